Context: an optimization exercise on an open-source flow, tuned for small area. The choices shown serve that exercise and are no tape-out recipe.
Where RTL was checked, it was by simulation tests only, not by an equivalence proof against the original.
Order is by start time. A run may have started before the one above it ended, and the first run may already hold edits.
Not every run is shown, and edits may drop behaviour that the tests do not exercise.
For runs 3 and 4, only the layout was checked, not whether the RTL still works.
Power and IR drop assume default switching activity.

`design/flow/design.v`:
```
module tinker_engine (
    input  wire        clk,
    input  wire        rst,
    input  wire [31:0] cfg_insel,    
    input  wire [15:0] cfg_div,      
    input  wire [7:0]  cfg_shcfg,    
    input  wire [57:0] src_ext,
    input  wire        start,
    input  wire        resume,
    input  wire        stop,
    input  wire        clear_err,
    input  wire        irq_clr,
    input  wire        rx_wr,
    input  wire [31:0] rx_wdata,
    input  wire        tx_rd,
    output wire [31:0] tx_rdata,
    input  wire        sr_wr,
    input  wire [31:0] sr_wdata,
    output wire        lut_rd,
    output wire [9:0]  lut_addr,
    input  wire [71:0] lut_rdata,
    output reg  [7:0]  outs,
    output reg         flag,
    output reg         irq,
    output reg  [5:0]  state,
    output reg         running,
    output reg         stalled,
    output wire        in_delay,
    output reg         rx_overrun,
    output reg         tx_underrun,
    output reg         lut_error,
    output wire        shift_done,
    output wire [3:0]  rx_fill,
    output wire [3:0]  tx_fill,
    output reg  [31:0] sr,
    output reg  [5:0]  sh_count
);
    localparam [2:0] ACT_NONE  = 3'd0;
    localparam [2:0] ACT_SHIN  = 3'd1;
    localparam [2:0] ACT_SHOUT = 3'd2;
    localparam [2:0] ACT_PUSH  = 3'd3;
    localparam [2:0] ACT_PULL  = 3'd4;
    localparam [2:0] ACT_FLAG  = 3'd5;
    localparam [2:0] ACT_IRQ   = 3'd6;
    reg [31:0] rx_mem [0:7];
    reg [2:0]  rx_rp, rx_wp;
    reg [3:0]  rx_cnt;
    reg [31:0] tx_mem [0:7];
    reg [2:0]  tx_rp, tx_wp;
    reg [3:0]  tx_cnt;
    wire        rx_ne   = (rx_cnt != 4'd0);
    wire        rx_full = (rx_cnt == 4'd8);
    wire        tx_ne   = (tx_cnt != 4'd0);
    wire        tx_full = (tx_cnt == 4'd8);
    wire [31:0] rx_head = rx_ne ? rx_mem[rx_rp] : 32'd0;
    assign rx_fill  = rx_cnt;
    assign tx_fill  = tx_cnt;
    assign tx_rdata = tx_ne ? tx_mem[tx_rp] : 32'd0;
    wire [5:0] sh_len = cfg_shcfg[5:0];
    wire       sh_msb = cfg_shcfg[6];
    assign shift_done = ({2'b00, sh_count} >= {2'b00, sh_len});
    wire [63:0] src = {sr[0], shift_done, tx_full, rx_head[7], rx_head[6], rx_ne, src_ext};
    wire [3:0]  b   = {src[cfg_insel[29:24]], src[cfg_insel[21:16]],
                       src[cfg_insel[13:8]],  src[cfg_insel[5:0]]};
    reg  [15:0] div_cnt;
    reg  [15:0] delay_cnt;
    wire        boundary = running && (div_cnt == 16'd0);
    wire        step_due = boundary && (delay_cnt == 16'd0);
    assign lut_rd   = step_due && !stalled;
    assign lut_addr = {state, b};
    assign in_delay = running && (delay_cnt != 16'd0);
    localparam [63:0] H0 = 64'hdf04225844b12cb7;
    localparam [63:0] H1 = 64'hef0844a88952555b;
    localparam [63:0] H2 = 64'hf710893112649a6d;
    localparam [63:0] H3 = 64'h7b2111c22388e38e;
    localparam [63:0] H4 = 64'hbd421e043c0f03f0;
    localparam [63:0] H5 = 64'h3e83e007c00ffc00;
    localparam [63:0] H6 = 64'hc0fc0007fff00000;
    localparam [63:0] H7 = 64'h00fffff800000000;
    wire [63:0] raw_data  = lut_rdata[63:0];
    wire [7:0]  raw_check = lut_rdata[71:64];
    wire [7:0]  syndrome  = raw_check ^ {^(raw_data & H7), ^(raw_data & H6),
                                         ^(raw_data & H5), ^(raw_data & H4),
                                         ^(raw_data & H3), ^(raw_data & H2),
                                         ^(raw_data & H1), ^(raw_data & H0)};
    reg [63:0] fix;
    reg        fix_check;
    integer    i;
    always @(*) begin
        for (i = 0; i < 64; i = i + 1)
            fix[i] = (syndrome == {H7[i], H6[i], H5[i], H4[i], H3[i], H2[i], H1[i], H0[i]});
        fix_check = (syndrome == 8'h01) || (syndrome == 8'h02) || (syndrome == 8'h04) ||
                    (syndrome == 8'h08) || (syndrome == 8'h10) || (syndrome == 8'h20) ||
                    (syndrome == 8'h40) || (syndrome == 8'h80);
    end
    wire [63:0] entry_data    = raw_data ^ fix;
    wire        uncorrectable = (syndrome != 8'h00) && !fix_check && (fix == 64'd0);
    reg  [5:0]  hold_next;
    reg  [7:0]  hold_outs;
    reg  [2:0]  hold_act;
    reg  [15:0] hold_delay;
    wire [5:0]  e_next  = stalled ? hold_next  : entry_data[5:0];
    wire [7:0]  e_outs  = stalled ? hold_outs  : entry_data[15:8];
    wire [2:0]  e_act   = stalled ? hold_act   : entry_data[18:16];
    wire        e_fval  = entry_data[19];
    wire [15:0] e_delay = stalled ? hold_delay : entry_data[39:24];
    wire can_complete = !((e_act == ACT_PULL) && !rx_ne) && !((e_act == ACT_PUSH) && tx_full);
    wire lut_fail     = lut_rd && uncorrectable;
    wire do_step      = step_due && !lut_fail && can_complete;
    wire do_stall     = step_due && !lut_fail && !can_complete;
    wire do_push  = do_step && (e_act == ACT_PUSH);
    wire do_pull  = do_step && (e_act == ACT_PULL);
    wire host_wr  = rx_wr && !rx_full;
    wire host_rd  = tx_rd && tx_ne;
    wire shout_bit = sh_msb ? sr[31] : sr[0];
    always @(posedge clk) begin
        if (host_wr) rx_mem[rx_wp] <= rx_wdata;
        if (do_push) tx_mem[tx_wp] <= sr;
    end
    always @(posedge clk) begin
        if (rst) begin
            rx_rp       <= 3'd0;
            rx_wp       <= 3'd0;
            rx_cnt      <= 4'd0;
            tx_rp       <= 3'd0;
            tx_wp       <= 3'd0;
            tx_cnt      <= 4'd0;
            outs        <= 8'd0;
            flag        <= 1'b0;
            irq         <= 1'b0;
            state       <= 6'd0;
            running     <= 1'b0;
            stalled     <= 1'b0;
            rx_overrun  <= 1'b0;
            tx_underrun <= 1'b0;
            lut_error   <= 1'b0;
            sr          <= 32'd0;
            sh_count    <= 6'd0;
            div_cnt     <= 16'd0;
            delay_cnt   <= 16'd0;
            hold_next   <= 6'd0;
            hold_outs   <= 8'd0;
            hold_act    <= 3'd0;
            hold_delay  <= 16'd0;
        end else begin
            if (host_wr) rx_wp <= rx_wp + 3'd1;
            if (do_pull) rx_rp <= rx_rp + 3'd1;
            rx_cnt <= rx_cnt + {3'd0, host_wr} - {3'd0, do_pull};
            if (do_push) tx_wp <= tx_wp + 3'd1;
            if (host_rd) tx_rp <= tx_rp + 3'd1;
            tx_cnt <= tx_cnt + {3'd0, do_push} - {3'd0, host_rd};
            if (clear_err) begin
                rx_overrun  <= 1'b0;
                tx_underrun <= 1'b0;
            end
            if (rx_wr && rx_full) rx_overrun <= 1'b1;
            if (tx_rd && !tx_ne)  tx_underrun <= 1'b1;
            if (irq_clr) irq <= 1'b0;
            if (sr_wr && !running) sr <= sr_wdata;
            if (running) begin
                if (div_cnt != 16'd0) begin
                    div_cnt <= div_cnt - 16'd1;
                end else if (delay_cnt != 16'd0) begin
                    delay_cnt <= delay_cnt - 16'd1;
                    div_cnt   <= cfg_div;
                end
            end
            if (lut_fail) begin
                running   <= 1'b0;
                lut_error <= 1'b1;
            end
            if (do_stall) begin
                stalled    <= 1'b1;
                hold_next  <= e_next;
                hold_outs  <= e_outs;
                hold_act   <= e_act;
                hold_delay <= e_delay;
                div_cnt    <= cfg_div;
            end
            if (do_step) begin
                stalled   <= 1'b0;
                state     <= e_next;
                outs      <= e_outs;
                delay_cnt <= e_delay;
                div_cnt   <= cfg_div;
                case (e_act)
                    ACT_SHIN: begin
                        sr <= sh_msb ? {sr[30:0], b[0]} : {b[0], sr[31:1]};
                        if (sh_count != 6'd32) sh_count <= sh_count + 6'd1;
                    end
                    ACT_SHOUT: begin
                        sr      <= sh_msb ? {sr[30:0], 1'b0} : {1'b0, sr[31:1]};
                        outs[0] <= shout_bit;
                        if (sh_count != 6'd32) sh_count <= sh_count + 6'd1;
                    end
                    ACT_PUSH: sh_count <= 6'd0;
                    ACT_PULL: begin
                        sr       <= rx_head;
                        sh_count <= 6'd0;
                    end
                    ACT_FLAG: flag <= e_fval;
                    ACT_IRQ:  irq  <= 1'b1;
                    default: ;
                endcase
            end
            if (stop) begin
                running   <= 1'b0;
                stalled   <= 1'b0;
                delay_cnt <= 16'd0;
                div_cnt   <= 16'd0;
            end else if (start && !lut_fail) begin
                if (!running) begin
                    running   <= 1'b1;
                    stalled   <= 1'b0;
                    lut_error <= 1'b0;
                    if (!resume) begin
                        state <= 6'd0;
                        flag  <= 1'b0;
                    end
                end
                delay_cnt <= 16'd0;
                div_cnt   <= 16'd0;
            end
        end
    end
endmodule
```
`design/flow/run.sh`:
```
#!/bin/bash
# synth_recipe.tcl (not shown) runs the flow's synth.tcl, then flattens the netlist and writes it again
# the make line also repeats each setting of config.mk as NAME=value (left out here)
make -C /OpenROAD-flow-scripts/flow DESIGN_CONFIG=/design/flow/config.mk WORK_HOME=/design/flow/orfs CLKGATE_MAP_FILE= SYNTH_SCRIPT=/design/flow/synth_recipe.tcl finish
```
`design/flow/config.mk`:
```
export PLATFORM = sky130hd
export DESIGN_NAME = tinker_engine
export DESIGN_NICKNAME = tinker_engine
export VERILOG_FILES = /design/flow/design.v
export SDC_FILE = /design/flow/constraint.sdc
export NUM_CORES = 4
export LEC_CHECK = 0
export CAP_MARGIN = 20
export CORE_MARGIN = 2
export CORE_UTILIZATION = 40
export SLEW_MARGIN = 20
```
`design/flow/constraint.sdc`:
```
create_clock -name core_clock -period 10.0 [get_ports {clk}]
set_input_delay 2.0000 -clock core_clock [delete_from_list [all_inputs] [get_ports {clk}]]
set_output_delay 2.0000 -clock core_clock [all_outputs]
set_load 0.01 [all_outputs]
```
==> results of run 1 <==
[cells by family (layout without fill, tap and decap cells)]
family,Yosys count,count (layout),share of synthesized area
AO/OA/AOI/OAI,264,264,0.0567
XOR/XNOR,194,194,0.0671
adder cells (fa/ha/maj),27,27,0.0110
buffers and inverters,167,572,0.0219
flip-flops,662,662,0.572
multiplexers,371,371,0.196
other,0,4,0
AND/OR/NAND/NOR,490,490,0.0757
[layout make-up]
cell class | count | area share
Inverter | 29 | 0.00276
Clock buffer | 96 | 0.0519
Tap cell | 1050 | 0.0333
Timing Repair Buffer | 409 | 0.101
Multi-Input combinational cell | 1346 | 0.333
Sequential cell | 662 | 0.466
Antenna cell | 4 | 0.000254
Clock inverter | 38 | 0.0120
[flip-flops by register name, summed over array words and instances (netlist names), 3 cells and up, named ones only]
signal	cells
tx_wp	3
tx_cnt	4
tx_rp	3
outs	8
delay_cnt	16
rx_mem	256
hold_act	3
rx_cnt	4
hold_next	6
tx_mem	256
rx_rp	3
div_cnt	16
hold_delay	16
rx_wp	3
hold_outs	8
state	6
sr	32
sh_count	6
[cells in the mapped netlist, types with 12 or more instances]
| master | instances | area (sq um) |
|---|---|---|
| sky130_fd_sc_hd__edfxtp_1 | 512 | 15400 |
| sky130_fd_sc_hd__mux4_2 | 205 | 4620 |
| sky130_fd_sc_hd__mux2i_1 | 162 | 1620 |
| sky130_fd_sc_hd__nor2_1 | 151 | 567 |
| sky130_fd_sc_hd__dfxtp_1 | 150 | 3000 |
| sky130_fd_sc_hd__xnor2_1 | 129 | 1130 |
| sky130_fd_sc_hd__nand2_1 | 97 | 364 |
| sky130_fd_sc_hd__clkbuf_1 | 84 | 315 |
| sky130_fd_sc_hd__o21ai_0 | 66 | 330 |
| sky130_fd_sc_hd__nor3_1 | 59 | 295 |
| sky130_fd_sc_hd__a21oi_1 | 55 | 275 |
| sky130_fd_sc_hd__nand3_1 | 37 | 185 |
| sky130_fd_sc_hd__o22ai_1 | 37 | 231 |
| sky130_fd_sc_hd__xor2_1 | 31 | 272 |
| sky130_fd_sc_hd__inv_1 | 29 | 109 |
| sky130_fd_sc_hd__ha_1 | 25 | 313 |
| sky130_fd_sc_hd__nand2b_1 | 24 | 150 |
| sky130_fd_sc_hd__buf_1 | 22 | 82.6 |
| sky130_fd_sc_hd__xnor3_1 | 22 | 495 |
| sky130_fd_sc_hd__buf_2 | 20 | 100 |
| sky130_fd_sc_hd__nor4_1 | 20 | 125 |
| sky130_fd_sc_hd__o22a_1 | 16 | 140 |
| sky130_fd_sc_hd__nand4_1 | 15 | 93.8 |
| sky130_fd_sc_hd__nand3b_1 | 14 | 105 |
| sky130_fd_sc_hd__a211oi_1 | 12 | 90.1 |
| sky130_fd_sc_hd__or3_1 | 12 | 75.1 |
[worst max-delay path, delay by kind of cell]
kind / cells / cell delay [ns]
adders and majority gates: 3 / 0.93
buffers and inverters: 2 / 0.51
AOI/OAI and AO/OA: 4 / 1.33
and+or+nand+nor: 4 / 1.77
xor gates and xnor gates: 4 / 1.83
[metrics by stage]
stage	cells	util	power (W)	instance area [sq um]
floorplan	2175	-	0.00534	32100
global placement	3495	0.466	0.00645	36900
detailed placement	3495	0.466	0.00646	36900
CTS	3629	0.498	0.00927	39400
global route	3633	0.498	0.00962	39500
finish	3634	0.498	0.00923	39500
[how the worst min path moves through the flow]
stage,to,from
6_report,hold_act[1],hold_act[1]
5_1_grt,hold_act[1],hold_act[1]
4_1_cts,hold_act[1],hold_act[1]
3_5_place_dp,hold_act[1],hold_act[1]
3_3_place_gp,hold_act[1],hold_act[1]
2_1_floorplan,hold_act[1],hold_act[1]
[power by group through the flow]
stage	clock, W	combinational (W)	sequential, W
2_1_floorplan	0	0.00207	0.00327
3_3_place_gp	0	0.00313	0.00332
3_5_place_dp	0	0.00313	0.00333
4_1_cts	0.00285	0.00315	0.00327
5_1_grt	0.00295	0.00338	0.00329
6_report	0.00280	0.00316	0.00327
[layer usage]
layer	vias up	wire length, um
li1	9198	-
met1	10500	39000
met2	672	43700
met3	112	6070
met4	6	1790
met5	-	33
[placed cells by master, fill, tap and decap left out, types with 31 or more instances in the layout]
master	netlist	routed
sky130_fd_sc_hd__a21oi_1	55	55
sky130_fd_sc_hd__buf_4	9	47
sky130_fd_sc_hd__clkbuf_16	0	77
sky130_fd_sc_hd__clkdlybuf4s50_1	0	360
sky130_fd_sc_hd__dfxtp_1	150	143
sky130_fd_sc_hd__edfxtp_1	512	512
sky130_fd_sc_hd__mux2i_1	162	162
sky130_fd_sc_hd__mux4_2	205	205
sky130_fd_sc_hd__nand2_1	97	95
sky130_fd_sc_hd__nand3_1	37	37
sky130_fd_sc_hd__nor2_1	151	148
sky130_fd_sc_hd__nor3_1	59	51
sky130_fd_sc_hd__o21ai_0	66	66
sky130_fd_sc_hd__o22ai_1	37	37
sky130_fd_sc_hd__xnor2_1	129	129
sky130_fd_sc_hd__xor2_1	31	31
==> tab_implementation.tex, run 1 <==
\begin{tabular}{lr}
\hline
Metric & Value \\
\hline
\multicolumn{2}{l}{\textbf{Detailed routing}} \\
Number of DRC markers after the initial detailed-route iteration & 1915 \\
Via count & 20500 \\
Number of iterations in the first detailed-routing pass & 5 \\
Drt total wl & 90.5 mm \\
DR vias/cell & 5.64 \\
Routed length per instance & 24.9 um \\
Antenna viol nets, final & 0 \\
Remaining design rule violation count & 0 \\
\multicolumn{2}{l}{\textbf{Layout}} \\
Fraction of layout cells with a size suffix above 1 & 0.169 \\
Total area of sequential cells & 18400 sq um \\
Layout area overhead & 22.9\% \\
Multi-input gate area in the final layout & 13100 sq um \\
Filler cell count in the final layout & 6755 \\
Post-layout nets & 2808 \\
\multicolumn{2}{l}{\textbf{Worst setup path}} \\
Crit path launch & lut\_rdata[49] \\
Crit Reg-Reg Startpoint & div\_cnt[0] \\
Critical Path Sink Type & flop \\
Worst R2R Path Depth & 18 \\
Worst path cell trace & clkdlybuf4s50\_1 > xnor2\_1 > xnor2\_1 > xnor3\_1 > xor3\_1 > nand4\_1 > o31a\_1 > o31a\_1 > nor3\_4 > a221oi\_1 > o21ai\_2 > or2\_1 > ha\_1 > inv\_1 > ha\_1 > fa\_1 > nor2b\_1 \\
Peak fanout along the critical path & 14 \\
Arrival time of the worst setup path & 8.38 ns \\
Required time worst endpoint & 10.47 ns \\
R2R Setup Slk & 4.45 ns \\
Worst R2R End & tx\_cnt[1] \\
Classification of the worst setup path & in -> reg \\
Critical path startpoint category & input pin \\
Cell type of the slowest stage on the worst timing path & sky130\_fd\_sc\_hd\_\_xor3\_1 \\
Endpoint of the most critical setup path & tx\_cnt[1] \\
Slowest Stage Delay on Critical Path & 0.87 ns \\
\multicolumn{2}{l}{\textbf{Clock network}} \\
Clock tree from TritonCTS & built \\
Root cell of the clock tree & sky130\_fd\_sc\_hd\_\_clkbuf\_16 \\
Setup bufs post-CTS & 0 \\
Number of buffers added by the clock tree synthesis step & 73 \\
Clock sink total & 662 \\
Clock transition at path regs & 0.06 ns \\
CTS HTree Levels & 3 \\
Number of resized instances in the post-cts repair step & 0 \\
Number of buffers on the longest clock path & 3 \\
Post-CTS Hold Buffers & 0 \\
Clock latency on the worst-skew pair & 0.62 ns \\
\multicolumn{2}{l}{\textbf{Global route}} \\
Fraction of met1 tracks used by global routing & 0.297 \\
Busiest grt layer & met2 \\
Global routing met2 resource utilization & 0.353 \\
Via count of the first global-routing pass & 20800 \\
Met3 track utilization from global routing & 0.0389 \\
Number of antenna violations at the first check in global routing & 7 \\
First-pass GRT wire length & 133 mm \\
Largest net degree at the start of global routing & 72 \\
Total congestion overflow after global routing & 0 \\
GR Util All Layers & 0.216 \\
\multicolumn{2}{l}{\textbf{STA}} \\
Fin Clk Skew & 0.0281 ns \\
Pin slew with the least headroom to its limit & 1.05 ns \\
RSZ-0062 raised after global routing & no \\
Final worst path period share & 0.791 \\
Highest Clock Rate & 0.126 GHz \\
Period minus WS final & 7.91 ns \\
Final setup violating endpoints & 0 \\
Post-route setup TNS & 0 ns \\
Worst slew slack as a fraction of its limit & 0.294 \\
Worst hold slack across all endpoints & 0.468 ns \\
Count of final max-slew check failures & 0 \\
Number of hold violations in the final report & 0 \\
Setup slack after layout & 2.09 ns \\
\multicolumn{2}{l}{\textbf{Power}} \\
Combinational power share & 0.343 \\
Peak supply drop & 127 uV \\
Clock Power Share & 0.303 \\
Cell internal power dissipation & 0.00611 W \\
Sequential cell fraction of total power & 0.354 \\
Switch share & 0.337 \\
Power density cells & 234 nW/um\^{}2 \\
Switching power & 0.00311 W \\
Leakage & 13.0 nW \\
\multicolumn{2}{l}{\textbf{Synthesis}} \\
Synthesized instance count & 2175 \\
Post-synth net total & 2462 \\
Flops \& latches, synth & 662 \\
Number of flops mapped to enable cells by yosys & 512 \\
Post-synthesis sequential area ratio & 0.572 \\
Average cell area after synthesis & 14.8 sq um \\
Count of cell types in the netlist & 86 \\
Flip-flop cell with the highest count after synthesis & sky130\_fd\_sc\_hd\_\_edfxtp\_1 \\
Syn Std Cell Area & 32100 sq um \\
Warnings from Yosys & 1 \\
Proportion of synthesized flip-flops having asynchronous set or reset & 0 \\
\multicolumn{2}{l}{\textbf{Placement}} \\
Buffers on Ports & 362 \\
Routability congestion estimate from global placement & 0.920 \\
Worst setup slack after placement & 1.51 ns \\
Post-DP HPWL & 61.5 mm \\
\multicolumn{2}{l}{\textbf{Die}} \\
Die area & 82600 sq um \\
Width of the chip & 287 um \\
Count of boundary I/O pins & 372 \\
Die height & 287 um \\
Initial core utilization & 0.405 \\
\# rows & 103 \\
Core region area & 79300 sq um \\
\multicolumn{2}{l}{\textbf{Worst hold path}} \\
Hold path cells & 2 \\
Hold Crit Class & reg -> reg \\
\multicolumn{2}{l}{\textbf{Run}} \\
Max-cap violation count & 0 \\
\multicolumn{2}{l}{\textbf{Run status}} \\
Result of the run & timing/DRC/antenna clean \\
\hline
\end{tabular}
==> inputs of run 2 (changes only) <==
==> design/flow/design.v (replaced) <==
module tinker_engine (
    input  wire        clk,
    input  wire        rst,
    input  wire [31:0] cfg_insel,    
    input  wire [15:0] cfg_div,      
    input  wire [7:0]  cfg_shcfg,    
    input  wire [57:0] src_ext,
    input  wire        start,
    input  wire        resume,
    input  wire        stop,
    input  wire        clear_err,
    input  wire        irq_clr,
    input  wire        rx_wr,
    input  wire [31:0] rx_wdata,
    input  wire        tx_rd,
    output wire [31:0] tx_rdata,
    input  wire        sr_wr,
    input  wire [31:0] sr_wdata,
    output wire        lut_rd,
    output wire [9:0]  lut_addr,
    input  wire [71:0] lut_rdata,
    output reg  [7:0]  outs,
    output reg         flag,
    output reg         irq,
    output reg  [5:0]  state,
    output reg         running,
    output reg         stalled,
    output wire        in_delay,
    output reg         rx_overrun,
    output reg         tx_underrun,
    output reg         lut_error,
    output wire        shift_done,
    output wire [3:0]  rx_fill,
    output wire [3:0]  tx_fill,
    output reg  [31:0] sr,
    output reg  [5:0]  sh_count
);
    localparam [2:0] ACT_SHIN  = 3'd1;
    localparam [2:0] ACT_SHOUT = 3'd2;
    localparam [2:0] ACT_PUSH  = 3'd3;
    localparam [2:0] ACT_PULL  = 3'd4;
    localparam [2:0] ACT_FLAG  = 3'd5;
    localparam [2:0] ACT_IRQ   = 3'd6;
    reg [31:0] rx_mem [0:7];
    reg [2:0]  rx_rp, rx_wp;
    reg [3:0]  rx_cnt;
    reg [31:0] tx_mem [0:7];
    reg [2:0]  tx_rp, tx_wp;
    reg [3:0]  tx_cnt;
    wire rx_ne   = (rx_cnt != 4'd0);
    wire rx_full = rx_cnt[3];
    wire tx_ne   = (tx_cnt != 4'd0);
    wire tx_full = tx_cnt[3];
    wire [7:0] rx_sel = rx_ne ? (8'd1 << rx_rp) : 8'd0;
    wire [7:0] tx_sel = tx_ne ? (8'd1 << tx_rp) : 8'd0;
    reg [31:0] rx_head, tx_head;
    integer k;
    always @(*) begin
        rx_head = 32'd0;
        tx_head = 32'd0;
        for (k = 0; k < 8; k = k + 1) begin
            rx_head = rx_head | (rx_mem[k] & {32{rx_sel[k]}});
            tx_head = tx_head | (tx_mem[k] & {32{tx_sel[k]}});
        end
    end
    assign rx_fill  = rx_cnt;
    assign tx_fill  = tx_cnt;
    assign tx_rdata = tx_head;
    wire [5:0] sh_len = cfg_shcfg[5:0];
    wire       sh_msb = cfg_shcfg[6];
    assign shift_done = (sh_count >= sh_len);
    wire [63:0] src = {sr[0], shift_done, tx_full, rx_head[7], rx_head[6], rx_ne, src_ext};
    wire [3:0]  b   = {src[cfg_insel[29:24]], src[cfg_insel[21:16]],
                       src[cfg_insel[13:8]],  src[cfg_insel[5:0]]};
    reg  [3:0]  hold_b;
    reg  [15:0] div_cnt;
    reg  [15:0] delay_cnt;
    wire        div_zero   = (div_cnt == 16'd0);
    wire        delay_zero = (delay_cnt == 16'd0);
    wire        step_due   = running && div_zero && delay_zero;
    assign lut_rd   = step_due && !stalled;
    assign lut_addr = {state, stalled ? hold_b : b};
    assign in_delay = !delay_zero;       
    wire [63:0] raw_data  = lut_rdata[63:0];
    wire [7:0]  raw_check = lut_rdata[71:64];
    wire [7:0]  synd;
    wire x0 = raw_data[0] ^ raw_data[1];
    wire x1 = raw_data[10] ^ raw_data[11];
    wire x2 = raw_data[13] ^ raw_data[16];
    wire x3 = raw_data[2] ^ raw_data[36];
    wire x4 = raw_data[26] ^ raw_data[30];
    wire x5 = raw_data[35] ^ raw_data[38];
    wire x6 = raw_data[4] ^ raw_data[5];
    wire x7 = x1 ^ x2;
    wire x8 = raw_data[12] ^ raw_data[14];
    wire x9 = raw_data[17] ^ raw_data[27];
    wire x10 = raw_data[24] ^ raw_data[3];
    wire x11 = raw_data[31] ^ x8;
    wire x12 = raw_data[37] ^ raw_data[39];
    wire x13 = raw_data[8] ^ x10;
    wire x14 = raw_data[15] ^ raw_data[18];
    wire x15 = raw_data[25] ^ raw_data[28];
    wire x16 = raw_data[32] ^ x14;
    wire x17 = raw_data[19] ^ raw_data[29];
    wire x18 = raw_data[9] ^ x17;
    wire x19 = raw_data[33] ^ raw_data[34];
    assign synd[0] = x0 ^ x3 ^ x4 ^ x5 ^ x6 ^ x7 ^ raw_check[0];
    assign synd[1] = raw_data[10] ^ raw_data[35] ^ raw_data[4] ^ x0 ^ x11 ^ x12 ^ x13 ^ x9 ^ raw_check[1];
    assign synd[2] = raw_data[0] ^ raw_data[11] ^ raw_data[12] ^ raw_data[3] ^ raw_data[37] ^ raw_data[5] ^ raw_data[9] ^ x15 ^ x16 ^ x3 ^ raw_check[2];
    assign synd[3] = raw_data[1] ^ raw_data[13] ^ raw_data[14] ^ raw_data[15] ^ raw_data[2] ^ raw_data[25] ^ raw_data[33] ^ raw_data[38] ^ raw_data[39] ^ x13 ^ x18 ^ raw_check[3];
    assign synd[4] = raw_data[16] ^ raw_data[18] ^ raw_data[26] ^ raw_data[28] ^ raw_data[34] ^ raw_data[8] ^ x18 ^ x6 ^ x9 ^ raw_check[4];
    assign synd[5] = raw_data[17] ^ raw_data[19] ^ raw_data[30] ^ x11 ^ x16 ^ x19 ^ x7 ^ raw_check[5];
    assign synd[6] = raw_data[24] ^ raw_data[27] ^ raw_data[29] ^ raw_data[31] ^ raw_data[32] ^ x15 ^ x19 ^ x4 ^ raw_check[6];
    assign synd[7] = raw_data[36] ^ x12 ^ x5 ^ raw_check[7];
    wire [39:0] ent;
    assign ent[7:6]   = 2'd0;
    assign ent[23:20] = 4'd0;
    assign ent[0] = raw_data[0] ^ (synd[0] & synd[1] & synd[2]);
    assign ent[1] = raw_data[1] ^ (synd[0] & synd[1] & synd[3]);
    assign ent[2] = raw_data[2] ^ (synd[0] & synd[2] & synd[3]);
    assign ent[3] = raw_data[3] ^ (synd[1] & synd[2] & synd[3]);
    assign ent[4] = raw_data[4] ^ (synd[0] & synd[1] & synd[4]);
    assign ent[5] = raw_data[5] ^ (synd[0] & synd[2] & synd[4]);
    assign ent[8] = raw_data[8] ^ (synd[1] & synd[3] & synd[4]);
    assign ent[9] = raw_data[9] ^ (synd[2] & synd[3] & synd[4]);
    assign ent[10] = raw_data[10] ^ (synd[0] & synd[1] & synd[5]);
    assign ent[11] = raw_data[11] ^ (synd[0] & synd[2] & synd[5]);
    assign ent[12] = raw_data[12] ^ (synd[1] & synd[2] & synd[5]);
    assign ent[13] = raw_data[13] ^ (synd[0] & synd[3] & synd[5]);
    assign ent[14] = raw_data[14] ^ (synd[1] & synd[3] & synd[5]);
    assign ent[15] = raw_data[15] ^ (synd[2] & synd[3] & synd[5]);
    assign ent[16] = raw_data[16] ^ (synd[0] & synd[4] & synd[5]);
    assign ent[17] = raw_data[17] ^ (synd[1] & synd[4] & synd[5]);
    assign ent[18] = raw_data[18] ^ (synd[2] & synd[4] & synd[5]);
    assign ent[19] = raw_data[19] ^ (synd[3] & synd[4] & synd[5]);
    assign ent[24] = raw_data[24] ^ (synd[1] & synd[3] & synd[6]);
    assign ent[25] = raw_data[25] ^ (synd[2] & synd[3] & synd[6]);
    assign ent[26] = raw_data[26] ^ (synd[0] & synd[4] & synd[6]);
    assign ent[27] = raw_data[27] ^ (synd[1] & synd[4] & synd[6]);
    assign ent[28] = raw_data[28] ^ (synd[2] & synd[4] & synd[6]);
    assign ent[29] = raw_data[29] ^ (synd[3] & synd[4] & synd[6]);
    assign ent[30] = raw_data[30] ^ (synd[0] & synd[5] & synd[6]);
    assign ent[31] = raw_data[31] ^ (synd[1] & synd[5] & synd[6]);
    assign ent[32] = raw_data[32] ^ (synd[2] & synd[5] & synd[6]);
    assign ent[33] = raw_data[33] ^ (synd[3] & synd[5] & synd[6]);
    assign ent[34] = raw_data[34] ^ (synd[4] & synd[5] & synd[6]);
    assign ent[35] = raw_data[35] ^ (synd[0] & synd[1] & synd[7]);
    assign ent[36] = raw_data[36] ^ (synd[0] & synd[2] & synd[7]);
    assign ent[37] = raw_data[37] ^ (synd[1] & synd[2] & synd[7]);
    assign ent[38] = raw_data[38] ^ (synd[0] & synd[3] & synd[7]);
    assign ent[39] = raw_data[39] ^ (synd[1] & synd[3] & synd[7]);
    wire [4:0] rres;
    wire [5:0] cres;
    assign rres[0] = raw_data[6] | raw_data[7] | raw_data[20] | raw_data[21] | raw_data[22] | raw_data[23];
    assign rres[1] = raw_data[40] | raw_data[41] | raw_data[42] | raw_data[43] | raw_data[44] | raw_data[45];
    assign rres[2] = raw_data[46] | raw_data[47] | raw_data[48] | raw_data[49] | raw_data[50] | raw_data[51];
    assign rres[3] = raw_data[52] | raw_data[53] | raw_data[54] | raw_data[55] | raw_data[56] | raw_data[57];
    assign rres[4] = raw_data[58] | raw_data[59] | raw_data[60] | raw_data[61] | raw_data[62] | raw_data[63];
    assign cres[0] = raw_data[6] | raw_data[40] | raw_data[46] | raw_data[52] | raw_data[58];
    assign cres[1] = raw_data[7] | raw_data[41] | raw_data[47] | raw_data[53] | raw_data[59];
    assign cres[2] = raw_data[20] | raw_data[42] | raw_data[48] | raw_data[54] | raw_data[60];
    assign cres[3] = raw_data[21] | raw_data[43] | raw_data[49] | raw_data[55] | raw_data[61];
    assign cres[4] = raw_data[22] | raw_data[44] | raw_data[50] | raw_data[56] | raw_data[62];
    assign cres[5] = raw_data[23] | raw_data[45] | raw_data[51] | raw_data[57] | raw_data[63];
    wire res_any = |rres;
    wire res_two = (rres[0] & (|rres[4:1])) | (rres[1] & (|rres[4:2])) |
                   (rres[2] & (|rres[4:3])) | (rres[3] & rres[4]) |
                   (cres[0] & (|cres[5:1])) | (cres[1] & (|cres[5:2])) |
                   (cres[2] & (|cres[5:3])) | (cres[3] & (|cres[5:4])) |
                   (cres[4] & cres[5]);
    wire synd_nz = |synd;
    wire uncorrectable = res_two | (synd_nz & (res_any | !(^synd)));
    wire [5:0]  e_next  = ent[5:0];
    wire [7:0]  e_outs  = ent[15:8];
    wire [2:0]  e_act   = ent[18:16];
    wire        e_fval  = ent[19];
    wire [15:0] e_delay = ent[39:24];
    wire can_complete = !((e_act == ACT_PULL) && !rx_ne) && !((e_act == ACT_PUSH) && tx_full);
    wire lut_fail     = lut_rd && uncorrectable;
    wire do_step      = step_due && !lut_fail && can_complete;
    wire do_stall     = step_due && !lut_fail && !can_complete;
    wire do_push  = do_step && (e_act == ACT_PUSH);
    wire do_pull  = do_step && (e_act == ACT_PULL);
    wire host_wr  = rx_wr && !rx_full;
    wire host_rd  = tx_rd && tx_ne;
    wire shout_bit = sh_msb ? sr[31] : sr[0];
    wire kill      = !running || stop || start || lut_fail;
    always @(posedge clk) begin
        if (host_wr) rx_mem[rx_wp] <= rx_wdata;
        if (do_push) tx_mem[tx_wp] <= sr;
    end
    always @(posedge clk) begin
        if (!stalled) hold_b <= b;
    end
    always @(posedge clk) begin
        if (rst) begin
            rx_rp       <= 3'd0;
            rx_wp       <= 3'd0;
            rx_cnt      <= 4'd0;
            tx_rp       <= 3'd0;
            tx_wp       <= 3'd0;
            tx_cnt      <= 4'd0;
            outs        <= 8'd0;
            flag        <= 1'b0;
            irq         <= 1'b0;
            state       <= 6'd0;
            running     <= 1'b0;
            stalled     <= 1'b0;
            rx_overrun  <= 1'b0;
            tx_underrun <= 1'b0;
            lut_error   <= 1'b0;
            sr          <= 32'd0;
            sh_count    <= 6'd0;
            div_cnt     <= 16'd0;
            delay_cnt   <= 16'd0;
        end else begin
            if (host_wr) rx_wp <= rx_wp + 3'd1;
            if (do_pull) rx_rp <= rx_rp + 3'd1;
            rx_cnt <= rx_cnt + {3'd0, host_wr} - {3'd0, do_pull};
            if (do_push) tx_wp <= tx_wp + 3'd1;
            if (host_rd) tx_rp <= tx_rp + 3'd1;
            tx_cnt <= tx_cnt + {3'd0, do_push} - {3'd0, host_rd};
            if (clear_err) begin
                rx_overrun  <= 1'b0;
                tx_underrun <= 1'b0;
            end
            if (rx_wr && rx_full) rx_overrun <= 1'b1;
            if (tx_rd && !tx_ne)  tx_underrun <= 1'b1;
            if (irq_clr) irq <= 1'b0;
            if (sr_wr && !running) sr <= sr_wdata;
            if (kill)
                div_cnt <= 16'd0;
            else if (!div_zero)
                div_cnt <= div_cnt - 16'd1;
            else
                div_cnt <= cfg_div;
            if (kill)
                delay_cnt <= 16'd0;
            else if (div_zero && !delay_zero)
                delay_cnt <= delay_cnt - 16'd1;
            else if (do_step)
                delay_cnt <= e_delay;
            if (lut_fail) begin
                running   <= 1'b0;
                lut_error <= 1'b1;
            end
            if (do_stall)
                stalled <= 1'b1;
            if (do_step) begin
                stalled   <= 1'b0;
                state     <= e_next;
                outs      <= e_outs;
                case (e_act)
                    ACT_SHIN: begin
                        sr <= sh_msb ? {sr[30:0], b[0]} : {b[0], sr[31:1]};
                        if (sh_count != 6'd32) sh_count <= sh_count + 6'd1;
                    end
                    ACT_SHOUT: begin
                        sr      <= sh_msb ? {sr[30:0], 1'b0} : {1'b0, sr[31:1]};
                        outs[0] <= shout_bit;
                        if (sh_count != 6'd32) sh_count <= sh_count + 6'd1;
                    end
                    ACT_PUSH: sh_count <= 6'd0;
                    ACT_PULL: begin
                        sr       <= rx_head;
                        sh_count <= 6'd0;
                    end
                    ACT_FLAG: flag <= e_fval;
                    ACT_IRQ:  irq  <= 1'b1;
                    default: ;
                endcase
            end
            if (stop) begin
                running <= 1'b0;
                stalled <= 1'b0;
            end else if (start && !lut_fail) begin
                if (!running) begin
                    running   <= 1'b1;
                    stalled   <= 1'b0;
                    lut_error <= 1'b0;
                    if (!resume) begin
                        state <= 6'd0;
                        flag  <= 1'b0;
                    end
                end
            end
        end
    end
endmodule
==> run 2 against run 1 <==
Against the previous run:
- largest cell class unchanged
- maximum frequency grew 6.3%
- first-iteration DRC count grew 7.4%
- total power shrank 17%
- final area shrank 9.9%
- critical path depth shrank 5
- setup slack gained 0.47 ns
==> tab_implementation.tex, run 2 <==
\begin{tabular}{lr}
\hline
Metric & Value \\
\hline
\multicolumn{2}{l}{\textbf{Run status}} \\
Result of the run & timing/DRC/antenna clean \\
\multicolumn{2}{l}{\textbf{STA}} \\
Pin slew with the least headroom to its limit & 0.986 ns (-0.0694 ns) \\
RSZ-0062 raised after global routing & no \\
Final worst path period share & 0.744 (-0.0467) \\
Highest Clock Rate & 0.134 GHz (+6.3\%) \\
Worst slew slack as a fraction of its limit & 0.343 (+0.0485) \\
Fin Clk Skew & 0.0269 ns (-0.00121 ns) \\
Setup slack after layout & 2.56 ns (+0.467 ns) \\
Number of hold violations in the final report & 0 (unchanged) \\
Final setup violating endpoints & 0 (unchanged) \\
Count of final max-slew check failures & 0 (unchanged) \\
Post-route setup TNS & 0 ns (unchanged) \\
Period minus WS final & 7.44 ns (-0.467 ns) \\
\multicolumn{2}{l}{\textbf{Detailed routing}} \\
Antenna viol nets, final & 0 (unchanged) \\
Number of iterations in the first detailed-routing pass & 9 (+4) \\
Routed length per instance & 25.1 um (+0.78\%) \\
Drt total wl & 85.4 mm (-5.7\%) \\
Remaining design rule violation count & 0 (unchanged) \\
Via count & 20000 (-2.5\%) \\
DR vias/cell & 5.87 (+4.2\%) \\
Number of DRC markers after the initial detailed-route iteration & 2056 (+7.4\%) \\
\multicolumn{2}{l}{\textbf{Synthesis}} \\
Warnings from Yosys & 1 (unchanged) \\
Synthesized instance count & 2070 (-4.8\%) \\
Most frequent cell after synthesis & sky130\_fd\_sc\_hd\_\_edfxtp\_1 \\
Flip-flop cell with the highest count after synthesis & sky130\_fd\_sc\_hd\_\_edfxtp\_1 \\
Proportion of synthesized flip-flops having asynchronous set or reset & 0 (unchanged) \\
Post-synthesis sequential area ratio & 0.613 (+0.0409) \\
Post-synth top area share & 0.533 (+0.0545) \\
Leading area contributor after synthesis & sky130\_fd\_sc\_hd\_\_edfxtp\_1 \\
Cells taking the most area after synthesis & sky130\_fd\_sc\_hd\_\_edfxtp\_1 (53\%), sky130\_fd\_sc\_hd\_\_dfxtp\_1 (8.0\%), sky130\_fd\_sc\_hd\_\_mux4\_2 (5.8\%) \\
Most frequent cells after synthesis & sky130\_fd\_sc\_hd\_\_edfxtp\_1 (512), sky130\_fd\_sc\_hd\_\_dfxtp\_1 (115), sky130\_fd\_sc\_hd\_\_a22oi\_1 (100), sky130\_fd\_sc\_hd\_\_clkbuf\_1 (100), sky130\_fd\_sc\_hd\_\_nor2\_1 (98) \\
Syn Std Cell Area & 28800 sq um (-10\%) \\
Flops \& latches, synth & 627 (-5.3\%) \\
Average cell area after synthesis & 13.9 sq um (-5.7\%) \\
Post-synth net total & 2371 (-3.7\%) \\
Count of cell types in the netlist & 86 (unchanged) \\
Number of flops mapped to enable cells by yosys & 512 (unchanged) \\
\multicolumn{2}{l}{\textbf{Global route}} \\
Fraction of met1 tracks used by global routing & 0.294 (-0.00355) \\
First-pass GRT wire length & 125 mm (-6.2\%) \\
Global routing met2 resource utilization & 0.365 (+0.0120) \\
Met3 track utilization from global routing & 0.0444 (+0.00548) \\
GR Util All Layers & 0.225 (+0.00890) \\
Via count of the first global-routing pass & 19800 (-5.1\%) \\
Largest net degree at the start of global routing & 75 (+4.2\%) \\
Busiest grt layer & met2 \\
Number of antenna violations at the first check in global routing & 18 (+11) \\
Total congestion overflow after global routing & 0 (unchanged) \\
\multicolumn{2}{l}{\textbf{Run}} \\
Max-cap violation count & 0 (unchanged) \\
\multicolumn{2}{l}{\textbf{Layout}} \\
Commonest non-fill, non-tap cell in the layout & sky130\_fd\_sc\_hd\_\_edfxtp\_1 \\
Highest-count cells in the layout ignoring fill and taps & sky130\_fd\_sc\_hd\_\_edfxtp\_1 (512), sky130\_fd\_sc\_hd\_\_clkdlybuf4s50\_1 (356), sky130\_fd\_sc\_hd\_\_dfxtp\_1 (115) \\
Layout area overhead & 23.3\% \\
Multi-input gate area in the final layout & 10400 sq um (-21\%) \\
Filler cell count in the final layout & 6117 (-9.4\%) \\
Post-layout nets & 2687 (-4.3\%) \\
Fraction of layout cells with a size suffix above 1 & 0.133 (-0.0358) \\
Total area of sequential cells & 17700 sq um (-3.9\%) \\
Leading registers by flop count & rx\_mem (256), tx\_mem (256), sr (32) \\
\multicolumn{2}{l}{\textbf{Worst hold path}} \\
Hold Crit Class & reg -> reg \\
\multicolumn{2}{l}{\textbf{Die}} \\
Initial core utilization & 0.404 (-0.00191) \\
Width of the chip & 273 um (-5.2\%) \\
Core region area & 71500 sq um (-9.8\%) \\
Die area & 74300 sq um (-10\%) \\
Count of boundary I/O pins & 372 (unchanged) \\
Die height & 273 um (-5.2\%) \\
\# rows & 98 (-4.9\%) \\
\multicolumn{2}{l}{\textbf{Power}} \\
Peak supply drop & 142 uV (+11\%) \\
Leakage & 11.7 nW (-9.7\%) \\
Switching power & 0.00233 W (-25\%) \\
Clock Power Share & 0.327 (+0.024) \\
Power density cells & 215 nW/um\^{}2 (-8.0\%) \\
Switch share & 0.305 (-0.0321) \\
Sequential cell fraction of total power & 0.390 (+0.036) \\
Combinational power share & 0.283 (-0.060) \\
Cell internal power dissipation & 0.00531 W (-13\%) \\
\multicolumn{2}{l}{\textbf{Clock network}} \\
Clock tree from TritonCTS & built \\
Clock latency on the worst-skew pair & 0.61 ns (about the same) \\
CTS HTree Levels & 3 (unchanged) \\
Number of buffers added by the clock tree synthesis step & 68 (-6.8\%) \\
Number of resized instances in the post-cts repair step & 0 (unchanged) \\
Number of buffers on the longest clock path & 3 (unchanged) \\
Clock transition at path regs & 0.06 ns (about the same) \\
Root cell of the clock tree & sky130\_fd\_sc\_hd\_\_clkbuf\_16 \\
Clock sink total & 627 (-5.3\%) \\
Setup bufs post-CTS & 0 (unchanged) \\
Post-CTS Hold Buffers & 0 (unchanged) \\
\multicolumn{2}{l}{\textbf{Worst setup path}} \\
Critical path startpoint category & input pin \\
Cell type of the slowest stage on the worst timing path & sky130\_fd\_sc\_hd\_\_clkdlybuf4s50\_1 \\
Critical Path Sink Type & output port \\
Arrival time of the worst setup path & 5.44 ns (-2.94 ns) \\
Required time worst endpoint & 8.00 ns (-2.47 ns) \\
Peak fanout along the critical path & 4 (-10) \\
Worst path cell trace & clkdlybuf4s50\_1 > ha\_1 > nand2b\_1 > a21o\_1 > a21oi\_1 > o21a\_1 > o21ai\_0 > mux4\_2 > o21ai\_0 > o221a\_1 > o31ai\_1 > clkdlybuf4s50\_1 \\
Slowest Stage Delay on Critical Path & 0.62 ns (-0.25 ns) \\
Classification of the worst setup path & in -> out \\
R2R Setup Slk & 5.46 ns (+1.01 ns) \\
\multicolumn{2}{l}{\textbf{Placement}} \\
Worst setup slack after placement & 2.12 ns (+0.611 ns) \\
Buffers on Ports & 362 (unchanged) \\
Routability congestion estimate from global placement & 0.840 (-8.6\%) \\
Post-DP HPWL & 55.4 mm (-9.8\%) \\
\hline
\end{tabular}
-- run 2: per-stage QoR --
| stage | utilization | hold slack, ns | instances | total power (W) | cell area [sq um] |
|---|---|---|---|---|---|
| finish | 0.497 | 0.456 | 3402 | 0.00765 | 35600 |
| global route | 0.497 | 0.477 | 3401 | 0.00797 | 35600 |
| CTS | 0.497 | 0.458 | 3390 | 0.00770 | 35500 |
| detailed placement | 0.466 | 0.449 | 3266 | 0.00520 | 33300 |
| global placement | 0.466 | 0.443 | 3266 | 0.00517 | 33300 |
| floorplan | - | 0.436 | 2070 | 0.00434 | 28800 |
-- run 2: per-layer routing --
metal	up-vias	wire, um
met1	10100	34600
li1	8946	-
met5	-	72
met3	177	6040
met4	12	3210
met2	764	41500
-- run 2: worst paths after layout --
check	from	to	cells past startpoint
setup / recovery	cfg_shcfg[0]	lut_addr[1]	12
hold / removal	outs[3]	outs[3]	2
hold reg to reg	outs[3]	outs[3]	2
setup reg to reg	div_cnt[3]	tx_cnt[2]	15
-- run 2: logic make-up after synthesis --
logic type      share of synthesized area
xor+xnor                           0.0511
compound gates                      0.132
simple gates                       0.0730
flops                               0.613
fa+ha+maj                          0.0187
mux                                0.0846
buf+inv                            0.0280
-- run 2: power by group through the flow --
stage	sequential [W]	combinational (W)	clock (W)
4_1_cts	0.00298	0.00217	0.00254
6_report	0.00298	0.00216	0.00250
5_1_grt	0.00299	0.00233	0.00265
3_3_place_gp	0.00303	0.00214	0
2_1_floorplan	0.00302	0.00132	0
3_5_place_dp	0.00304	0.00216	0
-- run 2: final cells by class --
class,count,area share
clock buffers,88,0.0524
well taps,950,0.0334
clock inverters,36,0.0103
repair buffers,387,0.106
flip-flops and latches,627,0.497
inverters,54,0.00577
diodes,12,0.000845
multi-input cells,1248,0.294
-- run 2: critical path: cells and delay by family --
family	cells	cell delay, ns
multiplexers	1	0.34
buffers and inverters	2	1.03
adder cells (fa/ha/maj)	1	0.27
AO/OA/AOI/OAI	7	1.71
AND/OR/NAND/NOR	1	0.09
==> inputs of run 3 (changes only) <==
--- a/design/flow/design.v
+++ b/design/flow/design.v
@@ -42,11 +42,13 @@
     localparam [2:0] ACT_FLAG  = 3'd5;
     localparam [2:0] ACT_IRQ   = 3'd6;
     reg [31:0] rx_mem [0:7];
-    reg [2:0]  rx_rp, rx_wp;
+    reg [2:0]  rx_rp;
     reg [3:0]  rx_cnt;
     reg [31:0] tx_mem [0:7];
-    reg [2:0]  tx_rp, tx_wp;
+    reg [2:0]  tx_rp;
     reg [3:0]  tx_cnt;
+    wire [2:0] rx_wp = rx_rp + rx_cnt[2:0];
+    wire [2:0] tx_wp = tx_rp + tx_cnt[2:0];
     wire rx_ne   = (rx_cnt != 4'd0);
     wire rx_full = rx_cnt[3];
     wire tx_ne   = (tx_cnt != 4'd0);
@@ -195,10 +197,8 @@
     always @(posedge clk) begin
         if (rst) begin
             rx_rp       <= 3'd0;
-            rx_wp       <= 3'd0;
             rx_cnt      <= 4'd0;
             tx_rp       <= 3'd0;
-            tx_wp       <= 3'd0;
             tx_cnt      <= 4'd0;
             outs        <= 8'd0;
             flag        <= 1'b0;
@@ -214,10 +214,8 @@
             div_cnt     <= 16'd0;
             delay_cnt   <= 16'd0;
         end else begin
-            if (host_wr) rx_wp <= rx_wp + 3'd1;
             if (do_pull) rx_rp <= rx_rp + 3'd1;
             rx_cnt <= rx_cnt + {3'd0, host_wr} - {3'd0, do_pull};
-            if (do_push) tx_wp <= tx_wp + 3'd1;
             if (host_rd) tx_rp <= tx_rp + 3'd1;
             tx_cnt <= tx_cnt + {3'd0, do_push} - {3'd0, host_rd};
             if (clear_err) begin
==> design/flow/flow/run.sh (new file) <==
#!/bin/bash
# Own layout flow: the standard ORFS flow (standard.sh, unchanged synthesis,
# floorplan, power grid and tap cells), with smaller port buffers and a clock
# tree built without dummy loads.
set -euo pipefail
export BUFFER_PORTS_ARGS="-buffer_cell sky130_fd_sc_hd__buf_1"
export CTS_ARGS="-sink_clustering_enable -repair_clock_nets -dont_use_dummy_load ${CTS_EXTRA:-}"
bash standard.sh > flow_make.log 2>&1
==> design/flow/standard.sh (new file) <==
#!/bin/bash
# synth_recipe.tcl (not shown) runs the flow's synth.tcl, then flattens the netlist and writes it again
# the make line also repeats each setting of config.mk as NAME=value (left out here)
make -C /OpenROAD-flow-scripts/flow DESIGN_CONFIG=/design/flow/config.mk WORK_HOME=/design/flow/orfs CLKGATE_MAP_FILE= SYNTH_SCRIPT=/design/flow/synth_recipe.tcl "${@:-finish}"
removed: design/flow/run.sh
==> run 3 against run 2 <==
Against the previous run:
- critical path type unchanged
- critical endpoint is now lut_addr[2]
- via count fell by 6.0%
- clock-buffer cell count fell by 19
- non-clock buffer count rose by 8
==> tab_implementation.tex, run 3 <==
\begin{tabular}{lr}
\hline
Metric & Value \\
\hline
\multicolumn{2}{l}{\textbf{Run status}} \\
Result of the run & timing/DRC/antenna clean \\
\multicolumn{2}{l}{\textbf{Synthesis}} \\
Average cell area after synthesis & 14.4 sq um (+3.6\%) \\
Most frequent cell after synthesis & sky130\_fd\_sc\_hd\_\_edfxtp\_1 \\
Post-synth net total & 2234 (-5.8\%) \\
Flip-flop cell with the highest count after synthesis & sky130\_fd\_sc\_hd\_\_edfxtp\_1 \\
Post-synth top area share & 0.552 (+0.0186) \\
Multiplexer fraction of the synthesized cell area & 0.0965 (+0.0119) \\
Leading area contributor after synthesis & sky130\_fd\_sc\_hd\_\_edfxtp\_1 \\
Compound-cell area share of the yosys netlist & 0.111 (-0.0205) \\
Proportion of synthesized flip-flops having asynchronous set or reset & 0 (unchanged) \\
Syn Std Cell Area & 27900 sq um (-3.4\%) \\
Xor and xnor fraction of the mapped netlist area & 0.0487 (-0.00248) \\
Fraction of the mapped netlist area in simple logic gates & 0.0676 (-0.00531) \\
Dominant combinational cell family by area after synthesis & compound AO/OA/AOI/OAI gates \\
Flops \& latches, synth & 621 (-0.96\%) \\
Number of flops mapped to enable cells by yosys & 512 (unchanged) \\
Most frequent cells after synthesis & sky130\_fd\_sc\_hd\_\_edfxtp\_1 (512), sky130\_fd\_sc\_hd\_\_nor2\_1 (140), sky130\_fd\_sc\_hd\_\_a222oi\_1 (110) \\
Post-synthesis sequential area ratio & 0.630 (+0.0171) \\
Count of cell types in the netlist & 71 (-17\%) \\
Adder-cell area share of the yosys netlist & 0.0207 (+0.00209) \\
Warnings from Yosys & 1 (unchanged) \\
Synthesized instance count & 1931 (-6.7\%) \\
Cells taking the most area after synthesis & sky130\_fd\_sc\_hd\_\_edfxtp\_1 (55\%), sky130\_fd\_sc\_hd\_\_dfxtp\_1 (7.8\%), sky130\_fd\_sc\_hd\_\_mux4\_2 (6.3\%) \\
\multicolumn{2}{l}{\textbf{Die}} \\
Die area & 71800 sq um (-3.3\%) \\
Initial core utilization & 0.405 (+0.00147) \\
Width of the chip & 268 um (-1.7\%) \\
Die height & 268 um (-1.7\%) \\
Count of boundary I/O pins & 372 (unchanged) \\
\# rows & 96 (-2.0\%) \\
Core region area & 68800 sq um (-3.7\%) \\
\multicolumn{2}{l}{\textbf{Global route}} \\
GR Util All Layers & 0.226 (+0.00105) \\
Largest net degree at the start of global routing & 65 (-13\%) \\
Number of antenna violations at the first check in global routing & 8 (-10) \\
First-pass GRT wire length & 119 mm (-4.8\%) \\
Total congestion overflow after global routing & 0 (unchanged) \\
Via count of the first global-routing pass & 18500 (-6.5\%) \\
\multicolumn{2}{l}{\textbf{STA}} \\
RSZ-0062 raised after global routing & no \\
Fin Clk Skew & 0.0577 ns (+0.0308 ns) \\
Final setup violating endpoints & 0 (unchanged) \\
Final worst path period share & 0.688 (-0.0561) \\
Pin slew with the least headroom to its limit & 1.17 ns (+0.187 ns) \\
Count of final max-slew check failures & 0 (unchanged) \\
Post-route setup TNS & 0 ns (unchanged) \\
Highest Clock Rate & 0.145 GHz (+8.2\%) \\
Period minus WS final & 6.88 ns (-0.561 ns) \\
Worst slew slack as a fraction of its limit & 0.218 (-0.125) \\
Number of hold violations in the final report & 0 (unchanged) \\
\multicolumn{2}{l}{\textbf{Detailed routing}} \\
Number of iterations in the first detailed-routing pass & 8 (-1) \\
DR vias/cell & 5.86 (-0.14\%) \\
Via count & 18800 (-6.0\%) \\
Remaining design rule violation count & 0 (unchanged) \\
Routed length per instance & 25.8 um (+2.6\%) \\
Number of DRC markers after the initial detailed-route iteration & 2230 (+8.5\%) \\
Drt total wl & 82.4 mm (-3.5\%) \\
Antenna viol nets, final & 0 (unchanged) \\
\multicolumn{2}{l}{\textbf{Power}} \\
Leakage & 10.5 nW (-11\%) \\
Power density cells & 217 nW/um\^{}2 (+0.91\%) \\
Peak supply drop & 142 uV (+0.53\%) \\
\multicolumn{2}{l}{\textbf{Placement}} \\
Routability congestion estimate from global placement & 0.931 (+11\%) \\
Buffers on Ports & 362 (unchanged) \\
Post-DP HPWL & 54.4 mm (-1.9\%) \\
\multicolumn{2}{l}{\textbf{Worst setup path}} \\
Critical path startpoint category & input pin \\
Peak fanout along the critical path & 4 (unchanged) \\
Worst path cell trace & buf\_1 > ha\_1 > nand2b\_1 > a21o\_1 > a21oi\_1 > o21ai\_0 > buf\_4 > or2\_2 > mux4\_2 > mux4\_2 > mux2i\_1 > a31oi\_1 > buf\_1 \\
Critical Path Sink Type & output port \\
Slowest Stage Delay on Critical Path & 0.49 ns (-0.13 ns) \\
Required time worst endpoint & 8.00 ns (about the same) \\
Arrival time of the worst setup path & 4.88 ns (-0.56 ns) \\
Cell type of the slowest stage on the worst timing path & sky130\_fd\_sc\_hd\_\_mux4\_2 \\
Classification of the worst setup path & in -> out \\
\multicolumn{2}{l}{\textbf{Worst hold path}} \\
Hold Crit Class & reg -> reg \\
\multicolumn{2}{l}{\textbf{Layout}} \\
Fraction of layout cells with a size suffix above 1 & 0.108 (-0.0246) \\
Highest-count cells in the layout ignoring fill and taps & sky130\_fd\_sc\_hd\_\_edfxtp\_1 (512), sky130\_fd\_sc\_hd\_\_buf\_1 (360), sky130\_fd\_sc\_hd\_\_nor2\_1 (128) \\
Leading registers by flop count & rx\_mem (256), tx\_mem (256), sr (32) \\
Commonest non-fill, non-tap cell in the layout & sky130\_fd\_sc\_hd\_\_edfxtp\_1 \\
Post-layout util & 0.464 (-0.0331) \\
Layout area overhead & 14.7\% \\
Post-layout nets & 2570 (-4.4\%) \\
Filler cell count in the final layout & 6097 (-0.33\%) \\
\multicolumn{2}{l}{\textbf{Clock network}} \\
Clock tree from TritonCTS & built \\
Post-CTS Hold Buffers & 0 (unchanged) \\
Setup bufs post-CTS & 0 (unchanged) \\
Clock latency on the worst-skew pair & 0.61 ns (about the same) \\
Number of buffers added by the clock tree synthesis step & 69 (+1.5\%) \\
Number of buffers on the longest clock path & 3 (unchanged) \\
Number of resized instances in the post-cts repair step & 0 (unchanged) \\
Clock transition at path regs & 0.06 ns (about the same) \\
Clock sink total & 621 (-0.96\%) \\
CTS HTree Levels & 3 (unchanged) \\
Root cell of the clock tree & sky130\_fd\_sc\_hd\_\_clkbuf\_16 \\
\multicolumn{2}{l}{\textbf{Run}} \\
Max-cap violation count & 0 (unchanged) \\
\hline
\end{tabular}
-- run 3: path summary, 6_finish.rpt --
path / start / end / slack [ns] / depth (start not counted)
worst max-delay path: cfg_shcfg[0] / lut_addr[2] / 3.12 / 13
worst min-delay path: outs[0] / outs[0] / 0.46 / 2
worst max register to register: div_cnt[7] / tx_mem[4][25] / 5.17 / 11
worst min register to register: outs[0] / outs[0] / 0.46 / 2
-- run 3: kinds of logic after synthesis --
group / after synthesis
and+or+nand+nor: 397
DFF: 621
adders and majority gates: 44
muxes: 169
AOI/OAI and AO/OA: 393
xor gates and xnor gates: 135
buffers and inverters: 172
-- run 3: metal layers --
layer,vias up,share of wire,global-route usage
met3,98,0.079,0.0458
met1,9470,0.42,0.307
met4,6,0.021,0.0612
li1,8409,-,-
met2,788,0.48,0.369
met5,-,0.00045,0
-- run 3: area by class of cell --
type,instances,area (sq um),share of cell area
Inverter,42,158,0.00493
Sequential cell,621,17600,0.549
Multi-Input combinational cell,1138,9730,0.304
Clock buffer,69,1730,0.0540
Timing Repair Buffer,395,1610,0.0503
Antenna cell,5,12.5,0.000392
Tap cell,931,1160,0.0364
-- run 3: stage by stage --
step	setup WS (ns)	cell area (sq um)	hold slack [ns]	power, W	cells
floorplan	2.98	27900	0.434	0.00423	1931
global route	2.92	32000	0.485	0.00724	3199
CTS	3.12	31900	0.459	0.00698	3196
finish	3.12	32000	0.457	0.00694	3201
global placement	2.75	30200	0.441	0.00485	3127
detailed placement	2.68	30200	0.451	0.00488	3127
-- run 3: where the power goes --
group          internal (W)  total, W  leakage [nW]  switching (W)
clock network       0.00121   0.00210         0.850       0.000895
registers           0.00292   0.00300          5.56      0.0000824
logic              0.000661   0.00183          4.05        0.00117
total               0.00479   0.00694          10.5        0.00215
-- run 3: worst max-delay path: cells and delay by family --
family | cells | cell delay, ns
AND/OR/NAND/NOR | 2 | 0.45
AO/OA/AOI/OAI | 4 | 0.57
adder cells (fa/ha/maj) | 1 | 0.27
multiplexers | 3 | 1.15
buffers and inverters | 3 | 0.43
==> inputs of run 4 (changes only) <==
--- a/design/flow/design.v
+++ b/design/flow/design.v
@@ -55,14 +55,15 @@
     wire tx_full = tx_cnt[3];
     wire [7:0] rx_sel = rx_ne ? (8'd1 << rx_rp) : 8'd0;
     wire [7:0] tx_sel = tx_ne ? (8'd1 << tx_rp) : 8'd0;
-    reg [31:0] rx_head, tx_head;
+    reg [1:0]  rx_head67;
+    reg [31:0] tx_head;
     integer k;
     always @(*) begin
-        rx_head = 32'd0;
-        tx_head = 32'd0;
+        rx_head67 = 2'd0;
+        tx_head   = 32'd0;
         for (k = 0; k < 8; k = k + 1) begin
-            rx_head = rx_head | (rx_mem[k] & {32{rx_sel[k]}});
-            tx_head = tx_head | (tx_mem[k] & {32{tx_sel[k]}});
+            rx_head67 = rx_head67 | (rx_mem[k][7:6] & {2{rx_sel[k]}});
+            tx_head   = tx_head   | (tx_mem[k] & {32{tx_sel[k]}});
         end
     end
     assign rx_fill  = rx_cnt;
@@ -71,7 +72,7 @@
     wire [5:0] sh_len = cfg_shcfg[5:0];
     wire       sh_msb = cfg_shcfg[6];
     assign shift_done = (sh_count >= sh_len);
-    wire [63:0] src = {sr[0], shift_done, tx_full, rx_head[7], rx_head[6], rx_ne, src_ext};
+    wire [63:0] src = {sr[0], shift_done, tx_full, rx_head67[1], rx_head67[0], rx_ne, src_ext};
     wire [3:0]  b   = {src[cfg_insel[29:24]], src[cfg_insel[21:16]],
                        src[cfg_insel[13:8]],  src[cfg_insel[5:0]]};
     reg  [3:0]  hold_b;
@@ -186,6 +187,22 @@
     wire host_wr  = rx_wr && !rx_full;
     wire host_rd  = tx_rd && tx_ne;
     wire shout_bit = sh_msb ? sr[31] : sr[0];
+    wire        sh_any    = do_step && ((e_act == ACT_SHIN) || (e_act == ACT_SHOUT));
+    wire        sh_fill   = (e_act == ACT_SHIN) && b[0];
+    wire        sel_wd    = !rst && !running && sr_wr;
+    wire        sel_left  = !rst && sh_any && sh_msb;
+    wire        sel_right = !rst && sh_any && !sh_msb;
+    wire [7:0]  sel_pull  = (!rst && do_pull) ? rx_sel : 8'd0;
+    wire        sel_hold  = !rst && !(sel_wd || sh_any || do_pull);
+    reg  [31:0] sr_next;
+    always @(*) begin
+        sr_next = (sr & {32{sel_hold}}) | (sr_wdata & {32{sel_wd}}) |
+                  ({sr[30:0], sh_fill} & {32{sel_left}}) |
+                  ({sh_fill, sr[31:1]} & {32{sel_right}});
+        for (k = 0; k < 8; k = k + 1)
+            sr_next = sr_next | (rx_mem[k] & {32{sel_pull[k]}});
+    end
+    always @(posedge clk) sr <= sr_next;
     wire kill      = !running || stop || start || lut_fail;
     always @(posedge clk) begin
         if (host_wr) rx_mem[rx_wp] <= rx_wdata;
@@ -209,7 +226,6 @@
             rx_overrun  <= 1'b0;
             tx_underrun <= 1'b0;
             lut_error   <= 1'b0;
-            sr          <= 32'd0;
             sh_count    <= 6'd0;
             div_cnt     <= 16'd0;
             delay_cnt   <= 16'd0;
@@ -225,7 +241,6 @@
             if (rx_wr && rx_full) rx_overrun <= 1'b1;
             if (tx_rd && !tx_ne)  tx_underrun <= 1'b1;
             if (irq_clr) irq <= 1'b0;
-            if (sr_wr && !running) sr <= sr_wdata;
             if (kill)
                 div_cnt <= 16'd0;
             else if (!div_zero)
@@ -250,17 +265,14 @@
                 outs      <= e_outs;
                 case (e_act)
                     ACT_SHIN: begin
-                        sr <= sh_msb ? {sr[30:0], b[0]} : {b[0], sr[31:1]};
                         if (sh_count != 6'd32) sh_count <= sh_count + 6'd1;
                     end
                     ACT_SHOUT: begin
-                        sr      <= sh_msb ? {sr[30:0], 1'b0} : {1'b0, sr[31:1]};
                         outs[0] <= shout_bit;
                         if (sh_count != 6'd32) sh_count <= sh_count + 6'd1;
                     end
                     ACT_PUSH: sh_count <= 6'd0;
                     ACT_PULL: begin
-                        sr       <= rx_head;
                         sh_count <= 6'd0;
                     end
                     ACT_FLAG: flag <= e_fval;
==> design/flow/flow/run.sh (replaced) <==
#!/bin/bash
# Own layout flow: the standard ORFS flow (standard.sh: same synthesis
# script, floorplan, power grid and tap cells), with three changes:
#  - ABC maps the logic with flow/abc_area.script, an area-oriented version of
#    ORFS's abc_speed.script (delay relaxed); registers are untouched.
#  - ports are buffered with sky130_fd_sc_hd__buf_1;
#  - the clock tree uses clkbuf_8 sink clusters and no dummy loads.
# Each tool's output goes to the ORFS logs under orfs/logs; make's own output
# goes to flow_make.log here.
set -euo pipefail
here=$(pwd)
orig=$(grep -o 'SYNTH_SCRIPT=[^ ]*' standard.sh | head -1 | cut -d= -f2)
cat > my_synth.tcl <<EOT
proc abc {args} {
  set i [lsearch -exact \$args -script]
  if {\$i >= 0} { lset args [expr {\$i+1}] $here/flow/abc_area.script }
  puts "abc (area script): \$args"
  yosys abc {*}\$args
}
source $orig
EOT
sed "s#SYNTH_SCRIPT=[^ ]*#SYNTH_SCRIPT=$here/my_synth.tcl#" standard.sh > my_standard.sh
export BUFFER_PORTS_ARGS="-buffer_cell sky130_fd_sc_hd__buf_1"
export CTS_ARGS="-sink_clustering_enable -repair_clock_nets -dont_use_dummy_load -buf_list sky130_fd_sc_hd__clkbuf_8 -sink_clustering_size 20 -sink_clustering_max_diameter 60"
bash my_standard.sh > flow_make.log 2>&1
==> design/flow/flow/abc_area.script (new file) <==
&get -n
&st
&dch
&nf -R 1000 -F 8 -A 4
&st
&dc2
&dch -f
&nf -R 1000 -F 8 -A 4
&st
&dc2
&dch -f
&nf -R 1000 -F 8 -A 4
&st
&dc2
&dch -f
&nf -R 1000 -F 8 -A 4
&st
&dc2
&dch -f
&nf -R 1000 -F 8 -A 4
&st
&dc2
&dch -f
&nf -R 1000 -F 8 -A 4
&put
topo
dnsize -c
==> run 4 against run 3 <==
Against the previous run:
- setup slack worse by 0.43 ns
- maximum frequency down 5.9%
- hold slack worse by 0.099 ns
- total power decreased by 15%
- die area is 3.9% lower
- clock-buffer cell count decreased by 23
- sequential cell count did not move
- final area is 5.3% lower
- clock skew grew 0.067 ns
==> tab_implementation.tex, run 4 <==
\begin{tabular}{lr}
\hline
Metric & Value \\
\hline
\multicolumn{2}{l}{\textbf{Run status}} \\
Result of the run & timing/DRC/antenna clean \\
\multicolumn{2}{l}{\textbf{Worst hold path}} \\
Hold wc startpoint & rx\_mem[2][5] \\
Hold Crit Class & reg -> reg \\
\multicolumn{2}{l}{\textbf{Clock network}} \\
Number of resized instances in the post-cts repair step & 0 (unchanged) \\
Number of buffers on the longest clock path & 3 (unchanged) \\
Clock sink total & 621 (unchanged) \\
Number of buffers added by the clock tree synthesis step & 46 (-33\%) \\
Setup bufs post-CTS & 0 (unchanged) \\
Clock latency on the worst-skew pair & 0.71 ns (+0.10 ns) \\
Clock transition at path regs & 0.12 ns (+0.06 ns) \\
Post-CTS Hold Buffers & 0 (unchanged) \\
Clock tree from TritonCTS & built \\
Root cell of the clock tree & sky130\_fd\_sc\_hd\_\_clkbuf\_8 \\
CTS HTree Levels & 2 (-1) \\
\multicolumn{2}{l}{\textbf{Worst setup path}} \\
Critical path startpoint category & input pin \\
Critical Path Sink Type & flop \\
Worst path cell trace & buf\_1 > xor2\_1 > xnor2\_1 > xnor2\_1 > xnor2\_1 > xnor2\_1 > clkinv\_1 > ha\_1 > xor2\_1 > xnor2\_1 > xnor2\_1 > o32a\_1 > nor3\_1 > nor3\_1 > nor2\_1 > nand2\_1 > nor3\_1 > nand2b\_1 > clkinv\_1 > and3\_2 > a221oi\_1 > nand3\_1 \\
Arrival time of the worst setup path & 7.84 ns (+2.96 ns) \\
Cell type of the slowest stage on the worst timing path & sky130\_fd\_sc\_hd\_\_and3\_2 \\
Cell repeated most along the worst path & sky130\_fd\_sc\_hd\_\_xnor2\_1 \\
Peak fanout along the critical path & 30 (+26) \\
R2R Setup Slk & 4.31 ns (-0.86 ns) \\
Slowest Stage Delay on Critical Path & 0.81 ns (+0.32 ns) \\
Required time worst endpoint & 10.53 ns (+2.53 ns) \\
Kind of cell with the highest combined delay on the critical path & simple AND/OR/NAND/NOR gates \\
Classification of the worst setup path & in -> reg \\
Count of buffering cells on the critical path with inverters included & 3 (unchanged) \\
Crit path launch & lut\_rdata[31] \\
Crit Reg-Reg Startpoint & delay\_cnt[0] \\
\multicolumn{2}{l}{\textbf{Die}} \\
\# rows & 94 (-2.1\%) \\
Width of the chip & 263 um (-2.0\%) \\
Count of boundary I/O pins & 372 (unchanged) \\
Initial core utilization & 0.406 (+0.000624) \\
Die height & 263 um (-2.0\%) \\
Die area & 69000 sq um (-3.9\%) \\
Core region area & 66000 sq um (-4.1\%) \\
\multicolumn{2}{l}{\textbf{Placement}} \\
Worst setup slack after placement & 2.00 ns (-0.675 ns) \\
Buffers on Ports & 362 (unchanged) \\
Placed instance area & 29600 sq um (-2.0\%) \\
Routability congestion estimate from global placement & 0.918 (-1.4\%) \\
Post-DP HPWL & 49.3 mm (-9.4\%) \\
\multicolumn{2}{l}{\textbf{Layout}} \\
Total area of sequential cells & 17600 sq um (unchanged) \\
Post-layout util & 0.459 (-0.00550) \\
Post-layout nets & 2581 (+0.43\%) \\
Area of all placed cells without fillers & 30300 sq um (-5.3\%) \\
Fraction of layout cells with a size suffix above 1 & 0.0764 (-0.0317) \\
Multi-input gate area in the final layout & 9080 sq um (-6.6\%) \\
Highest-count cells in the layout ignoring fill and taps & sky130\_fd\_sc\_hd\_\_edfxtp\_1 (512), sky130\_fd\_sc\_hd\_\_buf\_1 (359), sky130\_fd\_sc\_hd\_\_nor2\_1 (124) \\
Leading registers by flop count & rx\_mem (256), tx\_mem (256), sr (32) \\
Filler cell count in the final layout & 5934 (-2.7\%) \\
Layout area overhead & 13.1\% \\
Commonest non-fill, non-tap cell in the layout & sky130\_fd\_sc\_hd\_\_edfxtp\_1 \\
\multicolumn{2}{l}{\textbf{STA}} \\
Setup slack after layout & 2.69 ns (-0.433 ns) \\
Worst slew slack as a fraction of its limit & 0.298 (+0.0797) \\
Pin slew with the least headroom to its limit & 1.05 ns (-0.120 ns) \\
Final setup violating endpoints & 0 (unchanged) \\
Highest Clock Rate & 0.137 GHz (-5.9\%) \\
Fin Clk Skew & 0.125 ns (+0.0673 ns) \\
Post-route setup TNS & 0 ns (unchanged) \\
Count of final max-slew check failures & 0 (unchanged) \\
RSZ-0062 raised after global routing & no \\
Number of hold violations in the final report & 0 (unchanged) \\
Final worst path period share & 0.731 (+0.0433) \\
Period minus WS final & 7.31 ns (+0.433 ns) \\
\multicolumn{2}{l}{\textbf{Synthesis}} \\
Cells taking the most area after synthesis & sky130\_fd\_sc\_hd\_\_edfxtp\_1 (57\%), sky130\_fd\_sc\_hd\_\_dfxtp\_1 (8.2\%), sky130\_fd\_sc\_hd\_\_mux4\_2 (4.3\%) \\
Post-synth net total & 2139 (-4.3\%) \\
Most frequent cell after synthesis & sky130\_fd\_sc\_hd\_\_edfxtp\_1 \\
Warnings from Yosys & 1 (unchanged) \\
Leading area contributor after synthesis & sky130\_fd\_sc\_hd\_\_edfxtp\_1 \\
Proportion of synthesized flip-flops having asynchronous set or reset & 0 (unchanged) \\
Syn Std Cell Area & 26800 sq um (-4.0\%) \\
Number of flops mapped to enable cells by yosys & 512 (unchanged) \\
Average cell area after synthesis & 14.6 sq um (+0.98\%) \\
Post-synth top area share & 0.575 (+0.0229) \\
Flops \& latches, synth & 621 (unchanged) \\
Count of cell types in the netlist & 52 (-27\%) \\
Post-synthesis sequential area ratio & 0.656 (+0.0262) \\
Flip-flop cell with the highest count after synthesis & sky130\_fd\_sc\_hd\_\_edfxtp\_1 \\
Most frequent cells after synthesis & sky130\_fd\_sc\_hd\_\_edfxtp\_1 (512), sky130\_fd\_sc\_hd\_\_nor2\_1 (137), sky130\_fd\_sc\_hd\_\_dfxtp\_1 (109) \\
Synthesized instance count & 1836 (-4.9\%) \\
\multicolumn{2}{l}{\textbf{Detailed routing}} \\
Antenna viol nets, final & 0 (unchanged) \\
Routed length per instance & 25.2 um (-2.3\%) \\
Drt total wl & 79.3 mm (-3.9\%) \\
Via count & 18800 (+0.17\%) \\
Number of DRC markers after the initial detailed-route iteration & 1892 (-15\%) \\
Remaining design rule violation count & 0 (unchanged) \\
DR vias/cell & 5.97 (+1.8\%) \\
Number of iterations in the first detailed-routing pass & 6 (-2) \\
\multicolumn{2}{l}{\textbf{Global route}} \\
First-pass GRT wire length & 117 mm (-2.0\%) \\
Total congestion overflow after global routing & 0 (unchanged) \\
Number of antenna violations at the first check in global routing & 19 (+11) \\
Fraction of met1 tracks used by global routing & 0.287 (-0.0195) \\
Met3 track utilization from global routing & 0.0437 (-0.00215) \\
Busiest grt layer & met2 \\
Largest net degree at the start of global routing & 40 (-38\%) \\
Global routing met2 resource utilization & 0.381 (+0.0115) \\
GR Util All Layers & 0.223 (-0.00256) \\
Via count of the first global-routing pass & 18700 (+1.3\%) \\
\multicolumn{2}{l}{\textbf{Power}} \\
Leakage & 9.72 nW (-7.1\%) \\
Peak supply drop & 146 uV (+2.5\%) \\
PnR Total Power & 0.00586 W (-15\%) \\
Power density cells & 194 nW/um\^{}2 (-11\%) \\
\multicolumn{2}{l}{\textbf{Run}} \\
Max-cap violation count & 0 (unchanged) \\
\hline
\end{tabular}
-- run 4: cell count changes in the layout (fill, tap and decap cells not counted), moves of 27 or more --
cell | previous run | this run
sky130_fd_sc_hd__clkbuf_8 | 0 | 46
sky130_fd_sc_hd__mux2i_1 | 74 | 32
sky130_fd_sc_hd__a21oi_1 | 40 | 71
sky130_fd_sc_hd__o21ai_0 | 19 | 51
sky130_fd_sc_hd__a222oi_1 | 110 | 67
sky130_fd_sc_hd__mux4_2 | 78 | 51
sky130_fd_sc_hd__a211oi_1 | 59 | 16
sky130_fd_sc_hd__clkbuf_16 | 69 | 0
sky130_fd_sc_hd__clkinv_1 | 1 | 62
sky130_fd_sc_hd__inv_1 | 39 | 0
sky130_fd_sc_hd__a22oi_1 | 69 | 36
sky130_fd_sc_hd__a221oi_1 | 15 | 103
sky130_fd_sc_hd__a22o_1 | 4 | 92
-- run 4: final cells by class --
type	count	area share
Timing Repair Buffer	402	0.0549
Multi-Input combinational cell	1145	0.300
Clock buffer	46	0.0209
Inverter	62	0.00769
Sequential cell	621	0.580
Antenna cell	9	0.000744
Tap cell	864	0.0357
-- run 4: kinds of logic (layout without fill, tap and decap cells) --
| family | count (synthesis) | in the layout | synth area share |
|---|---|---|---|
| and+or+nand+nor | 389 | 389 | 0.0678 |
| buffers and inverters | 70 | 510 | 0.0109 |
| AOI/OAI and AO/OA | 481 | 481 | 0.140 |
| muxes | 90 | 90 | 0.0578 |
| adders and majority gates | 44 | 44 | 0.0216 |
| other | 0 | 9 | 0 |
| DFF | 621 | 621 | 0.656 |
| xor gates and xnor gates | 141 | 141 | 0.0461 |
-- run 4: power by group --
part,total (W),leakage (nW),internal [W],switching (W)
Sequential,0.00309,5.54,0.00298,0.000117
Clock,0.00117,0.331,0.000411,0.000763
Combinational,0.00160,3.84,0.000549,0.00105
Total,0.00586,9.72,0.00394,0.00193
-- run 4: final timing paths --
check	depth (start not counted)	end
max	22	sr[4]
min	2	sr[5]
max reg2reg	19	sr[4]
min reg2reg	2	sr[5]
-- run 4: stage by stage --
| step | std cells | hold slack [ns] |
|---|---|---|
| final | 3149 | 0.358 |
| after global routing | 3147 | 0.415 |
| after CTS | 3140 | 0.378 |
| after detailed placement | 3094 | 0.459 |
| after global placement | 3094 | 0.447 |
| after floorplan | 1836 | 0.445 |
-- run 4: worst register-to-register path, stage by stage (launching register included) --
cell and delay [ns]:
sky130_fd_sc_hd__dfxtp_1 0.34, sky130_fd_sc_hd__clkinv_1 0.06, sky130_fd_sc_hd__ha_1 0.18, sky130_fd_sc_hd__nand2b_1 0.08, sky130_fd_sc_hd__or3_1 0.35, sky130_fd_sc_hd__or3_1 0.36
sky130_fd_sc_hd__or3_1 0.36, sky130_fd_sc_hd__or3_1 0.37, sky130_fd_sc_hd__or4_1 0.46, sky130_fd_sc_hd__nor3_1 0.23, sky130_fd_sc_hd__nand3_1 0.22, sky130_fd_sc_hd__nor3_1 0.27
sky130_fd_sc_hd__nor2_1 0.11, sky130_fd_sc_hd__nand2_1 0.22, sky130_fd_sc_hd__nor3_1 0.14, sky130_fd_sc_hd__nand2b_1 0.40, sky130_fd_sc_hd__clkinv_1 0.26, sky130_fd_sc_hd__and3_2 0.59
sky130_fd_sc_hd__a221oi_1 0.41, sky130_fd_sc_hd__nand3_1 0.11
-- run 4: layer usage --
layer | vias up | share of wire
li1 | 8379 | -
met1 | 9535 | 0.40
met2 | 720 | 0.49
met3 | 149 | 0.075
met4 | 20 | 0.027
met5 | - | 0.0016
==> inputs of run 5 (changes only) <==
--- a/design/flow/design.v
+++ b/design/flow/design.v
@@ -41,10 +41,10 @@
     localparam [2:0] ACT_PULL  = 3'd4;
     localparam [2:0] ACT_FLAG  = 3'd5;
     localparam [2:0] ACT_IRQ   = 3'd6;
-    reg [31:0] rx_mem [0:7];
+    reg [255:0] rx_mem;     
     reg [2:0]  rx_rp;
     reg [3:0]  rx_cnt;
-    reg [31:0] tx_mem [0:7];
+    reg [255:0] tx_mem;
     reg [2:0]  tx_rp;
     reg [3:0]  tx_cnt;
     wire [2:0] rx_wp = rx_rp + rx_cnt[2:0];
@@ -62,8 +62,8 @@
         rx_head67 = 2'd0;
         tx_head   = 32'd0;
         for (k = 0; k < 8; k = k + 1) begin
-            rx_head67 = rx_head67 | (rx_mem[k][7:6] & {2{rx_sel[k]}});
-            tx_head   = tx_head   | (tx_mem[k] & {32{tx_sel[k]}});
+            rx_head67 = rx_head67 | (rx_mem[32*k+6 +: 2] & {2{rx_sel[k]}});
+            tx_head   = tx_head   | (tx_mem[32*k +: 32] & {32{tx_sel[k]}});
         end
     end
     assign rx_fill  = rx_cnt;
@@ -87,34 +87,38 @@
     wire [63:0] raw_data  = lut_rdata[63:0];
     wire [7:0]  raw_check = lut_rdata[71:64];
     wire [7:0]  synd;
-    wire x0 = raw_data[0] ^ raw_data[1];
-    wire x1 = raw_data[10] ^ raw_data[11];
-    wire x2 = raw_data[13] ^ raw_data[16];
-    wire x3 = raw_data[2] ^ raw_data[36];
-    wire x4 = raw_data[26] ^ raw_data[30];
-    wire x5 = raw_data[35] ^ raw_data[38];
-    wire x6 = raw_data[4] ^ raw_data[5];
-    wire x7 = x1 ^ x2;
-    wire x8 = raw_data[12] ^ raw_data[14];
-    wire x9 = raw_data[17] ^ raw_data[27];
-    wire x10 = raw_data[24] ^ raw_data[3];
-    wire x11 = raw_data[31] ^ x8;
-    wire x12 = raw_data[37] ^ raw_data[39];
-    wire x13 = raw_data[8] ^ x10;
-    wire x14 = raw_data[15] ^ raw_data[18];
-    wire x15 = raw_data[25] ^ raw_data[28];
-    wire x16 = raw_data[32] ^ x14;
-    wire x17 = raw_data[19] ^ raw_data[29];
-    wire x18 = raw_data[9] ^ x17;
-    wire x19 = raw_data[33] ^ raw_data[34];
-    assign synd[0] = x0 ^ x3 ^ x4 ^ x5 ^ x6 ^ x7 ^ raw_check[0];
-    assign synd[1] = raw_data[10] ^ raw_data[35] ^ raw_data[4] ^ x0 ^ x11 ^ x12 ^ x13 ^ x9 ^ raw_check[1];
-    assign synd[2] = raw_data[0] ^ raw_data[11] ^ raw_data[12] ^ raw_data[3] ^ raw_data[37] ^ raw_data[5] ^ raw_data[9] ^ x15 ^ x16 ^ x3 ^ raw_check[2];
-    assign synd[3] = raw_data[1] ^ raw_data[13] ^ raw_data[14] ^ raw_data[15] ^ raw_data[2] ^ raw_data[25] ^ raw_data[33] ^ raw_data[38] ^ raw_data[39] ^ x13 ^ x18 ^ raw_check[3];
-    assign synd[4] = raw_data[16] ^ raw_data[18] ^ raw_data[26] ^ raw_data[28] ^ raw_data[34] ^ raw_data[8] ^ x18 ^ x6 ^ x9 ^ raw_check[4];
-    assign synd[5] = raw_data[17] ^ raw_data[19] ^ raw_data[30] ^ x11 ^ x16 ^ x19 ^ x7 ^ raw_check[5];
-    assign synd[6] = raw_data[24] ^ raw_data[27] ^ raw_data[29] ^ raw_data[31] ^ raw_data[32] ^ x15 ^ x19 ^ x4 ^ raw_check[6];
-    assign synd[7] = raw_data[36] ^ x12 ^ x5 ^ raw_check[7];
+    wire x0 = raw_data[16] ^ raw_data[19];
+    wire x1 = raw_data[15] ^ raw_data[25];
+    wire x2 = raw_data[14] ^ raw_data[8];
+    wire x3 = raw_data[0] ^ raw_data[11];
+    wire x4 = raw_data[17] ^ raw_data[31];
+    wire x5 = raw_data[27] ^ raw_data[34];
+    wire x6 = raw_data[18] ^ x0;
+    wire x7 = raw_data[35] ^ raw_data[37];
+    wire x8 = raw_data[26] ^ raw_data[4];
+    wire x9 = raw_data[24] ^ raw_data[3];
+    wire x10 = raw_data[32] ^ raw_data[33];
+    wire x11 = x2 ^ x9;
+    wire x12 = raw_data[2] ^ raw_data[5];
+    wire x13 = raw_data[1] ^ raw_data[39];
+    wire x14 = raw_data[36] ^ x12;
+    wire x15 = raw_data[10] ^ x4;
+    wire x16 = raw_data[30] ^ x10;
+    wire x17 = raw_data[9] ^ x1;
+    wire x18 = raw_data[28] ^ raw_data[29];
+    wire x19 = x14 ^ x3;
+    wire x20 = x18 ^ x5;
+    wire x21 = raw_data[13] ^ raw_data[38];
+    wire x22 = raw_data[12] ^ x15;
+    wire x23 = x11 ^ x13;
+    assign synd[0] = raw_check[0] ^ raw_data[1] ^ raw_data[10] ^ raw_data[16] ^ raw_data[30] ^ raw_data[35] ^ x19 ^ x21 ^ x8;
+    assign synd[1] = raw_check[1] ^ raw_data[0] ^ raw_data[27] ^ raw_data[4] ^ x22 ^ x23 ^ x7;
+    assign synd[2] = raw_check[2] ^ raw_data[12] ^ raw_data[18] ^ raw_data[28] ^ raw_data[3] ^ raw_data[32] ^ raw_data[37] ^ x17 ^ x19;
+    assign synd[3] = raw_check[3] ^ raw_data[19] ^ raw_data[2] ^ raw_data[29] ^ raw_data[33] ^ x17 ^ x21 ^ x23;
+    assign synd[4] = raw_check[4] ^ raw_data[17] ^ raw_data[5] ^ raw_data[8] ^ raw_data[9] ^ x20 ^ x6 ^ x8;
+    assign synd[5] = raw_check[5] ^ raw_data[11] ^ raw_data[13] ^ raw_data[14] ^ raw_data[15] ^ raw_data[34] ^ x16 ^ x22 ^ x6;
+    assign synd[6] = raw_check[6] ^ raw_data[24] ^ raw_data[25] ^ raw_data[26] ^ raw_data[31] ^ x16 ^ x20;
+    assign synd[7] = raw_check[7] ^ raw_data[36] ^ raw_data[38] ^ raw_data[39] ^ x7;
     wire [39:0] ent;
     assign ent[7:6]   = 2'd0;
     assign ent[23:20] = 4'd0;
@@ -200,13 +204,23 @@
                   ({sr[30:0], sh_fill} & {32{sel_left}}) |
                   ({sh_fill, sr[31:1]} & {32{sel_right}});
         for (k = 0; k < 8; k = k + 1)
-            sr_next = sr_next | (rx_mem[k] & {32{sel_pull[k]}});
+            sr_next = sr_next | (rx_mem[32*k +: 32] & {32{sel_pull[k]}});
     end
     always @(posedge clk) sr <= sr_next;
     wire kill      = !running || stop || start || lut_fail;
+    wire [7:0] rx_we = host_wr ? (8'd1 << rx_wp) : 8'd0;
+    wire [7:0] tx_we = do_push ? (8'd1 << tx_wp) : 8'd0;
+    wire [7:0] rx_keep, tx_keep;
+    genvar g;
+    generate for (g = 0; g < 8; g = g + 1) begin : keep
+        assign rx_keep[g] = rx_full || (rx_wp != g);
+        assign tx_keep[g] = tx_full || (tx_wp != g);
+    end endgenerate
     always @(posedge clk) begin
-        if (host_wr) rx_mem[rx_wp] <= rx_wdata;
-        if (do_push) tx_mem[tx_wp] <= sr;
+        for (k = 0; k < 8; k = k + 1) begin
+            rx_mem[32*k +: 32] <= (rx_mem[32*k +: 32] & {32{rx_keep[k]}}) | (rx_wdata & {32{rx_we[k]}});
+            tx_mem[32*k +: 32] <= (tx_mem[32*k +: 32] & {32{tx_keep[k]}}) | (sr & {32{tx_we[k]}});
+        end
     end
     always @(posedge clk) begin
         if (!stalled) hold_b <= b;
--- a/design/flow/flow/run.sh
+++ b/design/flow/flow/run.sh
@@ -4,7 +4,7 @@
 #  - ABC maps the logic with flow/abc_area.script, an area-oriented version of
 #    ORFS's abc_speed.script (delay relaxed); registers are untouched.
 #  - ports are buffered with sky130_fd_sc_hd__buf_1;
-#  - the clock tree uses clkbuf_8 sink clusters and no dummy loads.
+#  - the clock tree uses clkbuf_4 sink clusters and no dummy loads.
 # Each tool's output goes to the ORFS logs under orfs/logs; make's own output
 # goes to flow_make.log here.
 set -euo pipefail
@@ -21,5 +21,5 @@
 EOT
 sed "s#SYNTH_SCRIPT=[^ ]*#SYNTH_SCRIPT=$here/my_synth.tcl#" standard.sh > my_standard.sh
 export BUFFER_PORTS_ARGS="-buffer_cell sky130_fd_sc_hd__buf_1"
-export CTS_ARGS="-sink_clustering_enable -repair_clock_nets -dont_use_dummy_load -buf_list sky130_fd_sc_hd__clkbuf_8 -sink_clustering_size 20 -sink_clustering_max_diameter 60"
+export CTS_ARGS="-sink_clustering_enable -repair_clock_nets -dont_use_dummy_load -buf_list sky130_fd_sc_hd__clkbuf_4 -sink_clustering_size 10 -sink_clustering_max_diameter 40"
 bash my_standard.sh > flow_make.log 2>&1
--- a/design/flow/config.mk
+++ b/design/flow/config.mk
@@ -7,5 +7,5 @@
 export LEC_CHECK = 0
 export CAP_MARGIN = 20
 export CORE_MARGIN = 2
-export CORE_UTILIZATION = 40
+export CORE_UTILIZATION = 60
 export SLEW_MARGIN = 20
==> run 5 against run 4 <==
Against the previous run:
- still clean on timing, DRC and antenna
- utilization is 22 points higher
- setup slack worse by 0.15 ns
- register-to-register slack worse by 0.50 ns
- die area is 35% lower
- synthesized cell count is 29% higher
- routed wire length is 14% higher
- critical path depth is 3 lower
- global-route usage is 17 points higher
- clock-buffer cell count is 40 higher
- via count is 31% higher
- combinational power is 34% higher
- total power is 14% higher
- highest routed layer unchanged
==> tab_implementation.tex, run 5 <==
\begin{tabular}{lr}
\hline
Metric & Value \\
\hline
\multicolumn{2}{l}{\textbf{Run status}} \\
Result of the run & timing/DRC/antenna clean \\
\multicolumn{2}{l}{\textbf{Clock network}} \\
Setup bufs post-CTS & 0 (unchanged) \\
Number of buffers on the longest clock path & 3 (unchanged) \\
Clock tree from TritonCTS & built \\
Post-CTS Hold Buffers & 0 (unchanged) \\
Clock sink total & 621 (unchanged) \\
Clock transition at path regs & 0.09 ns (-0.03 ns) \\
Clock latency on the worst-skew pair & 0.84 ns (+0.13 ns) \\
Number of buffers added by the clock tree synthesis step & 86 (+87\%) \\
CTS HTree Levels & 3 (+1) \\
Root cell of the clock tree & sky130\_fd\_sc\_hd\_\_clkbuf\_4 \\
Number of resized instances in the post-cts repair step & 0 (unchanged) \\
\multicolumn{2}{l}{\textbf{Die}} \\
\# rows & 76 (-19\%) \\
Die height & 213 um (-19\%) \\
Width of the chip & 213 um (-19\%) \\
Die area & 45200 sq um (-35\%) \\
Core region area & 43000 sq um (-35\%) \\
Count of boundary I/O pins & 372 (unchanged) \\
Initial core utilization & 0.607 (+0.201) \\
\multicolumn{2}{l}{\textbf{Global route}} \\
Total congestion overflow after global routing & 0 (unchanged) \\
Met3 track utilization from global routing & 0.0801 (+0.0364) \\
Via count of the first global-routing pass & 23900 (+28\%) \\
First-pass GRT wire length & 137 mm (+18\%) \\
Global routing met2 resource utilization & 0.620 (+0.239) \\
Largest net degree at the start of global routing & 47 (+18\%) \\
Number of antenna violations at the first check in global routing & 10 (-9) \\
GR Util All Layers & 0.393 (+0.170) \\
Busiest grt layer & met2 \\
Fraction of met1 tracks used by global routing & 0.523 (+0.235) \\
\multicolumn{2}{l}{\textbf{Placement}} \\
Buffers on Ports & 362 (unchanged) \\
Dpl cells & 3372 (+9.0\%) \\
Post-DP HPWL & 53.8 mm (+9.1\%) \\
Worst setup slack after placement & 1.91 ns (-0.0916 ns) \\
Routability congestion estimate from global placement & 0.963 (+4.9\%) \\
Placed instance area & 28700 sq um (-3.1\%) \\
\multicolumn{2}{l}{\textbf{Detailed routing}} \\
Number of iterations in the first detailed-routing pass & 6 (unchanged) \\
Antenna viol nets, final & 0 (unchanged) \\
Remaining design rule violation count & 0 (unchanged) \\
Drt total wl & 90.6 mm (+14\%) \\
Routed length per instance & 26.1 um (+3.8\%) \\
Via count & 24600 (+31\%) \\
Number of DRC markers after the initial detailed-route iteration & 3262 (+72\%) \\
DR vias/cell & 7.09 (+19\%) \\
\multicolumn{2}{l}{\textbf{Run}} \\
Max-cap violation count & 0 (unchanged) \\
\multicolumn{2}{l}{\textbf{Worst setup path}} \\
Peak fanout along the critical path & 18 (-40\%) \\
Classification of the worst setup path & in -> reg \\
Worst path cell trace & buf\_1 > xnor2\_1 > xnor2\_1 > xnor2\_1 > xnor2\_1 > xnor2\_1 > ha\_1 > xor2\_1 > xnor2\_1 > nor4\_1 > nor2\_1 > nor3\_1 > nor3\_1 > nor2\_1 > o211ai\_1 > or2\_0 > nor2\_2 > buf\_4 > a22o\_1 \\
Required time worst endpoint & 10.74 ns (+0.21 ns) \\
Critical Path Sink Type & flop \\
Arrival time of the worst setup path & 8.20 ns (+0.36 ns) \\
Count of buffering cells on the critical path with inverters included & 2 (-1) \\
Cell type of the slowest stage on the worst timing path & sky130\_fd\_sc\_hd\_\_nor2\_2 \\
Critical path startpoint category & input pin \\
Cell repeated most along the worst path & sky130\_fd\_sc\_hd\_\_xnor2\_1 \\
Kind of cell with the highest combined delay on the critical path & simple AND/OR/NAND/NOR gates \\
Slowest Stage Delay on Critical Path & 0.86 ns (+0.05 ns) \\
\multicolumn{2}{l}{\textbf{Layout}} \\
Commonest non-fill, non-tap cell in the layout & sky130\_fd\_sc\_hd\_\_dfxtp\_1 \\
Highest-count cells in the layout ignoring fill and taps & sky130\_fd\_sc\_hd\_\_dfxtp\_1 (621), sky130\_fd\_sc\_hd\_\_a22o\_1 (542), sky130\_fd\_sc\_hd\_\_buf\_1 (360) \\
Filler cell count in the final layout & 3434 (-42\%) \\
Post-layout nets & 3180 (+23\%) \\
Final standard cell count with taps included and fillers excluded & 3466 (+10\%) \\
Area of all placed cells without fillers & 29400 sq um (-3.0\%) \\
Leading registers by flop count & rx\_mem (256), tx\_mem (256), sr (32) \\
Fraction of layout cells with a size suffix above 1 & 0.0863 (+0.00987) \\
Layout area overhead & 12.6\% \\
\multicolumn{2}{l}{\textbf{STA}} \\
Setup slack after layout & 2.53 ns (-0.153 ns) \\
Number of hold violations in the final report & 0 (unchanged) \\
RSZ-0062 raised after global routing & no \\
Period minus WS final & 7.47 ns (+0.153 ns) \\
Highest Clock Rate & 0.134 GHz (-2.0\%) \\
Worst slew slack as a fraction of its limit & 0.296 (-0.00236) \\
Worst hold slack across all endpoints & 0.467 ns (+0.109 ns) \\
Post-route setup TNS & 0 ns (unchanged) \\
Pin slew with the least headroom to its limit & 1.06 ns (+0.00241 ns) \\
Final setup violating endpoints & 0 (unchanged) \\
Count of final max-slew check failures & 0 (unchanged) \\
Final worst path period share & 0.747 (+0.0153) \\
Fin Clk Skew & 0.0924 ns (-0.0326 ns) \\
\multicolumn{2}{l}{\textbf{Synthesis}} \\
Number of flops mapped to enable cells by yosys & 0 (-100\%) \\
Count of cell types in the netlist & 50 (-3.8\%) \\
Leading area contributor after synthesis & sky130\_fd\_sc\_hd\_\_dfxtp\_1 \\
Average cell area after synthesis & 11.0 sq um (-25\%) \\
Synthesized instance count & 2372 (+29\%) \\
Syn Std Cell Area & 26100 sq um (-2.5\%) \\
Post-synth net total & 2677 (+25\%) \\
Most frequent cells after synthesis & sky130\_fd\_sc\_hd\_\_dfxtp\_1 (621), sky130\_fd\_sc\_hd\_\_a22o\_1 (542), sky130\_fd\_sc\_hd\_\_nor2\_1 (132) \\
Post-synthesis sequential area ratio & 0.477 (-0.179) \\
Warnings from Yosys & 1 (unchanged) \\
Flops \& latches, synth & 621 (unchanged) \\
Flip-flop cell with the highest count after synthesis & sky130\_fd\_sc\_hd\_\_dfxtp\_1 \\
Proportion of synthesized flip-flops having asynchronous set or reset & 0 (unchanged) \\
Post-synth top area share & 0.477 (-0.0979) \\
Most frequent cell after synthesis & sky130\_fd\_sc\_hd\_\_dfxtp\_1 \\
Cells taking the most area after synthesis & sky130\_fd\_sc\_hd\_\_dfxtp\_1 (48\%), sky130\_fd\_sc\_hd\_\_a22o\_1 (18\%), sky130\_fd\_sc\_hd\_\_mux4\_2 (5.3\%) \\
\multicolumn{2}{l}{\textbf{Power}} \\
Leakage & 11.0 nW (+14\%) \\
Peak supply drop & 150 uV (+2.8\%) \\
Power density cells & 228 nW/um\^{}2 (+18\%) \\
\multicolumn{2}{l}{\textbf{Worst hold path}} \\
Hold Crit Class & reg -> reg \\
\hline
\end{tabular}
==> run 5: changes by cell type after synthesis, moves of 61 or more <==
cell                       change
sky130_fd_sc_hd__a221oi_1     -69
sky130_fd_sc_hd__dfxtp_1     +512
sky130_fd_sc_hd__nand2_1      +61
sky130_fd_sc_hd__edfxtp_1    -512
sky130_fd_sc_hd__a22o_1      +450
sky130_fd_sc_hd__a22oi_1      +62
==> run 5: where the power goes <==
group | internal (W) | switching [W] | total (W)
sequential | 0.00299 | 0.000344 | 0.00334
combinational | 0.000815 | 0.00133 | 0.00215
clock | 0.000395 | 0.000806 | 0.00120
total | 0.00420 | 0.00248 | 0.00668
==> run 5: cells by family (layout without fill, tap and decap cells) <==
logic type                 after synthesis  count (layout)  synth area share
AOI/OAI and AO/OA                      980             980             0.305
DFF                                    621             621             0.477
xor gates and xnor gates               136             136            0.0457
other                                    0               8                 0
muxes                                   80              80            0.0603
adders and majority gates               45              45            0.0227
buffers and inverters                   60             561           0.00979
and+or+nand+nor                        450             450            0.0798
==> run 5: routing by layer <==
| layer | vias to the layer above | wire, um |
|---|---|---|
| met5 | - | 33 |
| met4 | 4 | 3620 |
| met3 | 293 | 9800 |
| met2 | 1686 | 41000 |
| met1 | 12000 | 36100 |
| li1 | 10600 | - |
==> run 5: worst reg2reg max path, delay by kind of cell, from the launching register on <==
| kind | cells | cell delay [ns] |
|---|---|---|
| XOR/XNOR | 1 | 0.13 |
| adder cells (fa/ha/maj) | 4 | 1.14 |
| AND/OR/NAND/NOR | 12 | 4.00 |
| buffers and inverters | 3 | 0.20 |
| AO/OA/AOI/OAI | 1 | 0.32 |
| flip-flops | 1 | 0.33 |
==> run 5: layout make-up <==
| class | count | area [sq um] | area share |
|---|---|---|---|
| Tap cell | 585 | 732 | 0.0249 |
| Sequential cell | 621 | 12400 | 0.423 |
| Antenna cell | 8 | 20.0 | 0.000682 |
| Inverter | 52 | 195 | 0.00665 |
| Timing Repair Buffer | 423 | 1820 | 0.0620 |
| Clock buffer | 86 | 646 | 0.0220 |
| Multi-Input combinational cell | 1691 | 13500 | 0.460 |
==> run 5: stage by stage <==
stage | total power, W | utilization
after floorplan | 0.00462 | -
after global placement | 0.00538 | 0.668
after detailed placement | 0.00545 | 0.668
after CTS | 0.00662 | 0.683
after global routing | 0.00698 | 0.683
final | 0.00668 | 0.683
==> run 5: worst paths after layout <==
path,end,start,cells after the start,slack [ns]
setup / recovery,tx_mem[95],lut_rdata[31],19,2.53
hold / removal,hold_b[3],hold_b[3],1,0.47
setup reg to reg,tx_cnt[2],delay_cnt[1],21,3.81
hold reg to reg,hold_b[3],hold_b[3],1,0.47
==> inputs of run 6 (changes only) <==
--- a/design/flow/design.v
+++ b/design/flow/design.v
@@ -199,12 +199,13 @@
     wire [7:0]  sel_pull  = (!rst && do_pull) ? rx_sel : 8'd0;
     wire        sel_hold  = !rst && !(sel_wd || sh_any || do_pull);
     reg  [31:0] sr_next;
+    integer     p;
     always @(*) begin
         sr_next = (sr & {32{sel_hold}}) | (sr_wdata & {32{sel_wd}}) |
                   ({sr[30:0], sh_fill} & {32{sel_left}}) |
                   ({sh_fill, sr[31:1]} & {32{sel_right}});
-        for (k = 0; k < 8; k = k + 1)
-            sr_next = sr_next | (rx_mem[32*k +: 32] & {32{sel_pull[k]}});
+        for (p = 0; p < 8; p = p + 1)
+            sr_next = sr_next | (rx_mem[32*p +: 32] & {32{sel_pull[p]}});
     end
     always @(posedge clk) sr <= sr_next;
     wire kill      = !running || stop || start || lut_fail;
@@ -216,10 +217,11 @@
         assign rx_keep[g] = rx_full || (rx_wp != g);
         assign tx_keep[g] = tx_full || (tx_wp != g);
     end endgenerate
+    integer w;
     always @(posedge clk) begin
-        for (k = 0; k < 8; k = k + 1) begin
-            rx_mem[32*k +: 32] <= (rx_mem[32*k +: 32] & {32{rx_keep[k]}}) | (rx_wdata & {32{rx_we[k]}});
-            tx_mem[32*k +: 32] <= (tx_mem[32*k +: 32] & {32{tx_keep[k]}}) | (sr & {32{tx_we[k]}});
+        for (w = 0; w < 8; w = w + 1) begin
+            rx_mem[32*w +: 32] <= (rx_mem[32*w +: 32] & {32{rx_keep[w]}}) | (rx_wdata & {32{rx_we[w]}});
+            tx_mem[32*w +: 32] <= (tx_mem[32*w +: 32] & {32{tx_keep[w]}}) | (sr & {32{tx_we[w]}});
         end
     end
     always @(posedge clk) begin
==> run 6 against run 5 <==
Against the previous run:
- largest cell class unchanged
- sequential share of layout area decreased by 0.45 points
- largest power group unchanged
- combinational power is 5% lower
- hold slack worse by 0.038 ns
- area after synthesis rose by 0.59%
- still clean on timing, DRC and antenna
- non-clock buffer count grew 16
- final area increased by 1.1%
==> tab_implementation.tex, run 6 <==
\begin{tabular}{lr}
\hline
Metric & Value \\
\hline
\multicolumn{2}{l}{\textbf{Placement}} \\
Placed instance area & 29000 sq um (+1.0\%) \\
Buffers on Ports & 362 (unchanged) \\
Post-DP HPWL & 58.3 mm (+8.4\%) \\
Routability congestion estimate from global placement & 0.976 (+1.3\%) \\
\multicolumn{2}{l}{\textbf{Worst setup path}} \\
Arrival time of the worst setup path & 8.23 ns (+0.03 ns) \\
Critical Path Sink Type & flop \\
Worst R2R Path Depth & 18 (-14\%) \\
R2R Setup Slk & 3.67 ns (-0.14 ns) \\
Classification of the worst setup path & in -> reg \\
Worst R2R End & sr[22] \\
Crit path launch & lut\_rdata[36] \\
Crit Reg-Reg Startpoint & delay\_cnt[0] \\
Critical path startpoint category & input pin \\
Peak fanout along the critical path & 14 (-4) \\
Required time worst endpoint & 10.81 ns (+0.07 ns) \\
Endpoint of the most critical setup path & sr[22] \\
\multicolumn{2}{l}{\textbf{Global route}} \\
Largest net degree at the start of global routing & 36 (-23\%) \\
Number of antenna violations at the first check in global routing & 12 (+2) \\
Total congestion overflow after global routing & 0 (unchanged) \\
GR Util All Layers & 0.405 (+0.0117) \\
Via count of the first global-routing pass & 24200 (+1.5\%) \\
First-pass GRT wire length & 141 mm (+2.3\%) \\
\multicolumn{2}{l}{\textbf{Synthesis}} \\
Warnings from Yosys & 1 (unchanged) \\
Post-synth net total & 2693 (+0.60\%) \\
Most frequent cell after synthesis & sky130\_fd\_sc\_hd\_\_dfxtp\_1 \\
Flip-flop cell with the highest count after synthesis & sky130\_fd\_sc\_hd\_\_dfxtp\_1 \\
Most frequent cells after synthesis & sky130\_fd\_sc\_hd\_\_dfxtp\_1 (621), sky130\_fd\_sc\_hd\_\_a22o\_1 (598), sky130\_fd\_sc\_hd\_\_nor2\_1 (140) \\
Post-synth top area share & 0.474 (-0.00282) \\
Leading area contributor after synthesis & sky130\_fd\_sc\_hd\_\_dfxtp\_1 \\
Cells taking the most area after synthesis & sky130\_fd\_sc\_hd\_\_dfxtp\_1 (47\%), sky130\_fd\_sc\_hd\_\_a22o\_1 (20\%), sky130\_fd\_sc\_hd\_\_mux4\_2 (4.6\%) \\
Proportion of synthesized flip-flops having asynchronous set or reset & 0 (unchanged) \\
Syn Std Cell Area & 26200 sq um (+0.59\%) \\
Average cell area after synthesis & 11.0 sq um (about the same) \\
Count of cell types in the netlist & 55 (+10\%) \\
Flops \& latches, synth & 621 (unchanged) \\
Synthesized instance count & 2388 (+0.67\%) \\
Post-synthesis sequential area ratio & 0.474 (-0.00282) \\
Number of flops mapped to enable cells by yosys & 0 (unchanged) \\
\multicolumn{2}{l}{\textbf{Layout}} \\
Post-layout nets & 3213 (+1.0\%) \\
Layout area overhead & 13.1\% \\
Leading registers by flop count & rx\_mem (256), tx\_mem (256), sr (32) \\
Fraction of layout cells with a size suffix above 1 & 0.0881 (+0.00177) \\
Commonest non-fill, non-tap cell in the layout & sky130\_fd\_sc\_hd\_\_dfxtp\_1 \\
Filler cell count in the final layout & 3407 (-0.79\%) \\
Area of all placed cells without fillers & 29700 sq um (+1.1\%) \\
Highest-count cells in the layout ignoring fill and taps & sky130\_fd\_sc\_hd\_\_dfxtp\_1 (621), sky130\_fd\_sc\_hd\_\_a22o\_1 (598), sky130\_fd\_sc\_hd\_\_buf\_1 (360) \\
\multicolumn{2}{l}{\textbf{Die}} \\
Width of the chip & 213 um (+0.29\%) \\
Die area & 45400 sq um (+0.58\%) \\
Count of boundary I/O pins & 372 (unchanged) \\
Initial core utilization & 0.609 (+0.00226) \\
Die height & 213 um (+0.29\%) \\
Core region area & 43100 sq um (+0.22\%) \\
\# rows & 76 (unchanged) \\
\multicolumn{2}{l}{\textbf{Clock network}} \\
Number of resized instances in the post-cts repair step & 0 (unchanged) \\
Clock sink total & 621 (unchanged) \\
Number of buffers on the longest clock path & 3 (unchanged) \\
Clock tree from TritonCTS & built \\
Root cell of the clock tree & sky130\_fd\_sc\_hd\_\_clkbuf\_4 \\
Clock transition at path regs & 0.11 ns (+0.02 ns) \\
Clock latency on the worst-skew pair & 0.90 ns (+0.06 ns) \\
CTS HTree Levels & 3 (unchanged) \\
Number of buffers added by the clock tree synthesis step & 87 (+1.2\%) \\
Setup bufs post-CTS & 0 (unchanged) \\
Post-CTS Hold Buffers & 0 (unchanged) \\
\multicolumn{2}{l}{\textbf{Detailed routing}} \\
Antenna viol nets, final & 0 (unchanged) \\
Number of iterations in the first detailed-routing pass & 9 (+3) \\
Routed length per instance & 26.8 um (+2.6\%) \\
Via count & 24900 (+1.2\%) \\
Remaining design rule violation count & 0 (unchanged) \\
Number of DRC markers after the initial detailed-route iteration & 3231 (-0.95\%) \\
DR vias/cell & 7.11 (+0.18\%) \\
Drt total wl & 93.9 mm (+3.7\%) \\
\multicolumn{2}{l}{\textbf{Power}} \\
Leakage & 11.2 nW (+1.5\%) \\
PnR Total Power & 0.00653 W (-2.3\%) \\
Peak supply drop & 306 uV (+100\%) \\
Power density cells & 220 nW/um\^{}2 (-3.3\%) \\
\multicolumn{2}{l}{\textbf{STA}} \\
Post-route setup TNS & 0 ns (unchanged) \\
Final setup violating endpoints & 0 (unchanged) \\
Period minus WS final & 7.43 ns (-0.0371 ns) \\
Pin slew with the least headroom to its limit & 1.23 ns (+0.178 ns) \\
Highest Clock Rate & 0.135 GHz (+0.50\%) \\
Final worst path period share & 0.743 (-0.00371) \\
Worst hold slack across all endpoints & 0.429 ns (-0.0378 ns) \\
Number of hold violations in the final report & 0 (unchanged) \\
Count of final max-slew check failures & 0 (unchanged) \\
RSZ-0062 raised after global routing & no \\
Worst slew slack as a fraction of its limit & 0.176 (-0.119) \\
Fin Clk Skew & 0.126 ns (+0.0335 ns) \\
\multicolumn{2}{l}{\textbf{Worst hold path}} \\
Hold path cells & 2 (+1) \\
Hold Crit Class & reg -> reg \\
\multicolumn{2}{l}{\textbf{Run}} \\
Max-cap violation count & 0 (unchanged) \\
\multicolumn{2}{l}{\textbf{Run status}} \\
Result of the run & timing/DRC/antenna clean \\
\hline
\end{tabular}
-- run 6: layout make-up --
class | instances | area (sq um) | share of cell area
tap | 585 | 732 | 0.0247
sequential | 621 | 12400 | 0.419
inverter | 53 | 199 | 0.00670
multi-input combinational | 1706 | 13700 | 0.461
clock buffer | 87 | 653 | 0.0220
timing repair buffer | 439 | 1950 | 0.0656
antenna | 11 | 27.5 | 0.000927
-- run 6: critical path: stages --
cell and delay, ns:
sky130_fd_sc_hd__buf_1 0.24, sky130_fd_sc_hd__xor2_1 0.23, sky130_fd_sc_hd__xnor2_1 0.10, sky130_fd_sc_hd__xnor2_1 0.29
sky130_fd_sc_hd__xnor2_1 0.17, sky130_fd_sc_hd__xor2_1 0.41, sky130_fd_sc_hd__clkinv_1 0.24, sky130_fd_sc_hd__ha_1 0.34
sky130_fd_sc_hd__xnor2_1 0.19, sky130_fd_sc_hd__xnor2_1 0.12, sky130_fd_sc_hd__o21ai_0 0.21, sky130_fd_sc_hd__nand2_1 0.08
sky130_fd_sc_hd__a211oi_1 0.29, sky130_fd_sc_hd__o21bai_1 0.12, sky130_fd_sc_hd__or3b_1 0.60, sky130_fd_sc_hd__nor2_1 0.35
sky130_fd_sc_hd__nand2_1 0.45, sky130_fd_sc_hd__nor3_2 0.82, sky130_fd_sc_hd__buf_4 0.40, sky130_fd_sc_hd__buf_4 0.24
sky130_fd_sc_hd__a22o_1 0.17, sky130_fd_sc_hd__a221oi_1 0.05, sky130_fd_sc_hd__nand3_1 0.09
-- run 6: worst min-delay path by stage --
stage,start,to,slack (ns)
floorplan,rx_mem[231],rx_mem[231],0.44
global placement,lut_error,lut_error,0.43
detailed placement,lut_error,lut_error,0.44
CTS,rx_mem[140],sr[12],0.42
global route,rx_mem[140],sr[12],0.45
finish,rx_mem[140],sr[12],0.43
-- run 6: routing by layer --
layer | vias up | track usage | share of wire
met5 | - | 0 | 0.00044
met2 | 1719 | 0.654 | 0.46
met1 | 12100 | 0.508 | 0.38
met3 | 296 | 0.0822 | 0.10
met4 | 6 | 0.222 | 0.055
li1 | 10800 | - | -
-- run 6: logic make-up after synthesis --
| kind of cell | share of synthesized area |
|---|---|
| fa+ha+maj | 0.0226 |
| compound gates | 0.313 |
| simple gates | 0.0777 |
| xor+xnor | 0.0454 |
| buf+inv | 0.00987 |
| flops | 0.474 |
| mux | 0.0577 |
-- run 6: stage by stage --
step | instances | worst slack [ns] | util
6_report | 3502 | 2.57 | 0.689
3_3_place_gp | 3403 | 1.92 | 0.673
3_5_place_dp | 3404 | 1.83 | 0.673
5_1_grt | 3500 | 2.10 | 0.689
4_1_cts | 3491 | 2.70 | 0.688
2_1_floorplan | 2388 | 1.55 | -
-- run 6: where the power goes --
part	switching (W)	leakage, nW	total, W	internal [W]
Clock	0.000819	0.400	0.00122	0.000399
Sequential	0.000319	5.08	0.00328	0.00296
Combinational	0.00126	5.71	0.00204	0.000773

-- re-timing with driven ports --
The results above use ideal ports. As a check the final layouts listed here were re-extracted and re-timed, cells and wires unchanged. Step 1, drivers: a clkbuf_16 drives clk and a buf_2 each remaining input, both assumed. Step 2, shift: input delay + t, output delay - t, t = (earliest + latest rising clock arrival at the registers) / 2. This alone moves slack from input paths to output paths. Slacks: no drivers / after step 1 / after step 2; pairs: no drivers / after step 1.
| run | t, ns | setup WS [ns] | hold slack, ns | worst data-port slew with drivers (ns) |
|---|---|---|---|---|
| run 1 | 0.675 | 2.092 / 2.126 / 1.451 | 0.468 / 0.468 / 0.468 | 0.11 |
| run 2 | 0.661 | 2.559 / 2.533 / 1.995 | 0.456 / 0.456 / 0.456 | 0.12 |
| run 3 | 0.645 | 3.121 / 3.095 / 2.701 | 0.457 / 0.457 / 0.457 | 0.12 |
| run 4 | 0.693 | 2.687 / 2.725 / 2.032 | 0.358 / 0.358 / 0.358 | 0.12 |
| run 5 | 0.853 | 2.535 / 2.569 / 1.716 | 0.467 / 0.467 / 0.467 | 0.09 |
| run 6 | 0.893 | 2.572 / 2.606 / 1.713 | 0.429 / 0.429 / 0.429 | 0.14 |
After both steps every run listed still meets setup and hold. The setup slack of run 6, which loses most, moves by +0.034 ns with the drivers and by -0.859 ns with both steps.
